This design comes from an exercise in tuning for small area, a short achievable clock period and few clock cycles per item on the open sky130 flow, not from production work. RTL that was checked went through simulation tests only; none was proved equivalent to the original. The runs stand in the order in which they began. Some may have run side by side, so a run need not build on the results above it, and the first need not be the original design. Not every run is shown, and edits may drop behaviour that the tests do not exercise. No functional check of the RTL was part of run 1.

===== flow/config.mk =====
export PLATFORM = sky130hd
export DESIGN_NAME = rs_line_codec
export DESIGN_NICKNAME = rs_line_codec
export VERILOG_FILES = /design/flow/design.v
export SDC_FILE = /design/flow/constraint.sdc
export NUM_CORES = 4
export LEC_CHECK = 0
export CAP_MARGIN = 20
export CORE_MARGIN = 2
export CORE_UTILIZATION = 40
export SLEW_MARGIN = 20

===== flow/constraint.sdc =====
create_clock -name core_clock -period 8.0 [get_ports {clk}]
set_input_delay 1.6000 -clock core_clock [delete_from_list [all_inputs] [get_ports {clk}]]
set_output_delay 1.6000 -clock core_clock [all_outputs]
set_load 0.01 [all_outputs]

===== flow/design.v =====
module rs_line_codec (
    input  wire         clk,
    input  wire         rst,
    input  wire         in_valid,
    output wire         in_ready,
    input  wire         in_encode,      
    input  wire         in_poison,      
    input  wire         in_erase,       
    input  wire [3:0]   in_erase_dev,
    input  wire [639:0] in_burst,
    output reg          out_valid,
    output reg  [639:0] out_burst,
    output reg  [2:0]   out_status,
    output reg  [3:0]   out_device,
    output reg  [127:0] out_syndrome
);
    localparam [16:0] POLY      = 17'h1100B;
    localparam [15:0] POISON    = 16'hA55A;
    localparam [2:0] ST_CLEAN     = 3'd0;
    localparam [2:0] ST_CORRECTED = 3'd1;
    localparam [2:0] ST_ERASED    = 3'd2;
    localparam [2:0] ST_POISON    = 3'd3;
    localparam [2:0] ST_UNCORR    = 3'd4;
    function automatic [15:0] gf_mul(input [15:0] a, input [15:0] b);
        reg [16:0] x;
        integer n;
        begin
            gf_mul = 16'd0;
            x = {1'b0, a};
            for (n = 0; n < 16; n = n + 1) begin
                if (b[n]) gf_mul = gf_mul ^ x[15:0];
                x = x << 1;
                if (x[16]) x = x ^ POLY;
            end
        end
    endfunction
    function automatic [15:0] gf_alpha(input integer j);
        integer n;
        begin
            gf_alpha = 16'd1;
            for (n = 0; n < j; n = n + 1) gf_alpha = gf_mul(gf_alpha, 16'd2);
        end
    endfunction
    localparam [15:0] ENC_K = 16'h75D3;
    localparam [15:0] POISON_S1 = 16'hE390;
    reg         r_valid;
    reg         r_encode;
    reg         r_poison;
    reg         r_erase;
    reg [3:0]   r_erase_dev;
    reg [639:0] r_burst;
    assign in_ready = 1'b1;
    always @(posedge clk) begin
        if (rst) begin
            r_valid <= 1'b0;
        end else begin
            r_valid <= in_valid;
        end
        if (in_valid) begin
            r_encode    <= in_encode;
            r_poison    <= in_poison;
            r_erase     <= in_erase;
            r_erase_dev <= in_erase_dev;
            r_burst     <= in_burst;
        end
    end
    wire [15:0] sym [0:3][0:9];
    wire [15:0] s0  [0:3];
    wire [15:0] s1  [0:3];
    wire [15:0] s0a [0:3][0:9];
    wire [15:0] c8  [0:3];
    wire [15:0] c9  [0:3];
    genvar k, i, b, l;
    generate
        for (k = 0; k < 4; k = k + 1) begin : g_cw
            for (i = 0; i < 10; i = i + 1) begin : g_sym
                for (b = 0; b < 4; b = b + 1) begin : g_beat
                    for (l = 0; l < 4; l = l + 1) begin : g_lane
                        assign sym[k][i][b*4 + l] = r_burst[(4*k + b)*40 + 4*i + l];
                    end
                end
            end
            reg [15:0] acc0, acc1;
            reg [15:0] dsum0, dsum1;
            integer n;
            always @(*) begin
                acc0 = 16'd0;
                acc1 = 16'd0;
                for (n = 0; n < 10; n = n + 1) begin
                    acc0 = acc0 ^ sym[k][n];
                    acc1 = acc1 ^ gf_mul(sym[k][n], gf_alpha(n));
                end
                dsum0 = 16'd0;
                dsum1 = 16'd0;
                for (n = 0; n < 8; n = n + 1) begin
                    dsum0 = dsum0 ^ sym[k][n];
                    dsum1 = dsum1 ^ gf_mul(sym[k][n], gf_alpha(n));
                end
            end
            assign s0[k] = acc0;
            assign s1[k] = acc1;
            assign c8[k] = gf_mul(dsum1 ^ gf_mul(dsum0, gf_alpha(9)), ENC_K);
            assign c9[k] = dsum0 ^ c8[k];
            for (i = 0; i < 10; i = i + 1) begin : g_loc
                assign s0a[k][i] = gf_mul(s0[k], gf_alpha(i));
            end
        end
    endgenerate
    reg [3:0]  cw_clean;
    reg [9:0]  dev_ok;         
    reg        all_clean;
    reg        is_poison;
    reg        erase_active;
    reg        er_ok;
    reg        er_poison;
    reg [15:0] er_prod;
    reg [2:0]  dec_status;
    reg [3:0]  dec_device;
    reg        found;
    integer    c, j;
    always @(*) begin
        all_clean = 1'b1;
        is_poison = 1'b1;
        for (c = 0; c < 4; c = c + 1) begin
            cw_clean[c] = (s0[c] == 16'd0) && (s1[c] == 16'd0);
            all_clean   = all_clean & cw_clean[c];
            is_poison   = is_poison & (s0[c] == 16'd0) & (s1[c] == POISON_S1);
        end
        for (j = 0; j < 10; j = j + 1) begin
            dev_ok[j] = 1'b1;
            for (c = 0; c < 4; c = c + 1) begin
                if (!(cw_clean[c] || ((s0[c] != 16'd0) && (s0a[c][j] == s1[c]))))
                    dev_ok[j] = 1'b0;
            end
        end
        erase_active = r_erase && (r_erase_dev < 4'd10);
        er_ok     = 1'b1;
        er_poison = 1'b1;
        for (c = 0; c < 4; c = c + 1) begin
            er_prod = 16'd0;
            for (j = 0; j < 10; j = j + 1)
                if (r_erase_dev == j[3:0]) er_prod = s0a[c][j];
            er_ok     = er_ok & (er_prod == s1[c]);
            er_poison = er_poison & ((er_prod ^ s1[c]) == POISON_S1);
        end
        dec_status = ST_UNCORR;
        dec_device = 4'hF;
        found      = 1'b0;
        if (all_clean) begin
            dec_status = ST_CLEAN;
        end else if (erase_active) begin
            if (er_ok) begin
                dec_status = ST_ERASED;
                dec_device = r_erase_dev;
            end else if (er_poison) begin
                dec_status = ST_POISON;
            end
        end else begin
            for (j = 0; j < 10; j = j + 1) begin
                if (dev_ok[j] && !found) begin
                    found = 1'b1;
                    dec_status = ST_CORRECTED;
                    dec_device = j[3:0];
                end
            end
            if (!found && is_poison)
                dec_status = ST_POISON;
        end
    end
    reg [639:0] res_burst;
    reg [127:0] res_syndrome;
    reg [15:0]  fix;
    integer     kk, ii, bb, ll;
    always @(*) begin
        res_burst    = r_burst;
        res_syndrome = 128'd0;
        fix          = 16'd0;
        for (kk = 0; kk < 4; kk = kk + 1) begin
            if (r_encode) begin
                for (bb = 0; bb < 4; bb = bb + 1)
                    for (ll = 0; ll < 4; ll = ll + 1) begin
                        res_burst[(4*kk + bb)*40 + 32 + ll] =
                            c8[kk][bb*4 + ll] ^ (r_poison & POISON[bb*4 + ll]);
                        res_burst[(4*kk + bb)*40 + 36 + ll] =
                            c9[kk][bb*4 + ll] ^ (r_poison & POISON[bb*4 + ll]);
                    end
            end else begin
                res_syndrome[32*kk +: 16]      = s0[kk];
                res_syndrome[32*kk + 16 +: 16] = s1[kk];
                if (dec_status == ST_CORRECTED || dec_status == ST_ERASED) begin
                    fix = s0[kk];
                    for (ii = 0; ii < 10; ii = ii + 1)
                        if (dec_device == ii[3:0])
                            for (bb = 0; bb < 4; bb = bb + 1)
                                for (ll = 0; ll < 4; ll = ll + 1)
                                    res_burst[(4*kk + bb)*40 + 4*ii + ll] =
                                        r_burst[(4*kk + bb)*40 + 4*ii + ll] ^ fix[bb*4 + ll];
                end
            end
        end
    end
    always @(posedge clk) begin
        if (rst) begin
            out_valid <= 1'b0;
        end else begin
            out_valid <= r_valid;
        end
        if (r_valid) begin
            out_burst    <= res_burst;
            out_status   <= r_encode ? ST_CLEAN : dec_status;
            out_device   <= r_encode ? 4'hF : dec_device;
            out_syndrome <= res_syndrome;
        end
    end
endmodule

===== flow/run.sh =====
#!/bin/bash
# synth_recipe.tcl (not shown) runs the flow's synth.tcl, then flattens the netlist and writes it again
# the make line also repeats each setting of config.mk as NAME=value (left out here)
make -C /OpenROAD-flow-scripts/flow DESIGN_CONFIG=/design/flow/config.mk WORK_HOME=/design/flow/orfs CLKGATE_MAP_FILE= SYNTH_SCRIPT=/design/flow/synth_recipe.tcl finish

==> reports/metrics.yaml, run 1 <==
outcome:
  status: "no timing/DRC/antenna violations"
global_routing:
  grtUsageTotal: 0.371
  grt_max_degree: 147
  grt_first_pass_wirelength_um: 594000
  grt_pass1_vias: 70300
  gr-total-overflow: 0
  antenna_found_initial: 45
logic_synthesis:
  synthesis.nets: 8328
  synthTopCellsByArea: "edfxtp_1 (47%), xnor2_1 (22%), xor2_1 (6.6%), xnor3_1 (5.4%), nand2_1 (2.6%)"
  synth.top_cell.area_share: 0.470
  yosysMostFrequentCell: "xnor2_1"
  synth-seq-cells: 1424
  ys_seq_area_frac: 0.470
  synth_edf_count: 1422
  yosysTopAreaCell: "edfxtp_1"
  synthTopCellsByCount: "xnor2_1 (2247), edfxtp_1 (1422), xor2_1 (689)"
  synthArstFlopShare: 0
  yosysUniqueCellTypes: 101
  synthFlopType: "edfxtp_1"
  synth_area_um2: 90900
  synthCells: 7672
  ys_warn_count: 1
  syn_area_per_cell_um2: 11.9
placement:
  post-dp-hpwl_um: 344000
  gp_congestion: 1.02
  dpl_cell_area_um2: 113000
  io_buffers: 1425
detailed_routing:
  routed_wl_um: 444000
  wl_met2_um: 200000
  wire_per_inst_um: 35.2
  drtPass1Iterations: 8
  top_layer_used: "met5"
  viasPerCell: 5.76
  drcViolationCount: 0
  ant_nets: 0
  drtIter0Drc: 8990
  wl_met1_um: 180000
  wl_met3_um: 41300
  vias: 72600
clocking:
  clk_pin_slew_ns: 0.06
  cts_sinks: 1424
  h-tree-depth: 4
  cts-root-buf: "clkbuf_16"
  cts_buffer_depth: 3
  clk_latency_ns: 0.87
  cts_setup_buffers: 0
  cts_buffers: 162
  cts_tree: "done"
die:
  dieArea_um2: 231000
  die_height_um: 481
  initial_core_util: 0.401
  die_w_um: 481
  core_um2: 227000
  num_rows: 175
  io_pins: 1427
sta:
  fin_crit_sh: 0.966
  hold_violations: 0
  tns_ns: 0
  fmax_mhz: 129
  worst_slew_pin_slew_ns: 1.22
  relSlewSlack: 0.181
  fin_crit_ns: 7.73
  rsz0062_at_grt: "false"
  whs_ns: 0.619
  slew_violations: 0
  setup_viol: 0
  finClkSkew_ns: 0.0783
finish:
  multi_input_area_um2: 46500
  nFillCells: 19900
  finalNetCount: 10100
  drive_gt1_frac: 0.105
  seq_area_um2: 42700
  syn_to_final_growth_pct: 30.2
  design_area_um2: 118000
critical_path:
  crit_fanout: 26
  endpoint_kind: "flip-flop"
  crit_slowest_cell: "edfxtp_1"
  path_buf_inv: 2
  cp_top_family: "XOR/XNOR gates"
  start_kind: "flip-flop"
  cp_common_cell: "xnor2_1"
  crit_path_cell_trace: "xnor2_1 -> xnor2_1 -> xnor3_1 -> xnor3_1 -> xor2_1 -> xnor2_1 -> xnor2_1 -> a2111oi_0 -> a31oi_1 -> nor4_2 -> or2_2 -> nor3_1 -> buf_4 -> a211oi_1 -> nand4_1 -> nor2_4 -> buf_12 -> nand2_1 -> xnor2_1"
  crit_type: "flip-flop to flip-flop"
  cp_data_arrival_time_ns: 8.33
  slowest_delay_ns: 0.85
  required_ns: 8.60
flow_run:
  maxCapViolations: 0
hold_path:
  hold_path_class: "flip-flop to flip-flop"
[final timing paths]
path                                    from        endpoint  slack [ns]  cells after the start
worst max-delay path            r_burst[111]  out_burst[620]        0.27                     19
worst min-delay path            r_burst[264]  out_burst[264]        0.62                      1
worst min register to register  r_burst[264]  out_burst[264]        0.62                      1
worst max register to register  r_burst[111]  out_burst[620]        0.27                     19
[final cells by class]
cell class	count	area share
sequential	1424	0.361
timing repair buffer	2058	0.165
antenna	24	0.000508
tap	3009	0.0318
multi-input combinational	5741	0.393
clock buffer	188	0.0354
inverter	74	0.00235
clock inverter	100	0.0104
[state kept, by name (all words and copies together), names as in the netlist, 3 cells and up]
| name | count |
|---|---|
| out_burst | 640 |
| r_burst | 640 |
| out_syndrome | 128 |
| out_device | 4 |
| r_erase_dev | 4 |
| out_status | 3 |
[kinds of logic (layout without fill, tap and decap cells)]
kind of cell,after synthesis,in the layout,synth area share
AOI/OAI and AO/OA,836,836,0.0628
xor gates and xnor gates,3214,3214,0.351
adders and majority gates,6,6,0.000826
buffers and inverters,507,2420,0.0229
DFF,1424,1424,0.470
muxes,54,54,0.00655
other,1,25,0.0000412
and+or+nand+nor,1630,1630,0.0860
[worst register-to-register path: stages (launching register included)]
cell       delay, ns
edfxtp_1        0.85
xnor2_1         0.17
xnor2_1         0.40
xnor3_1         0.64
xnor3_1         0.58
xor2_1          0.19
xnor2_1         0.71
xnor2_1         0.12
a2111oi_0       0.67
a31oi_1         0.26
nor4_2          0.62
or2_2           0.24
nor3_1          0.07
buf_4           0.15
a211oi_1        0.29
nand4_1         0.29
nor2_4          0.23
buf_12          0.29
nand2_1         0.22
xnor2_1         0.46
[timing repair]
action,4_1_cts,5_1_grt
hold buffers,0,0
hold endpoints to repair,0,0
gates resized for setup,0,16
setup endpoints to repair,0,25
[through the flow]
| stage | setup WS [ns] | std cells | utilization |
|---|---|---|---|
| finish | 0.272 | 12600 | 0.522 |
| detailed placement | 0.257 | 12300 | 0.497 |
| floorplan | 1.25 | 7672 | - |
| CTS | 0.178 | 12600 | 0.521 |
| global route | 0.0158 | 12600 | 0.522 |
| global placement | 0.286 | 12300 | 0.497 |
[routing by layer]
metal / track usage / vias to the layer above
met5: 0 / -
met4: 0.159 / 38
met3: 0.0771 / 803
met2: 0.576 / 4525
met1: 0.501 / 36800
li1: - / 30500
[cells in the final DEF, fill, tap and decap left out, drive strengths merged, types with 69 or more instances in the layout]
| cell type | count |
|---|---|
| edfxtp | 1422 |
| o21ai | 168 |
| nand2b | 69 |
| xnor3 | 220 |
| nor3 | 187 |
| nor2 | 276 |
| a211oi | 84 |
| clkbuf | 188 |
| a21oi | 181 |
| buf | 634 |
| clkinv | 71 |
| nor4 | 125 |
| clkdlybuf4s50 | 1424 |
| nand2 | 623 |
| xnor2 | 2266 |
| xor2 | 693 |
| inv | 73 |
| nand3 | 100 |
Power of run 1 is not shown: default switching activity piles up to over one toggle a cycle in this logic, so the estimate is an artifact.
==> run 2, diff against run 1 <==
==> flow/design.v (replaced) <==
module rs_line_codec (
    input  wire         clk,
    input  wire         rst,
    input  wire         in_valid,
    output wire         in_ready,
    input  wire         in_encode,      
    input  wire         in_poison,      
    input  wire         in_erase,       
    input  wire [3:0]   in_erase_dev,
    input  wire [639:0] in_burst,
    output reg          out_valid,
    output reg  [639:0] out_burst,
    output reg  [2:0]   out_status,
    output reg  [3:0]   out_device,
    output reg  [127:0] out_syndrome
);
    localparam [15:0] POISON    = 16'hA55A;
    localparam [2:0] ST_CLEAN     = 3'd0;
    localparam [2:0] ST_CORRECTED = 3'd1;
    localparam [2:0] ST_ERASED    = 3'd2;
    localparam [2:0] ST_POISON    = 3'd3;
    localparam [2:0] ST_UNCORR    = 3'd4;
    localparam [15:0] POISON_S1 = 16'hE390;
    assign in_ready  = 1'b1;
    reg [639:0] res_burst;
    reg [2:0]   res_status;
    reg [3:0]   res_device;
    reg [127:0] res_syndrome;
    always @(posedge clk) begin
        if (rst) begin
            out_valid <= 1'b0;
        end else begin
            out_valid <= in_valid;
        end
        out_burst    <= res_burst;
        out_status   <= res_status;
        out_device   <= res_device;
        out_syndrome <= res_syndrome;
    end
    wire [15:0] s0  [0:3];
    wire [15:0] s1  [0:3];
    wire [15:0] t   [0:3][0:9];      
    wire [15:0] d9  [0:3];           
    wire [15:0] kd9 [0:3];           
    wire x0_160 = in_burst[143] ^ in_burst[159];
    wire x0_161 = in_burst[146] ^ in_burst[149];
    wire x0_162 = in_burst[147] ^ in_burst[150];
    wire x0_163 = in_burst[151] ^ in_burst[154];
    wire x0_164 = in_burst[152] ^ in_burst[119];
    wire x0_165 = in_burst[153] ^ in_burst[156];
    wire x0_166 = in_burst[155] ^ in_burst[158];
    wire x0_167 = in_burst[157] ^ x0_163;
    wire x0_168 = x0_160 ^ x0_161;
    wire x0_169 = x0_162 ^ x0_165;
    wire x0_170 = x0_164 ^ x0_168;
    wire x0_171 = in_burst[127] ^ in_burst[130];
    wire x0_172 = in_burst[131] ^ in_burst[134];
    wire x0_173 = in_burst[133] ^ in_burst[136];
    wire x0_174 = in_burst[135] ^ in_burst[138];
    wire x0_175 = in_burst[137] ^ in_burst[140];
    wire x0_176 = in_burst[139] ^ in_burst[142];
    wire x0_177 = in_burst[103] ^ in_burst[106];
    wire x0_178 = in_burst[141] ^ in_burst[144];
    wire x0_179 = in_burst[107] ^ in_burst[110];
    wire x0_180 = in_burst[145] ^ in_burst[148];
    wire x0_181 = in_burst[109] ^ in_burst[112];
    wire x0_182 = in_burst[111] ^ in_burst[114];
    wire x0_183 = in_burst[113] ^ in_burst[116];
    wire x0_184 = in_burst[115] ^ in_burst[118];
    wire x0_185 = in_burst[79] ^ x0_171;
    wire x0_186 = in_burst[117] ^ x0_174;
    wire x0_187 = x0_166 ^ x0_176;
    wire x0_188 = x0_172 ^ x0_175;
    wire x0_189 = x0_173 ^ x0_177;
    wire x0_190 = x0_178 ^ x0_182;
    wire x0_191 = x0_179 ^ x0_183;
    wire x0_192 = x0_180 ^ x0_184;
    wire x0_193 = x0_167 ^ x0_186;
    wire x0_194 = x0_169 ^ x0_188;
    wire x0_195 = x0_181 ^ x0_185;
    wire x0_196 = x0_187 ^ x0_192;
    wire x0_197 = x0_170 ^ x0_189;
    wire x0_198 = x0_190 ^ x0_193;
    wire x0_199 = x0_191 ^ x0_194;
    wire x0_200 = x0_195 ^ x0_197;
    wire x0_201 = in_burst[0] ^ in_burst[4];
    wire x0_202 = in_burst[8] ^ in_burst[12];
    wire x0_203 = in_burst[16] ^ in_burst[20];
    wire x0_204 = in_burst[24] ^ in_burst[28];
    wire x0_205 = in_burst[32] ^ in_burst[36];
    wire x0_206 = x0_201 ^ x0_202;
    wire x0_207 = x0_203 ^ x0_204;
    wire x0_208 = x0_205 ^ x0_206;
    wire x0_209 = x0_207 ^ x0_208;
    wire x0_210 = in_burst[1] ^ in_burst[5];
    wire x0_211 = in_burst[9] ^ in_burst[13];
    wire x0_212 = in_burst[17] ^ in_burst[21];
    wire x0_213 = in_burst[25] ^ in_burst[29];
    wire x0_214 = in_burst[33] ^ in_burst[37];
    wire x0_215 = x0_210 ^ x0_211;
    wire x0_216 = x0_212 ^ x0_213;
    wire x0_217 = x0_214 ^ x0_215;
    wire x0_218 = x0_216 ^ x0_217;
    wire x0_219 = in_burst[2] ^ in_burst[6];
    wire x0_220 = in_burst[10] ^ in_burst[14];
    wire x0_221 = in_burst[18] ^ in_burst[22];
    wire x0_222 = in_burst[26] ^ in_burst[30];
    wire x0_223 = in_burst[34] ^ in_burst[38];
    wire x0_224 = x0_219 ^ x0_220;
    wire x0_225 = x0_221 ^ x0_222;
    wire x0_226 = x0_223 ^ x0_224;
    wire x0_227 = x0_225 ^ x0_226;
    wire x0_228 = in_burst[3] ^ in_burst[7];
    wire x0_229 = in_burst[11] ^ in_burst[15];
    wire x0_230 = in_burst[19] ^ in_burst[23];
    wire x0_231 = in_burst[27] ^ in_burst[31];
    wire x0_232 = in_burst[35] ^ in_burst[39];
    wire x0_233 = x0_228 ^ x0_229;
    wire x0_234 = x0_230 ^ x0_231;
    wire x0_235 = x0_232 ^ x0_233;
    wire x0_236 = x0_234 ^ x0_235;
    wire x0_237 = in_burst[40] ^ in_burst[44];
    wire x0_238 = in_burst[48] ^ in_burst[52];
    wire x0_239 = in_burst[56] ^ in_burst[60];
    wire x0_240 = in_burst[64] ^ in_burst[68];
    wire x0_241 = in_burst[72] ^ in_burst[76];
    wire x0_242 = x0_237 ^ x0_238;
    wire x0_243 = x0_239 ^ x0_240;
    wire x0_244 = x0_241 ^ x0_242;
    wire x0_245 = x0_243 ^ x0_244;
    wire x0_246 = in_burst[41] ^ in_burst[45];
    wire x0_247 = in_burst[49] ^ in_burst[53];
    wire x0_248 = in_burst[57] ^ in_burst[61];
    wire x0_249 = in_burst[65] ^ in_burst[69];
    wire x0_250 = in_burst[73] ^ in_burst[77];
    wire x0_251 = x0_246 ^ x0_247;
    wire x0_252 = x0_248 ^ x0_249;
    wire x0_253 = x0_250 ^ x0_251;
    wire x0_254 = x0_252 ^ x0_253;
    wire x0_255 = in_burst[42] ^ in_burst[46];
    wire x0_256 = in_burst[50] ^ in_burst[54];
    wire x0_257 = in_burst[58] ^ in_burst[62];
    wire x0_258 = in_burst[66] ^ in_burst[70];
    wire x0_259 = in_burst[74] ^ in_burst[78];
    wire x0_260 = x0_255 ^ x0_256;
    wire x0_261 = x0_257 ^ x0_258;
    wire x0_262 = x0_259 ^ x0_260;
    wire x0_263 = x0_261 ^ x0_262;
    wire x0_264 = in_burst[43] ^ in_burst[47];
    wire x0_265 = in_burst[51] ^ in_burst[55];
    wire x0_266 = in_burst[59] ^ in_burst[63];
    wire x0_267 = in_burst[67] ^ in_burst[71];
    wire x0_268 = in_burst[75] ^ in_burst[79];
    wire x0_269 = x0_264 ^ x0_265;
    wire x0_270 = x0_266 ^ x0_267;
    wire x0_271 = x0_268 ^ x0_269;
    wire x0_272 = x0_270 ^ x0_271;
    wire x0_273 = in_burst[80] ^ in_burst[84];
    wire x0_274 = in_burst[88] ^ in_burst[92];
    wire x0_275 = in_burst[96] ^ in_burst[100];
    wire x0_276 = in_burst[104] ^ in_burst[108];
    wire x0_277 = in_burst[112] ^ in_burst[116];
    wire x0_278 = x0_273 ^ x0_274;
    wire x0_279 = x0_275 ^ x0_276;
    wire x0_280 = x0_277 ^ x0_278;
    wire x0_281 = x0_279 ^ x0_280;
    wire x0_282 = in_burst[81] ^ in_burst[85];
    wire x0_283 = in_burst[89] ^ in_burst[93];
    wire x0_284 = in_burst[97] ^ in_burst[101];
    wire x0_285 = in_burst[105] ^ in_burst[109];
    wire x0_286 = in_burst[113] ^ in_burst[117];
    wire x0_287 = x0_282 ^ x0_283;
    wire x0_288 = x0_284 ^ x0_285;
    wire x0_289 = x0_286 ^ x0_287;
    wire x0_290 = x0_288 ^ x0_289;
    wire x0_291 = in_burst[82] ^ in_burst[86];
    wire x0_292 = in_burst[90] ^ in_burst[94];
    wire x0_293 = in_burst[98] ^ in_burst[102];
    wire x0_294 = in_burst[106] ^ in_burst[110];
    wire x0_295 = in_burst[114] ^ in_burst[118];
    wire x0_296 = x0_291 ^ x0_292;
    wire x0_297 = x0_293 ^ x0_294;
    wire x0_298 = x0_295 ^ x0_296;
    wire x0_299 = x0_297 ^ x0_298;
    wire x0_300 = in_burst[83] ^ in_burst[87];
    wire x0_301 = in_burst[91] ^ in_burst[95];
    wire x0_302 = in_burst[99] ^ in_burst[103];
    wire x0_303 = in_burst[107] ^ in_burst[111];
    wire x0_304 = in_burst[115] ^ in_burst[119];
    wire x0_305 = x0_300 ^ x0_301;
    wire x0_306 = x0_302 ^ x0_303;
    wire x0_307 = x0_304 ^ x0_305;
    wire x0_308 = x0_306 ^ x0_307;
    wire x0_309 = in_burst[120] ^ in_burst[124];
    wire x0_310 = in_burst[128] ^ in_burst[132];
    wire x0_311 = in_burst[136] ^ in_burst[140];
    wire x0_312 = in_burst[144] ^ in_burst[148];
    wire x0_313 = in_burst[152] ^ in_burst[156];
    wire x0_314 = x0_309 ^ x0_310;
    wire x0_315 = x0_311 ^ x0_312;
    wire x0_316 = x0_313 ^ x0_314;
    wire x0_317 = x0_315 ^ x0_316;
    wire x0_318 = in_burst[121] ^ in_burst[125];
    wire x0_319 = in_burst[129] ^ in_burst[133];
    wire x0_320 = in_burst[137] ^ in_burst[141];
    wire x0_321 = in_burst[145] ^ in_burst[149];
    wire x0_322 = in_burst[153] ^ in_burst[157];
    wire x0_323 = x0_318 ^ x0_319;
    wire x0_324 = x0_320 ^ x0_321;
    wire x0_325 = x0_322 ^ x0_323;
    wire x0_326 = x0_324 ^ x0_325;
    wire x0_327 = in_burst[122] ^ in_burst[126];
    wire x0_328 = in_burst[130] ^ in_burst[134];
    wire x0_329 = in_burst[138] ^ in_burst[142];
    wire x0_330 = in_burst[146] ^ in_burst[150];
    wire x0_331 = in_burst[154] ^ in_burst[158];
    wire x0_332 = x0_327 ^ x0_328;
    wire x0_333 = x0_329 ^ x0_330;
    wire x0_334 = x0_331 ^ x0_332;
    wire x0_335 = x0_333 ^ x0_334;
    wire x0_336 = in_burst[123] ^ in_burst[127];
    wire x0_337 = in_burst[131] ^ in_burst[135];
    wire x0_338 = in_burst[139] ^ in_burst[147];
    wire x0_339 = in_burst[151] ^ in_burst[155];
    wire x0_340 = x0_160 ^ x0_336;
    wire x0_341 = x0_337 ^ x0_338;
    wire x0_342 = x0_339 ^ x0_340;
    wire x0_343 = x0_341 ^ x0_342;
    wire x0_344 = in_burst[0] ^ x0_200;
    wire x0_345 = in_burst[1] ^ in_burst[4];
    wire x0_346 = x0_345 ^ x0_199;
    wire x0_347 = x0_200 ^ x0_346;
    wire x0_348 = in_burst[2] ^ in_burst[5];
    wire x0_349 = in_burst[8] ^ x0_348;
    wire x0_350 = x0_349 ^ x0_198;
    wire x0_351 = x0_199 ^ x0_350;
    wire x0_352 = in_burst[3] ^ in_burst[6];
    wire x0_353 = in_burst[9] ^ in_burst[12];
    wire x0_354 = x0_352 ^ x0_353;
    wire x0_355 = x0_354 ^ x0_196;
    wire x0_356 = x0_198 ^ x0_355;
    wire x0_357 = x0_200 ^ x0_356;
    wire x0_358 = in_burst[40] ^ in_burst[7];
    wire x0_359 = in_burst[10] ^ in_burst[13];
    wire x0_360 = in_burst[16] ^ x0_358;
    wire x0_361 = x0_359 ^ x0_360;
    wire x0_362 = x0_170 ^ x0_196;
    wire x0_363 = x0_361 ^ x0_199;
    wire x0_364 = x0_362 ^ x0_363;
    wire x0_365 = in_burst[41] ^ in_burst[44];
    wire x0_366 = in_burst[11] ^ in_burst[14];
    wire x0_367 = in_burst[17] ^ in_burst[20];
    wire x0_368 = x0_365 ^ x0_366;
    wire x0_369 = x0_367 ^ x0_169;
    wire x0_370 = x0_368 ^ x0_170;
    wire x0_371 = x0_369 ^ x0_198;
    wire x0_372 = x0_370 ^ x0_371;
    wire x0_373 = in_burst[42] ^ in_burst[45];
    wire x0_374 = in_burst[48] ^ in_burst[15];
    wire x0_375 = in_burst[18] ^ in_burst[21];
    wire x0_376 = in_burst[24] ^ x0_373;
    wire x0_377 = x0_374 ^ x0_375;
    wire x0_378 = x0_167 ^ x0_169;
    wire x0_379 = x0_376 ^ x0_377;
    wire x0_380 = x0_196 ^ x0_378;
    wire x0_381 = x0_379 ^ x0_380;
    wire x0_382 = in_burst[43] ^ in_burst[46];
    wire x0_383 = in_burst[49] ^ in_burst[52];
    wire x0_384 = in_burst[19] ^ in_burst[22];
    wire x0_385 = in_burst[25] ^ in_burst[28];
    wire x0_386 = x0_166 ^ x0_382;
    wire x0_387 = x0_383 ^ x0_384;
    wire x0_388 = x0_385 ^ x0_167;
    wire x0_389 = x0_386 ^ x0_387;
    wire x0_390 = x0_170 ^ x0_388;
    wire x0_391 = x0_389 ^ x0_390;
    wire x0_392 = in_burst[80] ^ in_burst[47];
    wire x0_393 = in_burst[50] ^ in_burst[53];
    wire x0_394 = in_burst[56] ^ in_burst[23];
    wire x0_395 = in_burst[26] ^ in_burst[29];
    wire x0_396 = in_burst[32] ^ in_burst[159];
    wire x0_397 = x0_166 ^ x0_392;
    wire x0_398 = x0_393 ^ x0_394;
    wire x0_399 = x0_395 ^ x0_396;
    wire x0_400 = x0_169 ^ x0_397;
    wire x0_401 = x0_398 ^ x0_399;
    wire x0_402 = x0_400 ^ x0_401;
    wire x0_403 = in_burst[81] ^ in_burst[84];
    wire x0_404 = in_burst[51] ^ in_burst[54];
    wire x0_405 = in_burst[57] ^ in_burst[60];
    wire x0_406 = in_burst[27] ^ in_burst[30];
    wire x0_407 = in_burst[33] ^ in_burst[36];
    wire x0_408 = in_burst[159] ^ x0_403;
    wire x0_409 = x0_404 ^ x0_405;
    wire x0_410 = x0_406 ^ x0_407;
    wire x0_411 = x0_167 ^ x0_408;
    wire x0_412 = x0_409 ^ x0_410;
    wire x0_413 = x0_411 ^ x0_412;
    wire x0_414 = in_burst[82] ^ in_burst[85];
    wire x0_415 = in_burst[88] ^ in_burst[55];
    wire x0_416 = in_burst[58] ^ in_burst[61];
    wire x0_417 = in_burst[64] ^ in_burst[31];
    wire x0_418 = in_burst[34] ^ in_burst[37];
    wire x0_419 = x0_166 ^ x0_414;
    wire x0_420 = x0_415 ^ x0_416;
    wire x0_421 = x0_417 ^ x0_418;
    wire x0_422 = x0_419 ^ x0_420;
    wire x0_423 = x0_421 ^ x0_422;
    wire x0_424 = in_burst[83] ^ in_burst[86];
    wire x0_425 = in_burst[89] ^ in_burst[92];
    wire x0_426 = in_burst[59] ^ in_burst[62];
    wire x0_427 = in_burst[65] ^ in_burst[68];
    wire x0_428 = in_burst[35] ^ in_burst[38];
    wire x0_429 = in_burst[159] ^ x0_424;
    wire x0_430 = x0_425 ^ x0_426;
    wire x0_431 = x0_427 ^ x0_428;
    wire x0_432 = x0_429 ^ x0_430;
    wire x0_433 = x0_431 ^ x0_432;
    wire x0_434 = in_burst[120] ^ in_burst[87];
    wire x0_435 = in_burst[90] ^ in_burst[93];
    wire x0_436 = in_burst[96] ^ in_burst[63];
    wire x0_437 = in_burst[66] ^ in_burst[69];
    wire x0_438 = in_burst[72] ^ in_burst[39];
    wire x0_439 = x0_434 ^ x0_435;
    wire x0_440 = x0_436 ^ x0_437;
    wire x0_441 = x0_438 ^ x0_439;
    wire x0_442 = x0_440 ^ x0_441;
    wire x0_443 = x0_442 ^ x0_200;
    wire x0_444 = in_burst[121] ^ in_burst[124];
    wire x0_445 = in_burst[91] ^ in_burst[94];
    wire x0_446 = in_burst[97] ^ in_burst[100];
    wire x0_447 = in_burst[67] ^ in_burst[70];
    wire x0_448 = in_burst[73] ^ in_burst[76];
    wire x0_449 = x0_444 ^ x0_445;
    wire x0_450 = x0_446 ^ x0_447;
    wire x0_451 = x0_448 ^ x0_449;
    wire x0_452 = x0_450 ^ x0_451;
    wire x0_453 = x0_199 ^ x0_452;
    wire x0_454 = in_burst[122] ^ in_burst[125];
    wire x0_455 = in_burst[128] ^ in_burst[95];
    wire x0_456 = in_burst[98] ^ in_burst[101];
    wire x0_457 = in_burst[104] ^ in_burst[71];
    wire x0_458 = in_burst[74] ^ in_burst[77];
    wire x0_459 = x0_454 ^ x0_455;
    wire x0_460 = x0_456 ^ x0_457;
    wire x0_461 = x0_458 ^ x0_459;
    wire x0_462 = x0_460 ^ x0_461;
    wire x0_463 = x0_198 ^ x0_462;
    wire x0_464 = in_burst[123] ^ in_burst[126];
    wire x0_465 = in_burst[129] ^ in_burst[132];
    wire x0_466 = in_burst[99] ^ in_burst[102];
    wire x0_467 = in_burst[105] ^ in_burst[108];
    wire x0_468 = in_burst[75] ^ in_burst[78];
    wire x0_469 = x0_464 ^ x0_465;
    wire x0_470 = x0_466 ^ x0_467;
    wire x0_471 = x0_468 ^ x0_469;
    wire x0_472 = x0_470 ^ x0_196;
    wire x0_473 = x0_471 ^ x0_472;
    assign s0[0][0] = x0_209;
    assign s1[0][0] = x0_344;
    assign s0[0][1] = x0_218;
    assign s1[0][1] = x0_347;
    assign s0[0][2] = x0_227;
    assign s1[0][2] = x0_351;
    assign s0[0][3] = x0_236;
    assign s1[0][3] = x0_357;
    assign s0[0][4] = x0_245;
    assign s1[0][4] = x0_364;
    assign s0[0][5] = x0_254;
    assign s1[0][5] = x0_372;
    assign s0[0][6] = x0_263;
    assign s1[0][6] = x0_381;
    assign s0[0][7] = x0_272;
    assign s1[0][7] = x0_391;
    assign s0[0][8] = x0_281;
    assign s1[0][8] = x0_402;
    assign s0[0][9] = x0_290;
    assign s1[0][9] = x0_413;
    assign s0[0][10] = x0_299;
    assign s1[0][10] = x0_423;
    assign s0[0][11] = x0_308;
    assign s1[0][11] = x0_433;
    assign s0[0][12] = x0_317;
    assign s1[0][12] = x0_443;
    assign s0[0][13] = x0_326;
    assign s1[0][13] = x0_453;
    assign s0[0][14] = x0_335;
    assign s1[0][14] = x0_463;
    assign s0[0][15] = x0_343;
    assign s1[0][15] = x0_473;
    wire x0_474 = x0_308 ^ x0_343;
    wire x0_475 = x0_299 ^ x0_335;
    wire x0_476 = x0_290 ^ x0_326;
    wire x0_477 = x0_281 ^ x0_317;
    wire x0_478 = x0_209 ^ x0_343;
    wire x0_479 = x0_227 ^ x0_343;
    wire x0_480 = x0_218 ^ x0_335;
    wire x0_481 = x0_335 ^ x0_343;
    wire x0_482 = x0_272 ^ x0_474;
    wire x0_483 = x0_326 ^ x0_335;
    wire x0_484 = x0_326 ^ x0_478;
    wire x0_485 = x0_317 ^ x0_326;
    wire x0_486 = x0_317 ^ x0_481;
    wire x0_487 = x0_317 ^ x0_474;
    wire x0_488 = x0_474 ^ x0_483;
    wire x0_489 = x0_263 ^ x0_475;
    wire x0_490 = x0_474 ^ x0_475;
    wire x0_491 = x0_475 ^ x0_485;
    wire x0_492 = x0_254 ^ x0_476;
    wire x0_493 = x0_475 ^ x0_476;
    wire x0_494 = x0_476 ^ x0_487;
    wire x0_495 = x0_245 ^ x0_477;
    wire x0_496 = x0_476 ^ x0_477;
    wire x0_497 = x0_477 ^ x0_490;
    wire x0_498 = x0_477 ^ x0_482;
    wire x0_499 = x0_482 ^ x0_493;
    wire x0_500 = x0_236 ^ x0_482;
    assign t[0][0] = {x0_343, x0_335, x0_326, x0_317, x0_308, x0_299, x0_290, x0_281, x0_272, x0_263, x0_254, x0_245, x0_236, x0_227, x0_218, x0_209};
    assign t[0][1] = {x0_335, x0_326, x0_317, x0_474, x0_299, x0_290, x0_281, x0_272, x0_263, x0_254, x0_245, x0_236, x0_479, x0_218, x0_478, x0_343};
    assign t[0][2] = {x0_326, x0_317, x0_474, x0_475, x0_290, x0_281, x0_272, x0_263, x0_254, x0_245, x0_236, x0_479, x0_480, x0_478, x0_481, x0_335};
    assign t[0][3] = {x0_317, x0_474, x0_475, x0_476, x0_281, x0_272, x0_263, x0_254, x0_245, x0_236, x0_479, x0_480, x0_484, x0_481, x0_483, x0_326};
    assign t[0][4] = {x0_474, x0_475, x0_476, x0_477, x0_272, x0_263, x0_254, x0_245, x0_236, x0_479, x0_480, x0_484, x0_486, x0_483, x0_485, x0_317};
    assign t[0][5] = {x0_475, x0_476, x0_477, x0_482, x0_263, x0_254, x0_245, x0_236, x0_479, x0_480, x0_484, x0_486, x0_488, x0_485, x0_487, x0_474};
    assign t[0][6] = {x0_476, x0_477, x0_482, x0_489, x0_254, x0_245, x0_236, x0_479, x0_480, x0_484, x0_486, x0_488, x0_491, x0_487, x0_490, x0_475};
    assign t[0][7] = {x0_477, x0_482, x0_489, x0_492, x0_245, x0_236, x0_479, x0_480, x0_484, x0_486, x0_488, x0_491, x0_494, x0_490, x0_493, x0_476};
    assign t[0][8] = {x0_482, x0_489, x0_492, x0_495, x0_236, x0_479, x0_480, x0_484, x0_486, x0_488, x0_491, x0_494, x0_497, x0_493, x0_496, x0_477};
    assign t[0][9] = {x0_489, x0_492, x0_495, x0_500, x0_479, x0_480, x0_484, x0_486, x0_488, x0_491, x0_494, x0_497, x0_499, x0_496, x0_498, x0_482};
    assign d9[0] = s1[0] ^ t[0][9];
    wire y0_16 = d9[0][14] ^ d9[0][15];
    wire y0_17 = d9[0][13] ^ y0_16;
    wire y0_18 = d9[0][0] ^ d9[0][2];
    wire y0_19 = d9[0][8] ^ d9[0][9];
    wire y0_20 = d9[0][1] ^ d9[0][3];
    wire y0_21 = d9[0][10] ^ d9[0][11];
    wire y0_22 = d9[0][12] ^ y0_21;
    wire y0_23 = y0_17 ^ y0_22;
    wire y0_24 = d9[0][5] ^ d9[0][7];
    wire y0_25 = d9[0][6] ^ y0_19;
    wire y0_26 = d9[0][1] ^ y0_18;
    wire y0_27 = d9[0][2] ^ y0_20;
    wire y0_28 = d9[0][3] ^ d9[0][4];
    wire y0_29 = y0_18 ^ y0_28;
    wire y0_30 = y0_19 ^ y0_24;
    wire y0_31 = y0_25 ^ y0_27;
    wire y0_32 = y0_26 ^ y0_30;
    wire y0_33 = d9[0][7] ^ d9[0][9];
    wire y0_34 = y0_33 ^ y0_29;
    wire y0_35 = y0_23 ^ y0_34;
    wire y0_36 = d9[0][10] ^ y0_31;
    wire y0_37 = d9[0][12] ^ y0_17;
    wire y0_38 = d9[0][0] ^ y0_17;
    wire y0_39 = d9[0][1] ^ y0_16;
    wire y0_40 = d9[0][15] ^ y0_18;
    wire y0_41 = d9[0][0] ^ y0_20;
    wire y0_42 = d9[0][4] ^ y0_26;
    wire y0_43 = d9[0][5] ^ y0_27;
    wire y0_44 = d9[0][6] ^ y0_29;
    wire y0_45 = d9[0][4] ^ y0_20;
    wire y0_46 = y0_24 ^ y0_45;
    wire y0_47 = d9[0][0] ^ d9[0][3];
    wire y0_48 = y0_24 ^ y0_47;
    wire y0_49 = y0_25 ^ y0_48;
    wire y0_50 = y0_23 ^ y0_49;
    wire y0_51 = d9[0][0] ^ d9[0][1];
    wire y0_52 = d9[0][4] ^ d9[0][7];
    wire y0_53 = y0_51 ^ y0_52;
    wire y0_54 = y0_25 ^ y0_53;
    wire y0_55 = y0_23 ^ y0_54;
    wire y0_56 = y0_23 ^ y0_32;
    wire y0_57 = y0_23 ^ y0_31;
    assign kd9[0] = {y0_57, y0_56, y0_55, y0_50, y0_46, y0_44, y0_43, y0_42, y0_41, y0_40, y0_39, y0_38, y0_37, y0_36, y0_32, y0_35};
    wire x1_160 = in_burst[303] ^ in_burst[319];
    wire x1_161 = in_burst[306] ^ in_burst[309];
    wire x1_162 = in_burst[307] ^ in_burst[310];
    wire x1_163 = in_burst[311] ^ in_burst[314];
    wire x1_164 = in_burst[312] ^ in_burst[279];
    wire x1_165 = in_burst[313] ^ in_burst[316];
    wire x1_166 = in_burst[315] ^ in_burst[318];
    wire x1_167 = in_burst[317] ^ x1_163;
    wire x1_168 = x1_160 ^ x1_161;
    wire x1_169 = x1_162 ^ x1_165;
    wire x1_170 = x1_164 ^ x1_168;
    wire x1_171 = in_burst[287] ^ in_burst[290];
    wire x1_172 = in_burst[291] ^ in_burst[294];
    wire x1_173 = in_burst[293] ^ in_burst[296];
    wire x1_174 = in_burst[295] ^ in_burst[298];
    wire x1_175 = in_burst[297] ^ in_burst[300];
    wire x1_176 = in_burst[299] ^ in_burst[302];
    wire x1_177 = in_burst[263] ^ in_burst[266];
    wire x1_178 = in_burst[301] ^ in_burst[304];
    wire x1_179 = in_burst[267] ^ in_burst[270];
    wire x1_180 = in_burst[305] ^ in_burst[308];
    wire x1_181 = in_burst[269] ^ in_burst[272];
    wire x1_182 = in_burst[271] ^ in_burst[274];
    wire x1_183 = in_burst[273] ^ in_burst[276];
    wire x1_184 = in_burst[275] ^ in_burst[278];
    wire x1_185 = in_burst[239] ^ x1_171;
    wire x1_186 = in_burst[277] ^ x1_174;
    wire x1_187 = x1_166 ^ x1_176;
    wire x1_188 = x1_172 ^ x1_175;
    wire x1_189 = x1_173 ^ x1_177;
    wire x1_190 = x1_178 ^ x1_182;
    wire x1_191 = x1_179 ^ x1_183;
    wire x1_192 = x1_180 ^ x1_184;
    wire x1_193 = x1_167 ^ x1_186;
    wire x1_194 = x1_169 ^ x1_188;
    wire x1_195 = x1_181 ^ x1_185;
    wire x1_196 = x1_187 ^ x1_192;
    wire x1_197 = x1_170 ^ x1_189;
    wire x1_198 = x1_190 ^ x1_193;
    wire x1_199 = x1_191 ^ x1_194;
    wire x1_200 = x1_195 ^ x1_197;
    wire x1_201 = in_burst[160] ^ in_burst[164];
    wire x1_202 = in_burst[168] ^ in_burst[172];
    wire x1_203 = in_burst[176] ^ in_burst[180];
    wire x1_204 = in_burst[184] ^ in_burst[188];
    wire x1_205 = in_burst[192] ^ in_burst[196];
    wire x1_206 = x1_201 ^ x1_202;
    wire x1_207 = x1_203 ^ x1_204;
    wire x1_208 = x1_205 ^ x1_206;
    wire x1_209 = x1_207 ^ x1_208;
    wire x1_210 = in_burst[161] ^ in_burst[165];
    wire x1_211 = in_burst[169] ^ in_burst[173];
    wire x1_212 = in_burst[177] ^ in_burst[181];
    wire x1_213 = in_burst[185] ^ in_burst[189];
    wire x1_214 = in_burst[193] ^ in_burst[197];
    wire x1_215 = x1_210 ^ x1_211;
    wire x1_216 = x1_212 ^ x1_213;
    wire x1_217 = x1_214 ^ x1_215;
    wire x1_218 = x1_216 ^ x1_217;
    wire x1_219 = in_burst[162] ^ in_burst[166];
    wire x1_220 = in_burst[170] ^ in_burst[174];
    wire x1_221 = in_burst[178] ^ in_burst[182];
    wire x1_222 = in_burst[186] ^ in_burst[190];
    wire x1_223 = in_burst[194] ^ in_burst[198];
    wire x1_224 = x1_219 ^ x1_220;
    wire x1_225 = x1_221 ^ x1_222;
    wire x1_226 = x1_223 ^ x1_224;
    wire x1_227 = x1_225 ^ x1_226;
    wire x1_228 = in_burst[163] ^ in_burst[167];
    wire x1_229 = in_burst[171] ^ in_burst[175];
    wire x1_230 = in_burst[179] ^ in_burst[183];
    wire x1_231 = in_burst[187] ^ in_burst[191];
    wire x1_232 = in_burst[195] ^ in_burst[199];
    wire x1_233 = x1_228 ^ x1_229;
    wire x1_234 = x1_230 ^ x1_231;
    wire x1_235 = x1_232 ^ x1_233;
    wire x1_236 = x1_234 ^ x1_235;
    wire x1_237 = in_burst[200] ^ in_burst[204];
    wire x1_238 = in_burst[208] ^ in_burst[212];
    wire x1_239 = in_burst[216] ^ in_burst[220];
    wire x1_240 = in_burst[224] ^ in_burst[228];
    wire x1_241 = in_burst[232] ^ in_burst[236];
    wire x1_242 = x1_237 ^ x1_238;
    wire x1_243 = x1_239 ^ x1_240;
    wire x1_244 = x1_241 ^ x1_242;
    wire x1_245 = x1_243 ^ x1_244;
    wire x1_246 = in_burst[201] ^ in_burst[205];
    wire x1_247 = in_burst[209] ^ in_burst[213];
    wire x1_248 = in_burst[217] ^ in_burst[221];
    wire x1_249 = in_burst[225] ^ in_burst[229];
    wire x1_250 = in_burst[233] ^ in_burst[237];
    wire x1_251 = x1_246 ^ x1_247;
    wire x1_252 = x1_248 ^ x1_249;
    wire x1_253 = x1_250 ^ x1_251;
    wire x1_254 = x1_252 ^ x1_253;
    wire x1_255 = in_burst[202] ^ in_burst[206];
    wire x1_256 = in_burst[210] ^ in_burst[214];
    wire x1_257 = in_burst[218] ^ in_burst[222];
    wire x1_258 = in_burst[226] ^ in_burst[230];
    wire x1_259 = in_burst[234] ^ in_burst[238];
    wire x1_260 = x1_255 ^ x1_256;
    wire x1_261 = x1_257 ^ x1_258;
    wire x1_262 = x1_259 ^ x1_260;
    wire x1_263 = x1_261 ^ x1_262;
    wire x1_264 = in_burst[203] ^ in_burst[207];
    wire x1_265 = in_burst[211] ^ in_burst[215];
    wire x1_266 = in_burst[219] ^ in_burst[223];
    wire x1_267 = in_burst[227] ^ in_burst[231];
    wire x1_268 = in_burst[235] ^ in_burst[239];
    wire x1_269 = x1_264 ^ x1_265;
    wire x1_270 = x1_266 ^ x1_267;
    wire x1_271 = x1_268 ^ x1_269;
    wire x1_272 = x1_270 ^ x1_271;
    wire x1_273 = in_burst[240] ^ in_burst[244];
    wire x1_274 = in_burst[248] ^ in_burst[252];
    wire x1_275 = in_burst[256] ^ in_burst[260];
    wire x1_276 = in_burst[264] ^ in_burst[268];
    wire x1_277 = in_burst[272] ^ in_burst[276];
    wire x1_278 = x1_273 ^ x1_274;
    wire x1_279 = x1_275 ^ x1_276;
    wire x1_280 = x1_277 ^ x1_278;
    wire x1_281 = x1_279 ^ x1_280;
    wire x1_282 = in_burst[241] ^ in_burst[245];
    wire x1_283 = in_burst[249] ^ in_burst[253];
    wire x1_284 = in_burst[257] ^ in_burst[261];
    wire x1_285 = in_burst[265] ^ in_burst[269];
    wire x1_286 = in_burst[273] ^ in_burst[277];
    wire x1_287 = x1_282 ^ x1_283;
    wire x1_288 = x1_284 ^ x1_285;
    wire x1_289 = x1_286 ^ x1_287;
    wire x1_290 = x1_288 ^ x1_289;
    wire x1_291 = in_burst[242] ^ in_burst[246];
    wire x1_292 = in_burst[250] ^ in_burst[254];
    wire x1_293 = in_burst[258] ^ in_burst[262];
    wire x1_294 = in_burst[266] ^ in_burst[270];
    wire x1_295 = in_burst[274] ^ in_burst[278];
    wire x1_296 = x1_291 ^ x1_292;
    wire x1_297 = x1_293 ^ x1_294;
    wire x1_298 = x1_295 ^ x1_296;
    wire x1_299 = x1_297 ^ x1_298;
    wire x1_300 = in_burst[243] ^ in_burst[247];
    wire x1_301 = in_burst[251] ^ in_burst[255];
    wire x1_302 = in_burst[259] ^ in_burst[263];
    wire x1_303 = in_burst[267] ^ in_burst[271];
    wire x1_304 = in_burst[275] ^ in_burst[279];
    wire x1_305 = x1_300 ^ x1_301;
    wire x1_306 = x1_302 ^ x1_303;
    wire x1_307 = x1_304 ^ x1_305;
    wire x1_308 = x1_306 ^ x1_307;
    wire x1_309 = in_burst[280] ^ in_burst[284];
    wire x1_310 = in_burst[288] ^ in_burst[292];
    wire x1_311 = in_burst[296] ^ in_burst[300];
    wire x1_312 = in_burst[304] ^ in_burst[308];
    wire x1_313 = in_burst[312] ^ in_burst[316];
    wire x1_314 = x1_309 ^ x1_310;
    wire x1_315 = x1_311 ^ x1_312;
    wire x1_316 = x1_313 ^ x1_314;
    wire x1_317 = x1_315 ^ x1_316;
    wire x1_318 = in_burst[281] ^ in_burst[285];
    wire x1_319 = in_burst[289] ^ in_burst[293];
    wire x1_320 = in_burst[297] ^ in_burst[301];
    wire x1_321 = in_burst[305] ^ in_burst[309];
    wire x1_322 = in_burst[313] ^ in_burst[317];
    wire x1_323 = x1_318 ^ x1_319;
    wire x1_324 = x1_320 ^ x1_321;
    wire x1_325 = x1_322 ^ x1_323;
    wire x1_326 = x1_324 ^ x1_325;
    wire x1_327 = in_burst[282] ^ in_burst[286];
    wire x1_328 = in_burst[290] ^ in_burst[294];
    wire x1_329 = in_burst[298] ^ in_burst[302];
    wire x1_330 = in_burst[306] ^ in_burst[310];
    wire x1_331 = in_burst[314] ^ in_burst[318];
    wire x1_332 = x1_327 ^ x1_328;
    wire x1_333 = x1_329 ^ x1_330;
    wire x1_334 = x1_331 ^ x1_332;
    wire x1_335 = x1_333 ^ x1_334;
    wire x1_336 = in_burst[283] ^ in_burst[287];
    wire x1_337 = in_burst[291] ^ in_burst[295];
    wire x1_338 = in_burst[299] ^ in_burst[307];
    wire x1_339 = in_burst[311] ^ in_burst[315];
    wire x1_340 = x1_160 ^ x1_336;
    wire x1_341 = x1_337 ^ x1_338;
    wire x1_342 = x1_339 ^ x1_340;
    wire x1_343 = x1_341 ^ x1_342;
    wire x1_344 = in_burst[160] ^ x1_200;
    wire x1_345 = in_burst[161] ^ in_burst[164];
    wire x1_346 = x1_345 ^ x1_199;
    wire x1_347 = x1_200 ^ x1_346;
    wire x1_348 = in_burst[162] ^ in_burst[165];
    wire x1_349 = in_burst[168] ^ x1_348;
    wire x1_350 = x1_349 ^ x1_198;
    wire x1_351 = x1_199 ^ x1_350;
    wire x1_352 = in_burst[163] ^ in_burst[166];
    wire x1_353 = in_burst[169] ^ in_burst[172];
    wire x1_354 = x1_352 ^ x1_353;
    wire x1_355 = x1_354 ^ x1_196;
    wire x1_356 = x1_198 ^ x1_355;
    wire x1_357 = x1_200 ^ x1_356;
    wire x1_358 = in_burst[200] ^ in_burst[167];
    wire x1_359 = in_burst[170] ^ in_burst[173];
    wire x1_360 = in_burst[176] ^ x1_358;
    wire x1_361 = x1_359 ^ x1_360;
    wire x1_362 = x1_170 ^ x1_196;
    wire x1_363 = x1_361 ^ x1_199;
    wire x1_364 = x1_362 ^ x1_363;
    wire x1_365 = in_burst[201] ^ in_burst[204];
    wire x1_366 = in_burst[171] ^ in_burst[174];
    wire x1_367 = in_burst[177] ^ in_burst[180];
    wire x1_368 = x1_365 ^ x1_366;
    wire x1_369 = x1_367 ^ x1_169;
    wire x1_370 = x1_368 ^ x1_170;
    wire x1_371 = x1_369 ^ x1_198;
    wire x1_372 = x1_370 ^ x1_371;
    wire x1_373 = in_burst[202] ^ in_burst[205];
    wire x1_374 = in_burst[208] ^ in_burst[175];
    wire x1_375 = in_burst[178] ^ in_burst[181];
    wire x1_376 = in_burst[184] ^ x1_373;
    wire x1_377 = x1_374 ^ x1_375;
    wire x1_378 = x1_167 ^ x1_169;
    wire x1_379 = x1_376 ^ x1_377;
    wire x1_380 = x1_196 ^ x1_378;
    wire x1_381 = x1_379 ^ x1_380;
    wire x1_382 = in_burst[203] ^ in_burst[206];
    wire x1_383 = in_burst[209] ^ in_burst[212];
    wire x1_384 = in_burst[179] ^ in_burst[182];
    wire x1_385 = in_burst[185] ^ in_burst[188];
    wire x1_386 = x1_166 ^ x1_382;
    wire x1_387 = x1_383 ^ x1_384;
    wire x1_388 = x1_385 ^ x1_167;
    wire x1_389 = x1_386 ^ x1_387;
    wire x1_390 = x1_170 ^ x1_388;
    wire x1_391 = x1_389 ^ x1_390;
    wire x1_392 = in_burst[240] ^ in_burst[207];
    wire x1_393 = in_burst[210] ^ in_burst[213];
    wire x1_394 = in_burst[216] ^ in_burst[183];
    wire x1_395 = in_burst[186] ^ in_burst[189];
    wire x1_396 = in_burst[192] ^ in_burst[319];
    wire x1_397 = x1_166 ^ x1_392;
    wire x1_398 = x1_393 ^ x1_394;
    wire x1_399 = x1_395 ^ x1_396;
    wire x1_400 = x1_169 ^ x1_397;
    wire x1_401 = x1_398 ^ x1_399;
    wire x1_402 = x1_400 ^ x1_401;
    wire x1_403 = in_burst[241] ^ in_burst[244];
    wire x1_404 = in_burst[211] ^ in_burst[214];
    wire x1_405 = in_burst[217] ^ in_burst[220];
    wire x1_406 = in_burst[187] ^ in_burst[190];
    wire x1_407 = in_burst[193] ^ in_burst[196];
    wire x1_408 = in_burst[319] ^ x1_403;
    wire x1_409 = x1_404 ^ x1_405;
    wire x1_410 = x1_406 ^ x1_407;
    wire x1_411 = x1_167 ^ x1_408;
    wire x1_412 = x1_409 ^ x1_410;
    wire x1_413 = x1_411 ^ x1_412;
    wire x1_414 = in_burst[242] ^ in_burst[245];
    wire x1_415 = in_burst[248] ^ in_burst[215];
    wire x1_416 = in_burst[218] ^ in_burst[221];
    wire x1_417 = in_burst[224] ^ in_burst[191];
    wire x1_418 = in_burst[194] ^ in_burst[197];
    wire x1_419 = x1_166 ^ x1_414;
    wire x1_420 = x1_415 ^ x1_416;
    wire x1_421 = x1_417 ^ x1_418;
    wire x1_422 = x1_419 ^ x1_420;
    wire x1_423 = x1_421 ^ x1_422;
    wire x1_424 = in_burst[243] ^ in_burst[246];
    wire x1_425 = in_burst[249] ^ in_burst[252];
    wire x1_426 = in_burst[219] ^ in_burst[222];
    wire x1_427 = in_burst[225] ^ in_burst[228];
    wire x1_428 = in_burst[195] ^ in_burst[198];
    wire x1_429 = in_burst[319] ^ x1_424;
    wire x1_430 = x1_425 ^ x1_426;
    wire x1_431 = x1_427 ^ x1_428;
    wire x1_432 = x1_429 ^ x1_430;
    wire x1_433 = x1_431 ^ x1_432;
    wire x1_434 = in_burst[280] ^ in_burst[247];
    wire x1_435 = in_burst[250] ^ in_burst[253];
    wire x1_436 = in_burst[256] ^ in_burst[223];
    wire x1_437 = in_burst[226] ^ in_burst[229];
    wire x1_438 = in_burst[232] ^ in_burst[199];
    wire x1_439 = x1_434 ^ x1_435;
    wire x1_440 = x1_436 ^ x1_437;
    wire x1_441 = x1_438 ^ x1_439;
    wire x1_442 = x1_440 ^ x1_441;
    wire x1_443 = x1_442 ^ x1_200;
    wire x1_444 = in_burst[281] ^ in_burst[284];
    wire x1_445 = in_burst[251] ^ in_burst[254];
    wire x1_446 = in_burst[257] ^ in_burst[260];
    wire x1_447 = in_burst[227] ^ in_burst[230];
    wire x1_448 = in_burst[233] ^ in_burst[236];
    wire x1_449 = x1_444 ^ x1_445;
    wire x1_450 = x1_446 ^ x1_447;
    wire x1_451 = x1_448 ^ x1_449;
    wire x1_452 = x1_450 ^ x1_451;
    wire x1_453 = x1_199 ^ x1_452;
    wire x1_454 = in_burst[282] ^ in_burst[285];
    wire x1_455 = in_burst[288] ^ in_burst[255];
    wire x1_456 = in_burst[258] ^ in_burst[261];
    wire x1_457 = in_burst[264] ^ in_burst[231];
    wire x1_458 = in_burst[234] ^ in_burst[237];
    wire x1_459 = x1_454 ^ x1_455;
    wire x1_460 = x1_456 ^ x1_457;
    wire x1_461 = x1_458 ^ x1_459;
    wire x1_462 = x1_460 ^ x1_461;
    wire x1_463 = x1_198 ^ x1_462;
    wire x1_464 = in_burst[283] ^ in_burst[286];
    wire x1_465 = in_burst[289] ^ in_burst[292];
    wire x1_466 = in_burst[259] ^ in_burst[262];
    wire x1_467 = in_burst[265] ^ in_burst[268];
    wire x1_468 = in_burst[235] ^ in_burst[238];
    wire x1_469 = x1_464 ^ x1_465;
    wire x1_470 = x1_466 ^ x1_467;
    wire x1_471 = x1_468 ^ x1_469;
    wire x1_472 = x1_470 ^ x1_196;
    wire x1_473 = x1_471 ^ x1_472;
    assign s0[1][0] = x1_209;
    assign s1[1][0] = x1_344;
    assign s0[1][1] = x1_218;
    assign s1[1][1] = x1_347;
    assign s0[1][2] = x1_227;
    assign s1[1][2] = x1_351;
    assign s0[1][3] = x1_236;
    assign s1[1][3] = x1_357;
    assign s0[1][4] = x1_245;
    assign s1[1][4] = x1_364;
    assign s0[1][5] = x1_254;
    assign s1[1][5] = x1_372;
    assign s0[1][6] = x1_263;
    assign s1[1][6] = x1_381;
    assign s0[1][7] = x1_272;
    assign s1[1][7] = x1_391;
    assign s0[1][8] = x1_281;
    assign s1[1][8] = x1_402;
    assign s0[1][9] = x1_290;
    assign s1[1][9] = x1_413;
    assign s0[1][10] = x1_299;
    assign s1[1][10] = x1_423;
    assign s0[1][11] = x1_308;
    assign s1[1][11] = x1_433;
    assign s0[1][12] = x1_317;
    assign s1[1][12] = x1_443;
    assign s0[1][13] = x1_326;
    assign s1[1][13] = x1_453;
    assign s0[1][14] = x1_335;
    assign s1[1][14] = x1_463;
    assign s0[1][15] = x1_343;
    assign s1[1][15] = x1_473;
    wire x1_474 = x1_308 ^ x1_343;
    wire x1_475 = x1_299 ^ x1_335;
    wire x1_476 = x1_290 ^ x1_326;
    wire x1_477 = x1_281 ^ x1_317;
    wire x1_478 = x1_209 ^ x1_343;
    wire x1_479 = x1_227 ^ x1_343;
    wire x1_480 = x1_218 ^ x1_335;
    wire x1_481 = x1_335 ^ x1_343;
    wire x1_482 = x1_272 ^ x1_474;
    wire x1_483 = x1_326 ^ x1_335;
    wire x1_484 = x1_326 ^ x1_478;
    wire x1_485 = x1_317 ^ x1_326;
    wire x1_486 = x1_317 ^ x1_481;
    wire x1_487 = x1_317 ^ x1_474;
    wire x1_488 = x1_474 ^ x1_483;
    wire x1_489 = x1_263 ^ x1_475;
    wire x1_490 = x1_474 ^ x1_475;
    wire x1_491 = x1_475 ^ x1_485;
    wire x1_492 = x1_254 ^ x1_476;
    wire x1_493 = x1_475 ^ x1_476;
    wire x1_494 = x1_476 ^ x1_487;
    wire x1_495 = x1_245 ^ x1_477;
    wire x1_496 = x1_476 ^ x1_477;
    wire x1_497 = x1_477 ^ x1_490;
    wire x1_498 = x1_477 ^ x1_482;
    wire x1_499 = x1_482 ^ x1_493;
    wire x1_500 = x1_236 ^ x1_482;
    assign t[1][0] = {x1_343, x1_335, x1_326, x1_317, x1_308, x1_299, x1_290, x1_281, x1_272, x1_263, x1_254, x1_245, x1_236, x1_227, x1_218, x1_209};
    assign t[1][1] = {x1_335, x1_326, x1_317, x1_474, x1_299, x1_290, x1_281, x1_272, x1_263, x1_254, x1_245, x1_236, x1_479, x1_218, x1_478, x1_343};
    assign t[1][2] = {x1_326, x1_317, x1_474, x1_475, x1_290, x1_281, x1_272, x1_263, x1_254, x1_245, x1_236, x1_479, x1_480, x1_478, x1_481, x1_335};
    assign t[1][3] = {x1_317, x1_474, x1_475, x1_476, x1_281, x1_272, x1_263, x1_254, x1_245, x1_236, x1_479, x1_480, x1_484, x1_481, x1_483, x1_326};
    assign t[1][4] = {x1_474, x1_475, x1_476, x1_477, x1_272, x1_263, x1_254, x1_245, x1_236, x1_479, x1_480, x1_484, x1_486, x1_483, x1_485, x1_317};
    assign t[1][5] = {x1_475, x1_476, x1_477, x1_482, x1_263, x1_254, x1_245, x1_236, x1_479, x1_480, x1_484, x1_486, x1_488, x1_485, x1_487, x1_474};
    assign t[1][6] = {x1_476, x1_477, x1_482, x1_489, x1_254, x1_245, x1_236, x1_479, x1_480, x1_484, x1_486, x1_488, x1_491, x1_487, x1_490, x1_475};
    assign t[1][7] = {x1_477, x1_482, x1_489, x1_492, x1_245, x1_236, x1_479, x1_480, x1_484, x1_486, x1_488, x1_491, x1_494, x1_490, x1_493, x1_476};
    assign t[1][8] = {x1_482, x1_489, x1_492, x1_495, x1_236, x1_479, x1_480, x1_484, x1_486, x1_488, x1_491, x1_494, x1_497, x1_493, x1_496, x1_477};
    assign t[1][9] = {x1_489, x1_492, x1_495, x1_500, x1_479, x1_480, x1_484, x1_486, x1_488, x1_491, x1_494, x1_497, x1_499, x1_496, x1_498, x1_482};
    assign d9[1] = s1[1] ^ t[1][9];
    wire y1_16 = d9[1][14] ^ d9[1][15];
    wire y1_17 = d9[1][13] ^ y1_16;
    wire y1_18 = d9[1][0] ^ d9[1][2];
    wire y1_19 = d9[1][8] ^ d9[1][9];
    wire y1_20 = d9[1][1] ^ d9[1][3];
    wire y1_21 = d9[1][10] ^ d9[1][11];
    wire y1_22 = d9[1][12] ^ y1_21;
    wire y1_23 = y1_17 ^ y1_22;
    wire y1_24 = d9[1][5] ^ d9[1][7];
    wire y1_25 = d9[1][6] ^ y1_19;
    wire y1_26 = d9[1][1] ^ y1_18;
    wire y1_27 = d9[1][2] ^ y1_20;
    wire y1_28 = d9[1][3] ^ d9[1][4];
    wire y1_29 = y1_18 ^ y1_28;
    wire y1_30 = y1_19 ^ y1_24;
    wire y1_31 = y1_25 ^ y1_27;
    wire y1_32 = y1_26 ^ y1_30;
    wire y1_33 = d9[1][7] ^ d9[1][9];
    wire y1_34 = y1_33 ^ y1_29;
    wire y1_35 = y1_23 ^ y1_34;
    wire y1_36 = d9[1][10] ^ y1_31;
    wire y1_37 = d9[1][12] ^ y1_17;
    wire y1_38 = d9[1][0] ^ y1_17;
    wire y1_39 = d9[1][1] ^ y1_16;
    wire y1_40 = d9[1][15] ^ y1_18;
    wire y1_41 = d9[1][0] ^ y1_20;
    wire y1_42 = d9[1][4] ^ y1_26;
    wire y1_43 = d9[1][5] ^ y1_27;
    wire y1_44 = d9[1][6] ^ y1_29;
    wire y1_45 = d9[1][4] ^ y1_20;
    wire y1_46 = y1_24 ^ y1_45;
    wire y1_47 = d9[1][0] ^ d9[1][3];
    wire y1_48 = y1_24 ^ y1_47;
    wire y1_49 = y1_25 ^ y1_48;
    wire y1_50 = y1_23 ^ y1_49;
    wire y1_51 = d9[1][0] ^ d9[1][1];
    wire y1_52 = d9[1][4] ^ d9[1][7];
    wire y1_53 = y1_51 ^ y1_52;
    wire y1_54 = y1_25 ^ y1_53;
    wire y1_55 = y1_23 ^ y1_54;
    wire y1_56 = y1_23 ^ y1_32;
    wire y1_57 = y1_23 ^ y1_31;
    assign kd9[1] = {y1_57, y1_56, y1_55, y1_50, y1_46, y1_44, y1_43, y1_42, y1_41, y1_40, y1_39, y1_38, y1_37, y1_36, y1_32, y1_35};
    wire x2_160 = in_burst[463] ^ in_burst[479];
    wire x2_161 = in_burst[466] ^ in_burst[469];
    wire x2_162 = in_burst[467] ^ in_burst[470];
    wire x2_163 = in_burst[471] ^ in_burst[474];
    wire x2_164 = in_burst[472] ^ in_burst[439];
    wire x2_165 = in_burst[473] ^ in_burst[476];
    wire x2_166 = in_burst[475] ^ in_burst[478];
    wire x2_167 = in_burst[477] ^ x2_163;
    wire x2_168 = x2_160 ^ x2_161;
    wire x2_169 = x2_162 ^ x2_165;
    wire x2_170 = x2_164 ^ x2_168;
    wire x2_171 = in_burst[447] ^ in_burst[450];
    wire x2_172 = in_burst[451] ^ in_burst[454];
    wire x2_173 = in_burst[453] ^ in_burst[456];
    wire x2_174 = in_burst[455] ^ in_burst[458];
    wire x2_175 = in_burst[457] ^ in_burst[460];
    wire x2_176 = in_burst[459] ^ in_burst[462];
    wire x2_177 = in_burst[423] ^ in_burst[426];
    wire x2_178 = in_burst[461] ^ in_burst[464];
    wire x2_179 = in_burst[427] ^ in_burst[430];
    wire x2_180 = in_burst[465] ^ in_burst[468];
    wire x2_181 = in_burst[429] ^ in_burst[432];
    wire x2_182 = in_burst[431] ^ in_burst[434];
    wire x2_183 = in_burst[433] ^ in_burst[436];
    wire x2_184 = in_burst[435] ^ in_burst[438];
    wire x2_185 = in_burst[399] ^ x2_171;
    wire x2_186 = in_burst[437] ^ x2_174;
    wire x2_187 = x2_166 ^ x2_176;
    wire x2_188 = x2_172 ^ x2_175;
    wire x2_189 = x2_173 ^ x2_177;
    wire x2_190 = x2_178 ^ x2_182;
    wire x2_191 = x2_179 ^ x2_183;
    wire x2_192 = x2_180 ^ x2_184;
    wire x2_193 = x2_167 ^ x2_186;
    wire x2_194 = x2_169 ^ x2_188;
    wire x2_195 = x2_181 ^ x2_185;
    wire x2_196 = x2_187 ^ x2_192;
    wire x2_197 = x2_170 ^ x2_189;
    wire x2_198 = x2_190 ^ x2_193;
    wire x2_199 = x2_191 ^ x2_194;
    wire x2_200 = x2_195 ^ x2_197;
    wire x2_201 = in_burst[320] ^ in_burst[324];
    wire x2_202 = in_burst[328] ^ in_burst[332];
    wire x2_203 = in_burst[336] ^ in_burst[340];
    wire x2_204 = in_burst[344] ^ in_burst[348];
    wire x2_205 = in_burst[352] ^ in_burst[356];
    wire x2_206 = x2_201 ^ x2_202;
    wire x2_207 = x2_203 ^ x2_204;
    wire x2_208 = x2_205 ^ x2_206;
    wire x2_209 = x2_207 ^ x2_208;
    wire x2_210 = in_burst[321] ^ in_burst[325];
    wire x2_211 = in_burst[329] ^ in_burst[333];
    wire x2_212 = in_burst[337] ^ in_burst[341];
    wire x2_213 = in_burst[345] ^ in_burst[349];
    wire x2_214 = in_burst[353] ^ in_burst[357];
    wire x2_215 = x2_210 ^ x2_211;
    wire x2_216 = x2_212 ^ x2_213;
    wire x2_217 = x2_214 ^ x2_215;
    wire x2_218 = x2_216 ^ x2_217;
    wire x2_219 = in_burst[322] ^ in_burst[326];
    wire x2_220 = in_burst[330] ^ in_burst[334];
    wire x2_221 = in_burst[338] ^ in_burst[342];
    wire x2_222 = in_burst[346] ^ in_burst[350];
    wire x2_223 = in_burst[354] ^ in_burst[358];
    wire x2_224 = x2_219 ^ x2_220;
    wire x2_225 = x2_221 ^ x2_222;
    wire x2_226 = x2_223 ^ x2_224;
    wire x2_227 = x2_225 ^ x2_226;
    wire x2_228 = in_burst[323] ^ in_burst[327];
    wire x2_229 = in_burst[331] ^ in_burst[335];
    wire x2_230 = in_burst[339] ^ in_burst[343];
    wire x2_231 = in_burst[347] ^ in_burst[351];
    wire x2_232 = in_burst[355] ^ in_burst[359];
    wire x2_233 = x2_228 ^ x2_229;
    wire x2_234 = x2_230 ^ x2_231;
    wire x2_235 = x2_232 ^ x2_233;
    wire x2_236 = x2_234 ^ x2_235;
    wire x2_237 = in_burst[360] ^ in_burst[364];
    wire x2_238 = in_burst[368] ^ in_burst[372];
    wire x2_239 = in_burst[376] ^ in_burst[380];
    wire x2_240 = in_burst[384] ^ in_burst[388];
    wire x2_241 = in_burst[392] ^ in_burst[396];
    wire x2_242 = x2_237 ^ x2_238;
    wire x2_243 = x2_239 ^ x2_240;
    wire x2_244 = x2_241 ^ x2_242;
    wire x2_245 = x2_243 ^ x2_244;
    wire x2_246 = in_burst[361] ^ in_burst[365];
    wire x2_247 = in_burst[369] ^ in_burst[373];
    wire x2_248 = in_burst[377] ^ in_burst[381];
    wire x2_249 = in_burst[385] ^ in_burst[389];
    wire x2_250 = in_burst[393] ^ in_burst[397];
    wire x2_251 = x2_246 ^ x2_247;
    wire x2_252 = x2_248 ^ x2_249;
    wire x2_253 = x2_250 ^ x2_251;
    wire x2_254 = x2_252 ^ x2_253;
    wire x2_255 = in_burst[362] ^ in_burst[366];
    wire x2_256 = in_burst[370] ^ in_burst[374];
    wire x2_257 = in_burst[378] ^ in_burst[382];
    wire x2_258 = in_burst[386] ^ in_burst[390];
    wire x2_259 = in_burst[394] ^ in_burst[398];
    wire x2_260 = x2_255 ^ x2_256;
    wire x2_261 = x2_257 ^ x2_258;
    wire x2_262 = x2_259 ^ x2_260;
    wire x2_263 = x2_261 ^ x2_262;
    wire x2_264 = in_burst[363] ^ in_burst[367];
    wire x2_265 = in_burst[371] ^ in_burst[375];
    wire x2_266 = in_burst[379] ^ in_burst[383];
    wire x2_267 = in_burst[387] ^ in_burst[391];
    wire x2_268 = in_burst[395] ^ in_burst[399];
    wire x2_269 = x2_264 ^ x2_265;
    wire x2_270 = x2_266 ^ x2_267;
    wire x2_271 = x2_268 ^ x2_269;
    wire x2_272 = x2_270 ^ x2_271;
    wire x2_273 = in_burst[400] ^ in_burst[404];
    wire x2_274 = in_burst[408] ^ in_burst[412];
    wire x2_275 = in_burst[416] ^ in_burst[420];
    wire x2_276 = in_burst[424] ^ in_burst[428];
    wire x2_277 = in_burst[432] ^ in_burst[436];
    wire x2_278 = x2_273 ^ x2_274;
    wire x2_279 = x2_275 ^ x2_276;
    wire x2_280 = x2_277 ^ x2_278;
    wire x2_281 = x2_279 ^ x2_280;
    wire x2_282 = in_burst[401] ^ in_burst[405];
    wire x2_283 = in_burst[409] ^ in_burst[413];
    wire x2_284 = in_burst[417] ^ in_burst[421];
    wire x2_285 = in_burst[425] ^ in_burst[429];
    wire x2_286 = in_burst[433] ^ in_burst[437];
    wire x2_287 = x2_282 ^ x2_283;
    wire x2_288 = x2_284 ^ x2_285;
    wire x2_289 = x2_286 ^ x2_287;
    wire x2_290 = x2_288 ^ x2_289;
    wire x2_291 = in_burst[402] ^ in_burst[406];
    wire x2_292 = in_burst[410] ^ in_burst[414];
    wire x2_293 = in_burst[418] ^ in_burst[422];
    wire x2_294 = in_burst[426] ^ in_burst[430];
    wire x2_295 = in_burst[434] ^ in_burst[438];
    wire x2_296 = x2_291 ^ x2_292;
    wire x2_297 = x2_293 ^ x2_294;
    wire x2_298 = x2_295 ^ x2_296;
    wire x2_299 = x2_297 ^ x2_298;
    wire x2_300 = in_burst[403] ^ in_burst[407];
    wire x2_301 = in_burst[411] ^ in_burst[415];
    wire x2_302 = in_burst[419] ^ in_burst[423];
    wire x2_303 = in_burst[427] ^ in_burst[431];
    wire x2_304 = in_burst[435] ^ in_burst[439];
    wire x2_305 = x2_300 ^ x2_301;
    wire x2_306 = x2_302 ^ x2_303;
    wire x2_307 = x2_304 ^ x2_305;
    wire x2_308 = x2_306 ^ x2_307;
    wire x2_309 = in_burst[440] ^ in_burst[444];
    wire x2_310 = in_burst[448] ^ in_burst[452];
    wire x2_311 = in_burst[456] ^ in_burst[460];
    wire x2_312 = in_burst[464] ^ in_burst[468];
    wire x2_313 = in_burst[472] ^ in_burst[476];
    wire x2_314 = x2_309 ^ x2_310;
    wire x2_315 = x2_311 ^ x2_312;
    wire x2_316 = x2_313 ^ x2_314;
    wire x2_317 = x2_315 ^ x2_316;
    wire x2_318 = in_burst[441] ^ in_burst[445];
    wire x2_319 = in_burst[449] ^ in_burst[453];
    wire x2_320 = in_burst[457] ^ in_burst[461];
    wire x2_321 = in_burst[465] ^ in_burst[469];
    wire x2_322 = in_burst[473] ^ in_burst[477];
    wire x2_323 = x2_318 ^ x2_319;
    wire x2_324 = x2_320 ^ x2_321;
    wire x2_325 = x2_322 ^ x2_323;
    wire x2_326 = x2_324 ^ x2_325;
    wire x2_327 = in_burst[442] ^ in_burst[446];
    wire x2_328 = in_burst[450] ^ in_burst[454];
    wire x2_329 = in_burst[458] ^ in_burst[462];
    wire x2_330 = in_burst[466] ^ in_burst[470];
    wire x2_331 = in_burst[474] ^ in_burst[478];
    wire x2_332 = x2_327 ^ x2_328;
    wire x2_333 = x2_329 ^ x2_330;
    wire x2_334 = x2_331 ^ x2_332;
    wire x2_335 = x2_333 ^ x2_334;
    wire x2_336 = in_burst[443] ^ in_burst[447];
    wire x2_337 = in_burst[451] ^ in_burst[455];
    wire x2_338 = in_burst[459] ^ in_burst[467];
    wire x2_339 = in_burst[471] ^ in_burst[475];
    wire x2_340 = x2_160 ^ x2_336;
    wire x2_341 = x2_337 ^ x2_338;
    wire x2_342 = x2_339 ^ x2_340;
    wire x2_343 = x2_341 ^ x2_342;
    wire x2_344 = in_burst[320] ^ x2_200;
    wire x2_345 = in_burst[321] ^ in_burst[324];
    wire x2_346 = x2_345 ^ x2_199;
    wire x2_347 = x2_200 ^ x2_346;
    wire x2_348 = in_burst[322] ^ in_burst[325];
    wire x2_349 = in_burst[328] ^ x2_348;
    wire x2_350 = x2_349 ^ x2_198;
    wire x2_351 = x2_199 ^ x2_350;
    wire x2_352 = in_burst[323] ^ in_burst[326];
    wire x2_353 = in_burst[329] ^ in_burst[332];
    wire x2_354 = x2_352 ^ x2_353;
    wire x2_355 = x2_354 ^ x2_196;
    wire x2_356 = x2_198 ^ x2_355;
    wire x2_357 = x2_200 ^ x2_356;
    wire x2_358 = in_burst[360] ^ in_burst[327];
    wire x2_359 = in_burst[330] ^ in_burst[333];
    wire x2_360 = in_burst[336] ^ x2_358;
    wire x2_361 = x2_359 ^ x2_360;
    wire x2_362 = x2_170 ^ x2_196;
    wire x2_363 = x2_361 ^ x2_199;
    wire x2_364 = x2_362 ^ x2_363;
    wire x2_365 = in_burst[361] ^ in_burst[364];
    wire x2_366 = in_burst[331] ^ in_burst[334];
    wire x2_367 = in_burst[337] ^ in_burst[340];
    wire x2_368 = x2_365 ^ x2_366;
    wire x2_369 = x2_367 ^ x2_169;
    wire x2_370 = x2_368 ^ x2_170;
    wire x2_371 = x2_369 ^ x2_198;
    wire x2_372 = x2_370 ^ x2_371;
    wire x2_373 = in_burst[362] ^ in_burst[365];
    wire x2_374 = in_burst[368] ^ in_burst[335];
    wire x2_375 = in_burst[338] ^ in_burst[341];
    wire x2_376 = in_burst[344] ^ x2_373;
    wire x2_377 = x2_374 ^ x2_375;
    wire x2_378 = x2_167 ^ x2_169;
    wire x2_379 = x2_376 ^ x2_377;
    wire x2_380 = x2_196 ^ x2_378;
    wire x2_381 = x2_379 ^ x2_380;
    wire x2_382 = in_burst[363] ^ in_burst[366];
    wire x2_383 = in_burst[369] ^ in_burst[372];
    wire x2_384 = in_burst[339] ^ in_burst[342];
    wire x2_385 = in_burst[345] ^ in_burst[348];
    wire x2_386 = x2_166 ^ x2_382;
    wire x2_387 = x2_383 ^ x2_384;
    wire x2_388 = x2_385 ^ x2_167;
    wire x2_389 = x2_386 ^ x2_387;
    wire x2_390 = x2_170 ^ x2_388;
    wire x2_391 = x2_389 ^ x2_390;
    wire x2_392 = in_burst[400] ^ in_burst[367];
    wire x2_393 = in_burst[370] ^ in_burst[373];
    wire x2_394 = in_burst[376] ^ in_burst[343];
    wire x2_395 = in_burst[346] ^ in_burst[349];
    wire x2_396 = in_burst[352] ^ in_burst[479];
    wire x2_397 = x2_166 ^ x2_392;
    wire x2_398 = x2_393 ^ x2_394;
    wire x2_399 = x2_395 ^ x2_396;
    wire x2_400 = x2_169 ^ x2_397;
    wire x2_401 = x2_398 ^ x2_399;
    wire x2_402 = x2_400 ^ x2_401;
    wire x2_403 = in_burst[401] ^ in_burst[404];
    wire x2_404 = in_burst[371] ^ in_burst[374];
    wire x2_405 = in_burst[377] ^ in_burst[380];
    wire x2_406 = in_burst[347] ^ in_burst[350];
    wire x2_407 = in_burst[353] ^ in_burst[356];
    wire x2_408 = in_burst[479] ^ x2_403;
    wire x2_409 = x2_404 ^ x2_405;
    wire x2_410 = x2_406 ^ x2_407;
    wire x2_411 = x2_167 ^ x2_408;
    wire x2_412 = x2_409 ^ x2_410;
    wire x2_413 = x2_411 ^ x2_412;
    wire x2_414 = in_burst[402] ^ in_burst[405];
    wire x2_415 = in_burst[408] ^ in_burst[375];
    wire x2_416 = in_burst[378] ^ in_burst[381];
    wire x2_417 = in_burst[384] ^ in_burst[351];
    wire x2_418 = in_burst[354] ^ in_burst[357];
    wire x2_419 = x2_166 ^ x2_414;
    wire x2_420 = x2_415 ^ x2_416;
    wire x2_421 = x2_417 ^ x2_418;
    wire x2_422 = x2_419 ^ x2_420;
    wire x2_423 = x2_421 ^ x2_422;
    wire x2_424 = in_burst[403] ^ in_burst[406];
    wire x2_425 = in_burst[409] ^ in_burst[412];
    wire x2_426 = in_burst[379] ^ in_burst[382];
    wire x2_427 = in_burst[385] ^ in_burst[388];
    wire x2_428 = in_burst[355] ^ in_burst[358];
    wire x2_429 = in_burst[479] ^ x2_424;
    wire x2_430 = x2_425 ^ x2_426;
    wire x2_431 = x2_427 ^ x2_428;
    wire x2_432 = x2_429 ^ x2_430;
    wire x2_433 = x2_431 ^ x2_432;
    wire x2_434 = in_burst[440] ^ in_burst[407];
    wire x2_435 = in_burst[410] ^ in_burst[413];
    wire x2_436 = in_burst[416] ^ in_burst[383];
    wire x2_437 = in_burst[386] ^ in_burst[389];
    wire x2_438 = in_burst[392] ^ in_burst[359];
    wire x2_439 = x2_434 ^ x2_435;
    wire x2_440 = x2_436 ^ x2_437;
    wire x2_441 = x2_438 ^ x2_439;
    wire x2_442 = x2_440 ^ x2_441;
    wire x2_443 = x2_442 ^ x2_200;
    wire x2_444 = in_burst[441] ^ in_burst[444];
    wire x2_445 = in_burst[411] ^ in_burst[414];
    wire x2_446 = in_burst[417] ^ in_burst[420];
    wire x2_447 = in_burst[387] ^ in_burst[390];
    wire x2_448 = in_burst[393] ^ in_burst[396];
    wire x2_449 = x2_444 ^ x2_445;
    wire x2_450 = x2_446 ^ x2_447;
    wire x2_451 = x2_448 ^ x2_449;
    wire x2_452 = x2_450 ^ x2_451;
    wire x2_453 = x2_199 ^ x2_452;
    wire x2_454 = in_burst[442] ^ in_burst[445];
    wire x2_455 = in_burst[448] ^ in_burst[415];
    wire x2_456 = in_burst[418] ^ in_burst[421];
    wire x2_457 = in_burst[424] ^ in_burst[391];
    wire x2_458 = in_burst[394] ^ in_burst[397];
    wire x2_459 = x2_454 ^ x2_455;
    wire x2_460 = x2_456 ^ x2_457;
    wire x2_461 = x2_458 ^ x2_459;
    wire x2_462 = x2_460 ^ x2_461;
    wire x2_463 = x2_198 ^ x2_462;
    wire x2_464 = in_burst[443] ^ in_burst[446];
    wire x2_465 = in_burst[449] ^ in_burst[452];
    wire x2_466 = in_burst[419] ^ in_burst[422];
    wire x2_467 = in_burst[425] ^ in_burst[428];
    wire x2_468 = in_burst[395] ^ in_burst[398];
    wire x2_469 = x2_464 ^ x2_465;
    wire x2_470 = x2_466 ^ x2_467;
    wire x2_471 = x2_468 ^ x2_469;
    wire x2_472 = x2_470 ^ x2_196;
    wire x2_473 = x2_471 ^ x2_472;
    assign s0[2][0] = x2_209;
    assign s1[2][0] = x2_344;
    assign s0[2][1] = x2_218;
    assign s1[2][1] = x2_347;
    assign s0[2][2] = x2_227;
    assign s1[2][2] = x2_351;
    assign s0[2][3] = x2_236;
    assign s1[2][3] = x2_357;
    assign s0[2][4] = x2_245;
    assign s1[2][4] = x2_364;
    assign s0[2][5] = x2_254;
    assign s1[2][5] = x2_372;
    assign s0[2][6] = x2_263;
    assign s1[2][6] = x2_381;
    assign s0[2][7] = x2_272;
    assign s1[2][7] = x2_391;
    assign s0[2][8] = x2_281;
    assign s1[2][8] = x2_402;
    assign s0[2][9] = x2_290;
    assign s1[2][9] = x2_413;
    assign s0[2][10] = x2_299;
    assign s1[2][10] = x2_423;
    assign s0[2][11] = x2_308;
    assign s1[2][11] = x2_433;
    assign s0[2][12] = x2_317;
    assign s1[2][12] = x2_443;
    assign s0[2][13] = x2_326;
    assign s1[2][13] = x2_453;
    assign s0[2][14] = x2_335;
    assign s1[2][14] = x2_463;
    assign s0[2][15] = x2_343;
    assign s1[2][15] = x2_473;
    wire x2_474 = x2_308 ^ x2_343;
    wire x2_475 = x2_299 ^ x2_335;
    wire x2_476 = x2_290 ^ x2_326;
    wire x2_477 = x2_281 ^ x2_317;
    wire x2_478 = x2_209 ^ x2_343;
    wire x2_479 = x2_227 ^ x2_343;
    wire x2_480 = x2_218 ^ x2_335;
    wire x2_481 = x2_335 ^ x2_343;
    wire x2_482 = x2_272 ^ x2_474;
    wire x2_483 = x2_326 ^ x2_335;
    wire x2_484 = x2_326 ^ x2_478;
    wire x2_485 = x2_317 ^ x2_326;
    wire x2_486 = x2_317 ^ x2_481;
    wire x2_487 = x2_317 ^ x2_474;
    wire x2_488 = x2_474 ^ x2_483;
    wire x2_489 = x2_263 ^ x2_475;
    wire x2_490 = x2_474 ^ x2_475;
    wire x2_491 = x2_475 ^ x2_485;
    wire x2_492 = x2_254 ^ x2_476;
    wire x2_493 = x2_475 ^ x2_476;
    wire x2_494 = x2_476 ^ x2_487;
    wire x2_495 = x2_245 ^ x2_477;
    wire x2_496 = x2_476 ^ x2_477;
    wire x2_497 = x2_477 ^ x2_490;
    wire x2_498 = x2_477 ^ x2_482;
    wire x2_499 = x2_482 ^ x2_493;
    wire x2_500 = x2_236 ^ x2_482;
    assign t[2][0] = {x2_343, x2_335, x2_326, x2_317, x2_308, x2_299, x2_290, x2_281, x2_272, x2_263, x2_254, x2_245, x2_236, x2_227, x2_218, x2_209};
    assign t[2][1] = {x2_335, x2_326, x2_317, x2_474, x2_299, x2_290, x2_281, x2_272, x2_263, x2_254, x2_245, x2_236, x2_479, x2_218, x2_478, x2_343};
    assign t[2][2] = {x2_326, x2_317, x2_474, x2_475, x2_290, x2_281, x2_272, x2_263, x2_254, x2_245, x2_236, x2_479, x2_480, x2_478, x2_481, x2_335};
    assign t[2][3] = {x2_317, x2_474, x2_475, x2_476, x2_281, x2_272, x2_263, x2_254, x2_245, x2_236, x2_479, x2_480, x2_484, x2_481, x2_483, x2_326};
    assign t[2][4] = {x2_474, x2_475, x2_476, x2_477, x2_272, x2_263, x2_254, x2_245, x2_236, x2_479, x2_480, x2_484, x2_486, x2_483, x2_485, x2_317};
    assign t[2][5] = {x2_475, x2_476, x2_477, x2_482, x2_263, x2_254, x2_245, x2_236, x2_479, x2_480, x2_484, x2_486, x2_488, x2_485, x2_487, x2_474};
    assign t[2][6] = {x2_476, x2_477, x2_482, x2_489, x2_254, x2_245, x2_236, x2_479, x2_480, x2_484, x2_486, x2_488, x2_491, x2_487, x2_490, x2_475};
    assign t[2][7] = {x2_477, x2_482, x2_489, x2_492, x2_245, x2_236, x2_479, x2_480, x2_484, x2_486, x2_488, x2_491, x2_494, x2_490, x2_493, x2_476};
    assign t[2][8] = {x2_482, x2_489, x2_492, x2_495, x2_236, x2_479, x2_480, x2_484, x2_486, x2_488, x2_491, x2_494, x2_497, x2_493, x2_496, x2_477};
    assign t[2][9] = {x2_489, x2_492, x2_495, x2_500, x2_479, x2_480, x2_484, x2_486, x2_488, x2_491, x2_494, x2_497, x2_499, x2_496, x2_498, x2_482};
    assign d9[2] = s1[2] ^ t[2][9];
    wire y2_16 = d9[2][14] ^ d9[2][15];
    wire y2_17 = d9[2][13] ^ y2_16;
    wire y2_18 = d9[2][0] ^ d9[2][2];
    wire y2_19 = d9[2][8] ^ d9[2][9];
    wire y2_20 = d9[2][1] ^ d9[2][3];
    wire y2_21 = d9[2][10] ^ d9[2][11];
    wire y2_22 = d9[2][12] ^ y2_21;
    wire y2_23 = y2_17 ^ y2_22;
    wire y2_24 = d9[2][5] ^ d9[2][7];
    wire y2_25 = d9[2][6] ^ y2_19;
    wire y2_26 = d9[2][1] ^ y2_18;
    wire y2_27 = d9[2][2] ^ y2_20;
    wire y2_28 = d9[2][3] ^ d9[2][4];
    wire y2_29 = y2_18 ^ y2_28;
    wire y2_30 = y2_19 ^ y2_24;
    wire y2_31 = y2_25 ^ y2_27;
    wire y2_32 = y2_26 ^ y2_30;
    wire y2_33 = d9[2][7] ^ d9[2][9];
    wire y2_34 = y2_33 ^ y2_29;
    wire y2_35 = y2_23 ^ y2_34;
    wire y2_36 = d9[2][10] ^ y2_31;
    wire y2_37 = d9[2][12] ^ y2_17;
    wire y2_38 = d9[2][0] ^ y2_17;
    wire y2_39 = d9[2][1] ^ y2_16;
    wire y2_40 = d9[2][15] ^ y2_18;
    wire y2_41 = d9[2][0] ^ y2_20;
    wire y2_42 = d9[2][4] ^ y2_26;
    wire y2_43 = d9[2][5] ^ y2_27;
    wire y2_44 = d9[2][6] ^ y2_29;
    wire y2_45 = d9[2][4] ^ y2_20;
    wire y2_46 = y2_24 ^ y2_45;
    wire y2_47 = d9[2][0] ^ d9[2][3];
    wire y2_48 = y2_24 ^ y2_47;
    wire y2_49 = y2_25 ^ y2_48;
    wire y2_50 = y2_23 ^ y2_49;
    wire y2_51 = d9[2][0] ^ d9[2][1];
    wire y2_52 = d9[2][4] ^ d9[2][7];
    wire y2_53 = y2_51 ^ y2_52;
    wire y2_54 = y2_25 ^ y2_53;
    wire y2_55 = y2_23 ^ y2_54;
    wire y2_56 = y2_23 ^ y2_32;
    wire y2_57 = y2_23 ^ y2_31;
    assign kd9[2] = {y2_57, y2_56, y2_55, y2_50, y2_46, y2_44, y2_43, y2_42, y2_41, y2_40, y2_39, y2_38, y2_37, y2_36, y2_32, y2_35};
    wire x3_160 = in_burst[623] ^ in_burst[639];
    wire x3_161 = in_burst[626] ^ in_burst[629];
    wire x3_162 = in_burst[627] ^ in_burst[630];
    wire x3_163 = in_burst[631] ^ in_burst[634];
    wire x3_164 = in_burst[632] ^ in_burst[599];
    wire x3_165 = in_burst[633] ^ in_burst[636];
    wire x3_166 = in_burst[635] ^ in_burst[638];
    wire x3_167 = in_burst[637] ^ x3_163;
    wire x3_168 = x3_160 ^ x3_161;
    wire x3_169 = x3_162 ^ x3_165;
    wire x3_170 = x3_164 ^ x3_168;
    wire x3_171 = in_burst[607] ^ in_burst[610];
    wire x3_172 = in_burst[611] ^ in_burst[614];
    wire x3_173 = in_burst[613] ^ in_burst[616];
    wire x3_174 = in_burst[615] ^ in_burst[618];
    wire x3_175 = in_burst[617] ^ in_burst[620];
    wire x3_176 = in_burst[619] ^ in_burst[622];
    wire x3_177 = in_burst[583] ^ in_burst[586];
    wire x3_178 = in_burst[621] ^ in_burst[624];
    wire x3_179 = in_burst[587] ^ in_burst[590];
    wire x3_180 = in_burst[625] ^ in_burst[628];
    wire x3_181 = in_burst[589] ^ in_burst[592];
    wire x3_182 = in_burst[591] ^ in_burst[594];
    wire x3_183 = in_burst[593] ^ in_burst[596];
    wire x3_184 = in_burst[595] ^ in_burst[598];
    wire x3_185 = in_burst[559] ^ x3_171;
    wire x3_186 = in_burst[597] ^ x3_174;
    wire x3_187 = x3_166 ^ x3_176;
    wire x3_188 = x3_172 ^ x3_175;
    wire x3_189 = x3_173 ^ x3_177;
    wire x3_190 = x3_178 ^ x3_182;
    wire x3_191 = x3_179 ^ x3_183;
    wire x3_192 = x3_180 ^ x3_184;
    wire x3_193 = x3_167 ^ x3_186;
    wire x3_194 = x3_169 ^ x3_188;
    wire x3_195 = x3_181 ^ x3_185;
    wire x3_196 = x3_187 ^ x3_192;
    wire x3_197 = x3_170 ^ x3_189;
    wire x3_198 = x3_190 ^ x3_193;
    wire x3_199 = x3_191 ^ x3_194;
    wire x3_200 = x3_195 ^ x3_197;
    wire x3_201 = in_burst[480] ^ in_burst[484];
    wire x3_202 = in_burst[488] ^ in_burst[492];
    wire x3_203 = in_burst[496] ^ in_burst[500];
    wire x3_204 = in_burst[504] ^ in_burst[508];
    wire x3_205 = in_burst[512] ^ in_burst[516];
    wire x3_206 = x3_201 ^ x3_202;
    wire x3_207 = x3_203 ^ x3_204;
    wire x3_208 = x3_205 ^ x3_206;
    wire x3_209 = x3_207 ^ x3_208;
    wire x3_210 = in_burst[481] ^ in_burst[485];
    wire x3_211 = in_burst[489] ^ in_burst[493];
    wire x3_212 = in_burst[497] ^ in_burst[501];
    wire x3_213 = in_burst[505] ^ in_burst[509];
    wire x3_214 = in_burst[513] ^ in_burst[517];
    wire x3_215 = x3_210 ^ x3_211;
    wire x3_216 = x3_212 ^ x3_213;
    wire x3_217 = x3_214 ^ x3_215;
    wire x3_218 = x3_216 ^ x3_217;
    wire x3_219 = in_burst[482] ^ in_burst[486];
    wire x3_220 = in_burst[490] ^ in_burst[494];
    wire x3_221 = in_burst[498] ^ in_burst[502];
    wire x3_222 = in_burst[506] ^ in_burst[510];
    wire x3_223 = in_burst[514] ^ in_burst[518];
    wire x3_224 = x3_219 ^ x3_220;
    wire x3_225 = x3_221 ^ x3_222;
    wire x3_226 = x3_223 ^ x3_224;
    wire x3_227 = x3_225 ^ x3_226;
    wire x3_228 = in_burst[483] ^ in_burst[487];
    wire x3_229 = in_burst[491] ^ in_burst[495];
    wire x3_230 = in_burst[499] ^ in_burst[503];
    wire x3_231 = in_burst[507] ^ in_burst[511];
    wire x3_232 = in_burst[515] ^ in_burst[519];
    wire x3_233 = x3_228 ^ x3_229;
    wire x3_234 = x3_230 ^ x3_231;
    wire x3_235 = x3_232 ^ x3_233;
    wire x3_236 = x3_234 ^ x3_235;
    wire x3_237 = in_burst[520] ^ in_burst[524];
    wire x3_238 = in_burst[528] ^ in_burst[532];
    wire x3_239 = in_burst[536] ^ in_burst[540];
    wire x3_240 = in_burst[544] ^ in_burst[548];
    wire x3_241 = in_burst[552] ^ in_burst[556];
    wire x3_242 = x3_237 ^ x3_238;
    wire x3_243 = x3_239 ^ x3_240;
    wire x3_244 = x3_241 ^ x3_242;
    wire x3_245 = x3_243 ^ x3_244;
    wire x3_246 = in_burst[521] ^ in_burst[525];
    wire x3_247 = in_burst[529] ^ in_burst[533];
    wire x3_248 = in_burst[537] ^ in_burst[541];
    wire x3_249 = in_burst[545] ^ in_burst[549];
    wire x3_250 = in_burst[553] ^ in_burst[557];
    wire x3_251 = x3_246 ^ x3_247;
    wire x3_252 = x3_248 ^ x3_249;
    wire x3_253 = x3_250 ^ x3_251;
    wire x3_254 = x3_252 ^ x3_253;
    wire x3_255 = in_burst[522] ^ in_burst[526];
    wire x3_256 = in_burst[530] ^ in_burst[534];
    wire x3_257 = in_burst[538] ^ in_burst[542];
    wire x3_258 = in_burst[546] ^ in_burst[550];
    wire x3_259 = in_burst[554] ^ in_burst[558];
    wire x3_260 = x3_255 ^ x3_256;
    wire x3_261 = x3_257 ^ x3_258;
    wire x3_262 = x3_259 ^ x3_260;
    wire x3_263 = x3_261 ^ x3_262;
    wire x3_264 = in_burst[523] ^ in_burst[527];
    wire x3_265 = in_burst[531] ^ in_burst[535];
    wire x3_266 = in_burst[539] ^ in_burst[543];
    wire x3_267 = in_burst[547] ^ in_burst[551];
    wire x3_268 = in_burst[555] ^ in_burst[559];
    wire x3_269 = x3_264 ^ x3_265;
    wire x3_270 = x3_266 ^ x3_267;
    wire x3_271 = x3_268 ^ x3_269;
    wire x3_272 = x3_270 ^ x3_271;
    wire x3_273 = in_burst[560] ^ in_burst[564];
    wire x3_274 = in_burst[568] ^ in_burst[572];
    wire x3_275 = in_burst[576] ^ in_burst[580];
    wire x3_276 = in_burst[584] ^ in_burst[588];
    wire x3_277 = in_burst[592] ^ in_burst[596];
    wire x3_278 = x3_273 ^ x3_274;
    wire x3_279 = x3_275 ^ x3_276;
    wire x3_280 = x3_277 ^ x3_278;
    wire x3_281 = x3_279 ^ x3_280;
    wire x3_282 = in_burst[561] ^ in_burst[565];
    wire x3_283 = in_burst[569] ^ in_burst[573];
    wire x3_284 = in_burst[577] ^ in_burst[581];
    wire x3_285 = in_burst[585] ^ in_burst[589];
    wire x3_286 = in_burst[593] ^ in_burst[597];
    wire x3_287 = x3_282 ^ x3_283;
    wire x3_288 = x3_284 ^ x3_285;
    wire x3_289 = x3_286 ^ x3_287;
    wire x3_290 = x3_288 ^ x3_289;
    wire x3_291 = in_burst[562] ^ in_burst[566];
    wire x3_292 = in_burst[570] ^ in_burst[574];
    wire x3_293 = in_burst[578] ^ in_burst[582];
    wire x3_294 = in_burst[586] ^ in_burst[590];
    wire x3_295 = in_burst[594] ^ in_burst[598];
    wire x3_296 = x3_291 ^ x3_292;
    wire x3_297 = x3_293 ^ x3_294;
    wire x3_298 = x3_295 ^ x3_296;
    wire x3_299 = x3_297 ^ x3_298;
    wire x3_300 = in_burst[563] ^ in_burst[567];
    wire x3_301 = in_burst[571] ^ in_burst[575];
    wire x3_302 = in_burst[579] ^ in_burst[583];
    wire x3_303 = in_burst[587] ^ in_burst[591];
    wire x3_304 = in_burst[595] ^ in_burst[599];
    wire x3_305 = x3_300 ^ x3_301;
    wire x3_306 = x3_302 ^ x3_303;
    wire x3_307 = x3_304 ^ x3_305;
    wire x3_308 = x3_306 ^ x3_307;
    wire x3_309 = in_burst[600] ^ in_burst[604];
    wire x3_310 = in_burst[608] ^ in_burst[612];
    wire x3_311 = in_burst[616] ^ in_burst[620];
    wire x3_312 = in_burst[624] ^ in_burst[628];
    wire x3_313 = in_burst[632] ^ in_burst[636];
    wire x3_314 = x3_309 ^ x3_310;
    wire x3_315 = x3_311 ^ x3_312;
    wire x3_316 = x3_313 ^ x3_314;
    wire x3_317 = x3_315 ^ x3_316;
    wire x3_318 = in_burst[601] ^ in_burst[605];
    wire x3_319 = in_burst[609] ^ in_burst[613];
    wire x3_320 = in_burst[617] ^ in_burst[621];
    wire x3_321 = in_burst[625] ^ in_burst[629];
    wire x3_322 = in_burst[633] ^ in_burst[637];
    wire x3_323 = x3_318 ^ x3_319;
    wire x3_324 = x3_320 ^ x3_321;
    wire x3_325 = x3_322 ^ x3_323;
    wire x3_326 = x3_324 ^ x3_325;
    wire x3_327 = in_burst[602] ^ in_burst[606];
    wire x3_328 = in_burst[610] ^ in_burst[614];
    wire x3_329 = in_burst[618] ^ in_burst[622];
    wire x3_330 = in_burst[626] ^ in_burst[630];
    wire x3_331 = in_burst[634] ^ in_burst[638];
    wire x3_332 = x3_327 ^ x3_328;
    wire x3_333 = x3_329 ^ x3_330;
    wire x3_334 = x3_331 ^ x3_332;
    wire x3_335 = x3_333 ^ x3_334;
    wire x3_336 = in_burst[603] ^ in_burst[607];
    wire x3_337 = in_burst[611] ^ in_burst[615];
    wire x3_338 = in_burst[619] ^ in_burst[627];
    wire x3_339 = in_burst[631] ^ in_burst[635];
    wire x3_340 = x3_160 ^ x3_336;
    wire x3_341 = x3_337 ^ x3_338;
    wire x3_342 = x3_339 ^ x3_340;
    wire x3_343 = x3_341 ^ x3_342;
    wire x3_344 = in_burst[480] ^ x3_200;
    wire x3_345 = in_burst[481] ^ in_burst[484];
    wire x3_346 = x3_345 ^ x3_199;
    wire x3_347 = x3_200 ^ x3_346;
    wire x3_348 = in_burst[482] ^ in_burst[485];
    wire x3_349 = in_burst[488] ^ x3_348;
    wire x3_350 = x3_349 ^ x3_198;
    wire x3_351 = x3_199 ^ x3_350;
    wire x3_352 = in_burst[483] ^ in_burst[486];
    wire x3_353 = in_burst[489] ^ in_burst[492];
    wire x3_354 = x3_352 ^ x3_353;
    wire x3_355 = x3_354 ^ x3_196;
    wire x3_356 = x3_198 ^ x3_355;
    wire x3_357 = x3_200 ^ x3_356;
    wire x3_358 = in_burst[520] ^ in_burst[487];
    wire x3_359 = in_burst[490] ^ in_burst[493];
    wire x3_360 = in_burst[496] ^ x3_358;
    wire x3_361 = x3_359 ^ x3_360;
    wire x3_362 = x3_170 ^ x3_196;
    wire x3_363 = x3_361 ^ x3_199;
    wire x3_364 = x3_362 ^ x3_363;
    wire x3_365 = in_burst[521] ^ in_burst[524];
    wire x3_366 = in_burst[491] ^ in_burst[494];
    wire x3_367 = in_burst[497] ^ in_burst[500];
    wire x3_368 = x3_365 ^ x3_366;
    wire x3_369 = x3_367 ^ x3_169;
    wire x3_370 = x3_368 ^ x3_170;
    wire x3_371 = x3_369 ^ x3_198;
    wire x3_372 = x3_370 ^ x3_371;
    wire x3_373 = in_burst[522] ^ in_burst[525];
    wire x3_374 = in_burst[528] ^ in_burst[495];
    wire x3_375 = in_burst[498] ^ in_burst[501];
    wire x3_376 = in_burst[504] ^ x3_373;
    wire x3_377 = x3_374 ^ x3_375;
    wire x3_378 = x3_167 ^ x3_169;
    wire x3_379 = x3_376 ^ x3_377;
    wire x3_380 = x3_196 ^ x3_378;
    wire x3_381 = x3_379 ^ x3_380;
    wire x3_382 = in_burst[523] ^ in_burst[526];
    wire x3_383 = in_burst[529] ^ in_burst[532];
    wire x3_384 = in_burst[499] ^ in_burst[502];
    wire x3_385 = in_burst[505] ^ in_burst[508];
    wire x3_386 = x3_166 ^ x3_382;
    wire x3_387 = x3_383 ^ x3_384;
    wire x3_388 = x3_385 ^ x3_167;
    wire x3_389 = x3_386 ^ x3_387;
    wire x3_390 = x3_170 ^ x3_388;
    wire x3_391 = x3_389 ^ x3_390;
    wire x3_392 = in_burst[560] ^ in_burst[527];
    wire x3_393 = in_burst[530] ^ in_burst[533];
    wire x3_394 = in_burst[536] ^ in_burst[503];
    wire x3_395 = in_burst[506] ^ in_burst[509];
    wire x3_396 = in_burst[512] ^ in_burst[639];
    wire x3_397 = x3_166 ^ x3_392;
    wire x3_398 = x3_393 ^ x3_394;
    wire x3_399 = x3_395 ^ x3_396;
    wire x3_400 = x3_169 ^ x3_397;
    wire x3_401 = x3_398 ^ x3_399;
    wire x3_402 = x3_400 ^ x3_401;
    wire x3_403 = in_burst[561] ^ in_burst[564];
    wire x3_404 = in_burst[531] ^ in_burst[534];
    wire x3_405 = in_burst[537] ^ in_burst[540];
    wire x3_406 = in_burst[507] ^ in_burst[510];
    wire x3_407 = in_burst[513] ^ in_burst[516];
    wire x3_408 = in_burst[639] ^ x3_403;
    wire x3_409 = x3_404 ^ x3_405;
    wire x3_410 = x3_406 ^ x3_407;
    wire x3_411 = x3_167 ^ x3_408;
    wire x3_412 = x3_409 ^ x3_410;
    wire x3_413 = x3_411 ^ x3_412;
    wire x3_414 = in_burst[562] ^ in_burst[565];
    wire x3_415 = in_burst[568] ^ in_burst[535];
    wire x3_416 = in_burst[538] ^ in_burst[541];
    wire x3_417 = in_burst[544] ^ in_burst[511];
    wire x3_418 = in_burst[514] ^ in_burst[517];
    wire x3_419 = x3_166 ^ x3_414;
    wire x3_420 = x3_415 ^ x3_416;
    wire x3_421 = x3_417 ^ x3_418;
    wire x3_422 = x3_419 ^ x3_420;
    wire x3_423 = x3_421 ^ x3_422;
    wire x3_424 = in_burst[563] ^ in_burst[566];
    wire x3_425 = in_burst[569] ^ in_burst[572];
    wire x3_426 = in_burst[539] ^ in_burst[542];
    wire x3_427 = in_burst[545] ^ in_burst[548];
    wire x3_428 = in_burst[515] ^ in_burst[518];
    wire x3_429 = in_burst[639] ^ x3_424;
    wire x3_430 = x3_425 ^ x3_426;
    wire x3_431 = x3_427 ^ x3_428;
    wire x3_432 = x3_429 ^ x3_430;
    wire x3_433 = x3_431 ^ x3_432;
    wire x3_434 = in_burst[600] ^ in_burst[567];
    wire x3_435 = in_burst[570] ^ in_burst[573];
    wire x3_436 = in_burst[576] ^ in_burst[543];
    wire x3_437 = in_burst[546] ^ in_burst[549];
    wire x3_438 = in_burst[552] ^ in_burst[519];
    wire x3_439 = x3_434 ^ x3_435;
    wire x3_440 = x3_436 ^ x3_437;
    wire x3_441 = x3_438 ^ x3_439;
    wire x3_442 = x3_440 ^ x3_441;
    wire x3_443 = x3_442 ^ x3_200;
    wire x3_444 = in_burst[601] ^ in_burst[604];
    wire x3_445 = in_burst[571] ^ in_burst[574];
    wire x3_446 = in_burst[577] ^ in_burst[580];
    wire x3_447 = in_burst[547] ^ in_burst[550];
    wire x3_448 = in_burst[553] ^ in_burst[556];
    wire x3_449 = x3_444 ^ x3_445;
    wire x3_450 = x3_446 ^ x3_447;
    wire x3_451 = x3_448 ^ x3_449;
    wire x3_452 = x3_450 ^ x3_451;
    wire x3_453 = x3_199 ^ x3_452;
    wire x3_454 = in_burst[602] ^ in_burst[605];
    wire x3_455 = in_burst[608] ^ in_burst[575];
    wire x3_456 = in_burst[578] ^ in_burst[581];
    wire x3_457 = in_burst[584] ^ in_burst[551];
    wire x3_458 = in_burst[554] ^ in_burst[557];
    wire x3_459 = x3_454 ^ x3_455;
    wire x3_460 = x3_456 ^ x3_457;
    wire x3_461 = x3_458 ^ x3_459;
    wire x3_462 = x3_460 ^ x3_461;
    wire x3_463 = x3_198 ^ x3_462;
    wire x3_464 = in_burst[603] ^ in_burst[606];
    wire x3_465 = in_burst[609] ^ in_burst[612];
    wire x3_466 = in_burst[579] ^ in_burst[582];
    wire x3_467 = in_burst[585] ^ in_burst[588];
    wire x3_468 = in_burst[555] ^ in_burst[558];
    wire x3_469 = x3_464 ^ x3_465;
    wire x3_470 = x3_466 ^ x3_467;
    wire x3_471 = x3_468 ^ x3_469;
    wire x3_472 = x3_470 ^ x3_196;
    wire x3_473 = x3_471 ^ x3_472;
    assign s0[3][0] = x3_209;
    assign s1[3][0] = x3_344;
    assign s0[3][1] = x3_218;
    assign s1[3][1] = x3_347;
    assign s0[3][2] = x3_227;
    assign s1[3][2] = x3_351;
    assign s0[3][3] = x3_236;
    assign s1[3][3] = x3_357;
    assign s0[3][4] = x3_245;
    assign s1[3][4] = x3_364;
    assign s0[3][5] = x3_254;
    assign s1[3][5] = x3_372;
    assign s0[3][6] = x3_263;
    assign s1[3][6] = x3_381;
    assign s0[3][7] = x3_272;
    assign s1[3][7] = x3_391;
    assign s0[3][8] = x3_281;
    assign s1[3][8] = x3_402;
    assign s0[3][9] = x3_290;
    assign s1[3][9] = x3_413;
    assign s0[3][10] = x3_299;
    assign s1[3][10] = x3_423;
    assign s0[3][11] = x3_308;
    assign s1[3][11] = x3_433;
    assign s0[3][12] = x3_317;
    assign s1[3][12] = x3_443;
    assign s0[3][13] = x3_326;
    assign s1[3][13] = x3_453;
    assign s0[3][14] = x3_335;
    assign s1[3][14] = x3_463;
    assign s0[3][15] = x3_343;
    assign s1[3][15] = x3_473;
    wire x3_474 = x3_308 ^ x3_343;
    wire x3_475 = x3_299 ^ x3_335;
    wire x3_476 = x3_290 ^ x3_326;
    wire x3_477 = x3_281 ^ x3_317;
    wire x3_478 = x3_209 ^ x3_343;
    wire x3_479 = x3_227 ^ x3_343;
    wire x3_480 = x3_218 ^ x3_335;
    wire x3_481 = x3_335 ^ x3_343;
    wire x3_482 = x3_272 ^ x3_474;
    wire x3_483 = x3_326 ^ x3_335;
    wire x3_484 = x3_326 ^ x3_478;
    wire x3_485 = x3_317 ^ x3_326;
    wire x3_486 = x3_317 ^ x3_481;
    wire x3_487 = x3_317 ^ x3_474;
    wire x3_488 = x3_474 ^ x3_483;
    wire x3_489 = x3_263 ^ x3_475;
    wire x3_490 = x3_474 ^ x3_475;
    wire x3_491 = x3_475 ^ x3_485;
    wire x3_492 = x3_254 ^ x3_476;
    wire x3_493 = x3_475 ^ x3_476;
    wire x3_494 = x3_476 ^ x3_487;
    wire x3_495 = x3_245 ^ x3_477;
    wire x3_496 = x3_476 ^ x3_477;
    wire x3_497 = x3_477 ^ x3_490;
    wire x3_498 = x3_477 ^ x3_482;
    wire x3_499 = x3_482 ^ x3_493;
    wire x3_500 = x3_236 ^ x3_482;
    assign t[3][0] = {x3_343, x3_335, x3_326, x3_317, x3_308, x3_299, x3_290, x3_281, x3_272, x3_263, x3_254, x3_245, x3_236, x3_227, x3_218, x3_209};
    assign t[3][1] = {x3_335, x3_326, x3_317, x3_474, x3_299, x3_290, x3_281, x3_272, x3_263, x3_254, x3_245, x3_236, x3_479, x3_218, x3_478, x3_343};
    assign t[3][2] = {x3_326, x3_317, x3_474, x3_475, x3_290, x3_281, x3_272, x3_263, x3_254, x3_245, x3_236, x3_479, x3_480, x3_478, x3_481, x3_335};
    assign t[3][3] = {x3_317, x3_474, x3_475, x3_476, x3_281, x3_272, x3_263, x3_254, x3_245, x3_236, x3_479, x3_480, x3_484, x3_481, x3_483, x3_326};
    assign t[3][4] = {x3_474, x3_475, x3_476, x3_477, x3_272, x3_263, x3_254, x3_245, x3_236, x3_479, x3_480, x3_484, x3_486, x3_483, x3_485, x3_317};
    assign t[3][5] = {x3_475, x3_476, x3_477, x3_482, x3_263, x3_254, x3_245, x3_236, x3_479, x3_480, x3_484, x3_486, x3_488, x3_485, x3_487, x3_474};
    assign t[3][6] = {x3_476, x3_477, x3_482, x3_489, x3_254, x3_245, x3_236, x3_479, x3_480, x3_484, x3_486, x3_488, x3_491, x3_487, x3_490, x3_475};
    assign t[3][7] = {x3_477, x3_482, x3_489, x3_492, x3_245, x3_236, x3_479, x3_480, x3_484, x3_486, x3_488, x3_491, x3_494, x3_490, x3_493, x3_476};
    assign t[3][8] = {x3_482, x3_489, x3_492, x3_495, x3_236, x3_479, x3_480, x3_484, x3_486, x3_488, x3_491, x3_494, x3_497, x3_493, x3_496, x3_477};
    assign t[3][9] = {x3_489, x3_492, x3_495, x3_500, x3_479, x3_480, x3_484, x3_486, x3_488, x3_491, x3_494, x3_497, x3_499, x3_496, x3_498, x3_482};
    assign d9[3] = s1[3] ^ t[3][9];
    wire y3_16 = d9[3][14] ^ d9[3][15];
    wire y3_17 = d9[3][13] ^ y3_16;
    wire y3_18 = d9[3][0] ^ d9[3][2];
    wire y3_19 = d9[3][8] ^ d9[3][9];
    wire y3_20 = d9[3][1] ^ d9[3][3];
    wire y3_21 = d9[3][10] ^ d9[3][11];
    wire y3_22 = d9[3][12] ^ y3_21;
    wire y3_23 = y3_17 ^ y3_22;
    wire y3_24 = d9[3][5] ^ d9[3][7];
    wire y3_25 = d9[3][6] ^ y3_19;
    wire y3_26 = d9[3][1] ^ y3_18;
    wire y3_27 = d9[3][2] ^ y3_20;
    wire y3_28 = d9[3][3] ^ d9[3][4];
    wire y3_29 = y3_18 ^ y3_28;
    wire y3_30 = y3_19 ^ y3_24;
    wire y3_31 = y3_25 ^ y3_27;
    wire y3_32 = y3_26 ^ y3_30;
    wire y3_33 = d9[3][7] ^ d9[3][9];
    wire y3_34 = y3_33 ^ y3_29;
    wire y3_35 = y3_23 ^ y3_34;
    wire y3_36 = d9[3][10] ^ y3_31;
    wire y3_37 = d9[3][12] ^ y3_17;
    wire y3_38 = d9[3][0] ^ y3_17;
    wire y3_39 = d9[3][1] ^ y3_16;
    wire y3_40 = d9[3][15] ^ y3_18;
    wire y3_41 = d9[3][0] ^ y3_20;
    wire y3_42 = d9[3][4] ^ y3_26;
    wire y3_43 = d9[3][5] ^ y3_27;
    wire y3_44 = d9[3][6] ^ y3_29;
    wire y3_45 = d9[3][4] ^ y3_20;
    wire y3_46 = y3_24 ^ y3_45;
    wire y3_47 = d9[3][0] ^ d9[3][3];
    wire y3_48 = y3_24 ^ y3_47;
    wire y3_49 = y3_25 ^ y3_48;
    wire y3_50 = y3_23 ^ y3_49;
    wire y3_51 = d9[3][0] ^ d9[3][1];
    wire y3_52 = d9[3][4] ^ d9[3][7];
    wire y3_53 = y3_51 ^ y3_52;
    wire y3_54 = y3_25 ^ y3_53;
    wire y3_55 = y3_23 ^ y3_54;
    wire y3_56 = y3_23 ^ y3_32;
    wire y3_57 = y3_23 ^ y3_31;
    assign kd9[3] = {y3_57, y3_56, y3_55, y3_50, y3_46, y3_44, y3_43, y3_42, y3_41, y3_40, y3_39, y3_38, y3_37, y3_36, y3_32, y3_35};
    localparam [15:0] PMASK = POISON_S1;
    reg [9:0]  dev_lo;         
    reg [9:0]  dev_ok;         
    reg [9:0]  dev_pz;         
    reg [9:0]  edev;           
    reg [9:0]  sel;            
    reg        all_clean;
    reg        is_poison;
    reg        erase_active;
    reg        er_ok;
    reg        er_poison;
    reg        any_ok;
    reg [3:0]  ok_dev;
    reg [15:0] dj;
    reg [2:0]  dec_status;
    reg [3:0]  dec_device;
    integer    c, j;
    always @(*) begin
        for (j = 0; j < 10; j = j + 1) begin
            dev_lo[j] = 1'b1;
            dev_ok[j] = 1'b1;
            dev_pz[j] = 1'b1;
            for (c = 0; c < 4; c = c + 1) begin
                dj = s1[c] ^ t[c][j];
                dev_lo[j] = dev_lo[j] & ((dj & ~PMASK) == 16'd0);
                dev_ok[j] = dev_ok[j] & ((dj & PMASK) == 16'd0);
                dev_pz[j] = dev_pz[j] & ((dj & PMASK) == PMASK);
            end
            dev_ok[j] = dev_ok[j] & dev_lo[j];
            dev_pz[j] = dev_pz[j] & dev_lo[j];
        end
        all_clean = dev_ok[0] & dev_ok[1];
        is_poison = dev_pz[0] & dev_pz[1];
        erase_active = in_erase && (in_erase_dev < 4'd10);
        for (j = 0; j < 10; j = j + 1)
            edev[j] = (in_erase_dev == j[3:0]);
        er_ok     = |(edev & dev_ok);
        er_poison = |(edev & dev_pz);
        any_ok = |dev_ok;
        ok_dev = 4'd0;
        for (j = 0; j < 10; j = j + 1)
            if (dev_ok[j]) ok_dev = ok_dev | j[3:0];
        for (j = 0; j < 10; j = j + 1)
            sel[j] = !in_encode && dev_ok[j] && (!erase_active || edev[j]);
        dec_status = ST_UNCORR;
        dec_device = 4'hF;
        if (all_clean) begin
            dec_status = ST_CLEAN;
        end else if (erase_active) begin
            if (er_ok) begin
                dec_status = ST_ERASED;
                dec_device = in_erase_dev;
            end else if (er_poison) begin
                dec_status = ST_POISON;
            end
        end else if (any_ok) begin
            dec_status = ST_CORRECTED;
            dec_device = ok_dev;
        end else if (is_poison) begin
            dec_status = ST_POISON;
        end
    end
    integer kk, ii, bb, ll;
    reg [15:0] fix;
    always @(*) begin
        res_status   = in_encode ? ST_CLEAN : dec_status;
        res_device   = in_encode ? 4'hF : dec_device;
        res_syndrome = 128'd0;
        res_burst    = in_burst;
        for (kk = 0; kk < 4; kk = kk + 1) begin
            if (!in_encode) begin
                res_syndrome[32*kk +: 16]      = s0[kk];
                res_syndrome[32*kk + 16 +: 16] = s1[kk];
            end
            for (ii = 0; ii < 10; ii = ii + 1) begin
                if (in_encode)
                    fix = (ii == 8) ? kd9[kk] ^ (in_poison ? POISON : 16'd0) :
                          (ii == 9) ? kd9[kk] ^ s0[kk] ^ (in_poison ? POISON : 16'd0) :
                          16'd0;
                else
                    fix = sel[ii] ? s0[kk] : 16'd0;
                for (bb = 0; bb < 4; bb = bb + 1)
                    for (ll = 0; ll < 4; ll = ll + 1)
                        res_burst[(4*kk + bb)*40 + 4*ii + ll] =
                            in_burst[(4*kk + bb)*40 + 4*ii + ll] ^ fix[bb*4 + ll];
            end
        end
    end
endmodule
==> flow/flow/run.sh (new file) <==
#!/bin/bash
# Own layout flow: the standard synthesis and ORFS layout, with the ports
# placed one routing track apart (so the 1427 ports fit a smaller die), buf_1
# port buffers and a smaller global-routing capacity adjustment.
# Each tool's full output goes to a log file in this folder.
set -euo pipefail
HERE=$(pwd)
bash standard.sh \
  "PLACE_PINS_ARGS=-min_distance 1 -min_distance_in_tracks" \
  "BUFFER_PORTS_ARGS=-buffer_cell sky130_fd_sc_hd__buf_1" \
  FASTROUTE_TCL=$HERE/flow/fastroute.tcl \
  finish > orfs_make.log 2>&1
==> flow/flow/fastroute.tcl (new file) <==
# Global routing layers as the platform's fastroute.tcl sets them, with a
# smaller capacity adjustment (0.1 instead of 0.2) so the dense pin edges fit.
set_global_routing_layer_adjustment $::env(MIN_ROUTING_LAYER)-$::env(MAX_ROUTING_LAYER) 0.1

set_routing_layers -clock $::env(MIN_CLK_ROUTING_LAYER)-$::env(MAX_ROUTING_LAYER)
set_routing_layers -signal $::env(MIN_ROUTING_LAYER)-$::env(MAX_ROUTING_LAYER)
==> flow/standard.sh (new file) <==
#!/bin/bash
# synth_recipe.tcl (not shown) runs the flow's synth.tcl, then flattens the netlist and writes it again
# the make line also repeats each setting of config.mk as NAME=value (left out here)
make -C /OpenROAD-flow-scripts/flow DESIGN_CONFIG=/design/flow/config.mk WORK_HOME=/design/flow/orfs CLKGATE_MAP_FILE= SYNTH_SCRIPT=/design/flow/synth_recipe.tcl "${@:-finish}"
--- a/flow/config.mk
+++ b/flow/config.mk
@@ -8,4 +8,5 @@
 export CAP_MARGIN = 20
-export CORE_MARGIN = 2
-export CORE_UTILIZATION = 40
+export CORE_AREA = 2 2 338 338
+export DIE_AREA = 0 0 340 340
+export GPL_TIMING_DRIVEN = 0
 export SLEW_MARGIN = 20
removed: flow/run.sh
==> run 2 against run 1 <==
Now fails the layout checks on setup timing. Global-route usage up 6.7 points. Area after synthesis fell by 42%. Count of clock-buffer cells in the layout fell by 64. Utilization is 5.2 points higher. Critical endpoint is now out_burst[317]. Largest cell class unchanged.
==> reports/metrics.yaml, run 2 <==
outcome:
  so.violations: "setup timing"
  status: "failed layout checks"
die:
  core_um2: 112000
  num_rows: 123
  dieArea_um2: 116000
  die_height_um: 340
  die_w_um: 340
  io_pins: 1427
  initial_core_util: 0.470
detailed_routing:
  wl_met1_um: 109000
  routed_wl_um: 297000
  ant_nets: 0
  viasPerCell: 5.85
  drcViolationCount: 0
  drtIter0Drc: 6650
  wl_met3_um: 38900
  top_layer_used: "met5"
  wl_met2_um: 126000
  wire_per_inst_um: 35.4
  drtPass1Iterations: 6
  vias: 49000
logic_synthesis:
  synthTopCellsByArea: "dfxtp_1 (29%), xnor2_1 (28%), xnor3_1 (13%), xor2_1 (12%), nor2_1 (3.3%)"
  synthesis.nets: 5919
  ys_seq_area_frac: 0.294
  synth_area_um2: 52800
  syn_area_per_cell_um2: 10.1
  synth.top_cell.area_share: 0.294
  ys_warn_count: 1
  synthArstFlopShare: 0
  yosysUniqueCellTypes: 71
  synthCells: 5245
  synthFlopType: "dfxtp_1"
  synth_edf_count: 0
  synth-seq-cells: 776
  yosysTopAreaCell: "dfxtp_1"
  yosysMostFrequentCell: "xnor2_1"
  synthTopCellsByCount: "xnor2_1 (1672), dfxtp_1 (776), xor2_1 (749)"
clocking:
  cts_buffers: 85
  hold_buffers: 0
  cts_tree: "done"
  cts_sinks: 776
  cts-root-buf: "clkbuf_16"
  h-tree-depth: 3
  cts_buffer_depth: 3
  clk_pin_slew_ns: 0.06
global_routing:
  grt_pass1_vias: 46500
  gr-total-overflow: 0
  grt_max_degree: 15
  grtUsageTotal: 0.438
  antenna_found_initial: 16
  grt_first_pass_wirelength_um: 390000
finish:
  layout.cells.most_common: "xnor2_1"
  mostFrequentLayoutCells: "xnor2_1 (1620), buf_1 (1444), dfxtp_1 (776)"
  design_area_um2: 64500
  finalNetCount: 7480
  syn_to_final_growth_pct: 22.1
  nFillCells: 10300
  multi_input_area_um2: 37100
  regMostFlops: "out_burst"
  largest_reg_flops: 640
  seq_area_um2: 15500
  reg_top3: "out_burst: 640 flops, out_syndrome: 128 flops, out_device: 4 flops"
  stdcell_count: 8388
  drive_gt1_frac: 0.0582
placement:
  dp_cells: 8211
  dpl_cell_area_um2: 61300
  post-dp-hpwl_um: 243000
  gp_congestion: 1.06
  io_buffers: 1415
critical_path:
  required_ns: 8.58
  cp_common_cell: "xnor2_1"
  crit_slowest_cell: "nor4b_2"
  endpoint_kind: "flip-flop"
  crit_path_cell_trace: "clkbuf_1 -> xnor2_1 -> xnor3_1 -> xnor2_1 -> buf_2 -> xnor3_2 -> xnor2_1 -> xnor2_1 -> nor4b_2 -> nand4_1 -> or2_2 -> buf_2 -> buf_2 -> o31ai_1 -> xor2_1"
  cp_data_arrival_time_ns: 8.98
  crit_type: "primary input to flip-flop"
  crit_fanout: 10
  start_kind: "primary input"
  slowest_delay_ns: 0.84
sta:
  setup_viol: 112
  setup_slack_ns: -0.393
  tns_ns: -10.72
  fmax_mhz: 119
  fin_crit_ns: 8.39
  slew_violations: 0
  whs_ns: 1.04
  hold_violations: 0
  relSlewSlack: 0.139
  worst_slew_pin_slew_ns: 1.29
  fin_crit_sh: 1.05
hold_path:
  hold_path_class: "primary input to flip-flop"
flow_run:
  maxCapViolations: 0
[run 2: cells by family (layout without fill, tap and decap cells)]
kind of cell | Yosys count | count (layout) | synth area share
AOI/OAI and AO/OA | 198 | 198 | 0.0231
xor gates and xnor gates | 2768 | 2768 | 0.548
adders and majority gates | 24 | 24 | 0.00569
buffers and inverters | 234 | 1861 | 0.0178
DFF | 776 | 776 | 0.294
muxes | 9 | 9 | 0.00171
other | 1 | 17 | 0.0000711
and+or+nand+nor | 1235 | 1235 | 0.109
[run 2: critical path: cells and delay by family]
kind            cells  cell delay (ns)
xor+xnor            7             3.04
compound gates      1             0.49
simple gates        3             1.91
buf+inv             4             1.89
[run 2: area by class of cell]
class	instances	area share
antenna	16	0.000621
clock inverter	29	0.00705
inverter	24	0.00140
clock buffer	124	0.0382
tap	1500	0.0291
timing repair buffer	1475	0.0936
sequential	776	0.241
multi-input combinational	4235	0.575
buffer	209	0.0140
[run 2: final timing paths]
kind	from	endpoint	slack, ns	depth (start not counted)
worst min-delay path	rst	out_valid	1.04	2
worst max-delay path	in_burst[319]	out_burst[317]	-0.39	15
[run 2: through the flow]
step           utilization  setup WS, ns
6_report             0.574        -0.393
5_1_grt              0.574       -0.0114
4_1_cts              0.573        0.0201
3_5_place_dp         0.546         -1.71
3_3_place_gp         0.534         -3.45
2_1_floorplan            -          1.82
[run 2: routing by layer]
layer | GRT usage | vias to the layer above
met2 | 0.674 | 3943
met3 | 0.143 | 885
li1 | - | 20100
met4 | 0.257 | 4
met1 | 0.539 | 24100
met5 | 0 | -
[run 2: what timing repair did]
action | CTS | global route
endpoints found under the setup margin | 240 | 45
resized for setup | 13 | 12
pin swaps | 0 | 2
gates cloned | 0 | 0
setup buffers | 0 | 8
Testbench counts for the RTL of run 2, summed over its fixed seeds: cycles 3,208, items 3,200.
Power of run 2 is left out for the same reason.

## what the ideal ports hide
How much do the figures lean on ideal ports? The routed layouts below were timed once more, with nothing changed but the port constraints. Step 1 sets driving cells, clkbuf_16 on the clock port and buf_2 on the other inputs (assumed; they add their load-dependent delay and slew). Step 2 times the ports against the registers' clock, not the clock port: input delays grow and output delays shrink by t, the midpoint of the rising clock arrivals with the driver on. Slacks: no drivers / after step 1 / after step 2; pairs: no drivers / after step 1.
run	shift t [ns]	setup slack, ns	worst setup path at the end	clock arrival spread, ns
run 1	0.930	0.272 / 0.272 / 0.272	register to register	0.078 / 0.078
run 2	0.788	-0.393 / -0.333 / -1.120	input to register	0.035 / 0.035
For run 2, which loses most, drivers alone change the setup slack by +0.060 ns; drivers and shift together by -0.727 ns.
